Context: an optimization exercise on an open-source flow, tuned for small area, a short achievable clock period and few clock cycles per item. The choices shown serve that exercise and are no tape-out recipe.
In this exercise RTL edits were held to simulation tests only and were not proved equivalent to the original.
Order is by start time. A run may have started before the one above it ended, and the first run may already hold edits.
The series may have gaps, and a smaller design here may also do less where the tests do not look.

==> design/flow/design.v <==
module rs528_decoder (
  input  wire       clk,
  input  wire       rst,
  input  wire       in_valid,
  output wire       in_ready,
  input  wire [9:0] in_sym,
  output reg        out_valid,
  output reg  [9:0] out_err,
  output reg        res_valid,
  output reg  [1:0] res_status,
  output reg  [3:0] res_count
);
function [9:0] gf_mul;
  input [9:0] a;
  input [9:0] b;
  reg   [18:0] p;
  integer i;
  begin
    p = 19'd0;
    for (i = 0; i < 10; i = i + 1)
      if (b[i]) p = p ^ ({9'd0, a} << i);
    for (i = 18; i >= 10; i = i - 1)
      if (p[i]) p = p ^ (19'h409 << (i - 10));
    gf_mul = p[9:0];
  end
endfunction
function [9:0] alpha_pow;
  input integer j;
  begin
    case (j)
      0: alpha_pow = 10'd1;    1: alpha_pow = 10'd2;    2: alpha_pow = 10'd4;
      3: alpha_pow = 10'd8;    4: alpha_pow = 10'd16;   5: alpha_pow = 10'd32;
      6: alpha_pow = 10'd64;   7: alpha_pow = 10'd128;  8: alpha_pow = 10'd256;
      9: alpha_pow = 10'd512;  10: alpha_pow = 10'd9;   11: alpha_pow = 10'd18;
      12: alpha_pow = 10'd36;  13: alpha_pow = 10'd72;  14: alpha_pow = 10'd144;
      default: alpha_pow = 10'd288;
    endcase
  end
endfunction
function [9:0] scale_c;
  input [3:0] h;
  begin
    case (h)
      4'd0:  scale_c = 10'd1;    4'd1:  scale_c = 10'd699;  4'd2:  scale_c = 10'd206;
      4'd3:  scale_c = 10'd680;  4'd4:  scale_c = 10'd224;  4'd5:  scale_c = 10'd769;
      4'd6:  scale_c = 10'd459;  4'd7:  scale_c = 10'd58;   4'd8:  scale_c = 10'd189;
      4'd9:  scale_c = 10'd744;  4'd10: scale_c = 10'd851;  4'd11: scale_c = 10'd237;
      4'd12: scale_c = 10'd689;  4'd13: scale_c = 10'd68;   4'd14: scale_c = 10'd333;
      default: scale_c = 10'd212;
    endcase
  end
endfunction
function [4:0] gf5_mul;
  input [4:0] a;
  input [4:0] b;
  reg   [8:0] q;
  integer i;
  begin
    q = 9'd0;
    for (i = 0; i < 5; i = i + 1)
      if (b[i]) q = q ^ ({4'd0, a} << i);
    for (i = 8; i >= 5; i = i - 1)
      if (q[i]) q = q ^ (9'd41 << (i - 5));
    gf5_mul = q[4:0];
  end
endfunction
function [4:0] gf5_inv;
  input [4:0] a;
  begin
    case (a)
      5'd0: gf5_inv = 5'd0;
      5'd1: gf5_inv = 5'd1;
      5'd2: gf5_inv = 5'd20;
      5'd3: gf5_inv = 5'd24;
      5'd4: gf5_inv = 5'd10;
      5'd5: gf5_inv = 5'd8;
      5'd6: gf5_inv = 5'd12;
      5'd7: gf5_inv = 5'd29;
      5'd8: gf5_inv = 5'd5;
      5'd9: gf5_inv = 5'd11;
      5'd10: gf5_inv = 5'd4;
      5'd11: gf5_inv = 5'd9;
      5'd12: gf5_inv = 5'd6;
      5'd13: gf5_inv = 5'd28;
      5'd14: gf5_inv = 5'd26;
      5'd15: gf5_inv = 5'd31;
      5'd16: gf5_inv = 5'd22;
      5'd17: gf5_inv = 5'd18;
      5'd18: gf5_inv = 5'd17;
      5'd19: gf5_inv = 5'd23;
      5'd20: gf5_inv = 5'd2;
      5'd21: gf5_inv = 5'd25;
      5'd22: gf5_inv = 5'd16;
      5'd23: gf5_inv = 5'd19;
      5'd24: gf5_inv = 5'd3;
      5'd25: gf5_inv = 5'd21;
      5'd26: gf5_inv = 5'd14;
      5'd27: gf5_inv = 5'd30;
      5'd28: gf5_inv = 5'd13;
      5'd29: gf5_inv = 5'd7;
      5'd30: gf5_inv = 5'd27;
      default: gf5_inv = 5'd15;
    endcase
  end
endfunction
function [9:0] gf_to_c;
  input [9:0] a;
  begin
    gf_to_c[0] = a[0] ^ a[5] ^ a[7] ^ a[8];
    gf_to_c[1] = a[1] ^ a[2] ^ a[6] ^ a[7] ^ a[8] ^ a[9];
    gf_to_c[2] = a[1];
    gf_to_c[3] = a[3] ^ a[5] ^ a[6];
    gf_to_c[4] = a[3] ^ a[6] ^ a[7] ^ a[9];
    gf_to_c[5] = a[7];
    gf_to_c[6] = a[2] ^ a[3] ^ a[4];
    gf_to_c[7] = a[4] ^ a[6] ^ a[7] ^ a[8] ^ a[9];
    gf_to_c[8] = a[1] ^ a[3] ^ a[4] ^ a[6] ^ a[8];
    gf_to_c[9] = a[2] ^ a[3] ^ a[4] ^ a[5] ^ a[7] ^ a[8] ^ a[9];
  end
endfunction
function [9:0] gf_from_c;
  input [9:0] c;
  begin
    gf_from_c[0] = c[0] ^ c[1] ^ c[5] ^ c[8] ^ c[9];
    gf_from_c[1] = c[2];
    gf_from_c[2] = c[3] ^ c[7] ^ c[9];
    gf_from_c[3] = c[1] ^ c[2] ^ c[6] ^ c[7];
    gf_from_c[4] = c[1] ^ c[2] ^ c[3] ^ c[9];
    gf_from_c[5] = c[1] ^ c[3] ^ c[4] ^ c[6] ^ c[8];
    gf_from_c[6] = c[2] ^ c[4] ^ c[7] ^ c[8];
    gf_from_c[7] = c[5];
    gf_from_c[8] = c[3] ^ c[4] ^ c[6] ^ c[9];
    gf_from_c[9] = c[1] ^ c[5] ^ c[6] ^ c[8];
  end
endfunction
function [4:0] gf_norm;
  input [9:0] c;
  reg [4:0] s, t;
  begin
    s[0] = c[5+0] ^ c[5+2];
    s[1] = c[5+0] ^ c[5+1] ^ c[5+3] ^ c[5+4];
    s[2] = c[5+0] ^ c[5+1] ^ c[5+3];
    s[3] = c[5+1] ^ c[5+4];
    s[4] = c[5+0] ^ c[5+2] ^ c[5+3];
    t[0] = c[0];
    t[1] = c[3] ^ c[4];
    t[2] = c[1];
    t[3] = c[4];
    t[4] = c[2] ^ c[3] ^ c[4];
    gf_norm = s ^ t ^ gf5_mul(c[9:5], c[4:0]);
  end
endfunction
function [9:0] gf_cinv;
  input [9:0] c;
  input [4:0] ni;
  begin
    gf_cinv = {gf5_mul(c[9:5], ni), gf5_mul(c[9:5] ^ c[4:0], ni)};
  end
endfunction
function [9:0] gf_inv;
  input [9:0] a;
  reg [9:0] c;
  begin
    c = gf_to_c(a);
    gf_inv = gf_from_c(gf_cinv(c, gf5_inv(gf_norm(c))));
  end
endfunction
  localparam N = 528;
  localparam K = 512;
  integer j;
  assign in_ready = 1'b1;
  reg       f_q;            
  reg [9:0] sym_q;
  always @(posedge clk) begin
    f_q   <= in_valid && !rst;
    sym_q <= in_sym;
  end
  reg [9:0] syn [0:15];
  reg [9:0] s_cnt;
  reg       s_done;         
  always @(posedge clk) begin
    if (rst) begin
      s_cnt  <= 10'd0;
      s_done <= 1'b0;
    end else begin
      s_done <= f_q && (s_cnt == N - 1);
      if (f_q)
        s_cnt <= (s_cnt == N - 1) ? 10'd0 : s_cnt + 10'd1;
    end
  end
  always @(posedge clk) begin
    if (f_q)
      for (j = 0; j < 16; j = j + 1)
        syn[j] <= ((s_cnt == 10'd0) ? 10'd0 : gf_mul(syn[j], alpha_pow(j))) ^ sym_q;
  end
  reg [9:0] bs  [0:15];
  reg [9:0] lr  [0:7];
  reg [9:0] l0;             
  reg [9:0] bf  [0:8];
  reg [9:0] gam;            
  reg [9:0] dlt;            
  reg [4:0] bl;             
  reg       b_fail;         
  reg       b_jmp;          
  reg       b_busy;
  reg [1:0] b_ph;           
  reg [4:0] b_c;            
  reg [3:0] b_r;            
  wire ph_sc = (b_ph == 2'd0);
  wire ph_bm = (b_ph == 2'd1);
  wire ph_om = (b_ph == 2'd2);
  wire p1    = (b_c <= 5'd8);               
  wire c8    = (b_c == 5'd8);
  wire c16   = (b_c == 5'd16);
  wire [9:0] lsel = c8 ? l0 : lr[0];
  wire       om_mask = ph_om && ({1'b0, b_c[3:0]} + {1'b0, b_r} < 5'd8);
  wire [9:0] m1a = (ph_bm && !p1) ? gam : bs[0];
  wire [9:0] m1b = ph_sc ? scale_c(b_c[3:0] + 4'd8) :
                   !p1   ? dlt :
                   om_mask ? 10'd0 : lsel;
  wire [9:0] m1  = gf_mul(m1a, m1b);
  wire [9:0] m2a = p1 ? lsel : bf[0];
  wire [9:0] m2b = !ph_bm ? 10'd0 : p1 ? gam : dlt;
  wire [9:0] m2  = gf_mul(m2a, m2b);
  wire [4:0] bl_next = {1'b0, b_r} + 5'd1 - bl;
  wire       jump    = (dlt != 10'd0) && ({bl, 1'b0} <= {2'b0, b_r});
  wire b_fin = b_busy && (b_ph == 2'd3);
  wire [9:0] bs_in = (b_busy && ph_sc)        ? m1  :
                     (b_busy && ph_om && c16) ? dlt : bs[0];
  always @(posedge clk) begin
    if (s_done) begin
      for (j = 0; j < 16; j = j + 1)
        bs[j] <= syn[(j + 8) % 16];
    end else begin
      for (j = 0; j < 15; j = j + 1)
        bs[j] <= bs[j+1];
      bs[15] <= bs_in;
    end
  end
  wire lr_turn = ph_sc ? (b_c < 5'd8) : ph_bm ? !c8 : ph_om ? (b_c < 5'd8) : 1'b0;
  wire [9:0] lr_in = ((ph_bm && !p1) || ph_om ? lr[0] : 10'd0) ^ m2;
  always @(posedge clk) begin
    if (b_busy && lr_turn) begin
      for (j = 0; j < 7; j = j + 1)
        lr[j] <= lr[j+1];
      lr[7] <= lr_in;
    end
  end
  wire bf_turn = ph_sc ? (b_c < 5'd9) : ph_bm ? (b_c < 5'd2 || !p1) : 1'b0;
  wire [9:0] bf_in = ph_bm && b_c == 5'd0 && b_jmp ? l0 :
                     ph_bm && b_c >= 5'd10         ? (b_jmp ? lr[0] : bf[0]) : 10'd0;
  always @(posedge clk) begin
    if (b_busy && bf_turn) begin
      for (j = 0; j < 8; j = j + 1)
        bf[j] <= bf[j+1];
      bf[8] <= bf_in;
    end
  end
  always @(posedge clk) begin
    if (rst) begin
      b_busy <= 1'b0;
    end else if (s_done) begin
      b_busy <= 1'b1;
      b_ph   <= 2'd0;
      b_c    <= 5'd0;
    end else if (b_busy) begin
      if (ph_sc) begin
        l0     <= 10'd1;
        gam    <= 10'd1;
        bl     <= 5'd0;
        b_fail <= 1'b0;
        b_jmp  <= 1'b1;
        b_c    <= b_c + 5'd1;
        if (b_c == 5'd15) begin
          b_ph <= 2'd1;
          b_c  <= 5'd0;
          b_r  <= 4'd0;
        end
      end else if (ph_bm || ph_om) begin
        if (p1)
          dlt <= ((b_c == 5'd0) ? 10'd0 : dlt) ^ m1;
        if (ph_bm && c8)
          l0 <= m2;
        if (ph_bm && b_c == 5'd9) begin
          b_jmp <= jump;
          if (jump) begin
            bl  <= bl_next;
            gam <= m1;
            if (bl_next > 5'd8)
              b_fail <= 1'b1;
          end
        end
        b_c <= b_c + 5'd1;
        if (c16) begin
          b_c <= 5'd0;
          b_r <= b_r + 4'd1;
          if (ph_bm && b_r == 4'd15) begin
            b_ph <= 2'd2;
            b_r  <= 4'd0;
          end
          if (ph_om && b_r == 4'd7)
            b_ph <= 2'd3;
        end
      end else begin
        b_busy <= 1'b0;
      end
    end
  end
  reg [9:0] cl  [0:8];      
  reg [9:0] co  [0:7];      
  reg [4:0] c_l;
  reg       c_fail;
  reg [4:0] roots;
  reg [9:0] c_cnt;          
  reg       c_busy;
  always @(posedge clk) begin
    if (b_fin) begin
      cl[0] <= l0;
      for (j = 1; j < 9; j = j + 1)
        cl[j] <= lr[8-j];
      for (j = 0; j < 8; j = j + 1)
        co[j] <= bs[8+j];
    end else begin
      for (j = 1; j < 9; j = j + 1)
        cl[j] <= gf_mul(cl[j], alpha_pow(j));
      for (j = 1; j < 8; j = j + 1)
        co[j] <= gf_mul(co[j], alpha_pow(j));
    end
  end
  reg [9:0] lam_val, lam_odd, om_val;
  always @(*) begin
    lam_val = 10'd0;
    lam_odd = 10'd0;
    om_val  = 10'd0;
    for (j = 0; j < 9; j = j + 1) begin
      lam_val = lam_val ^ cl[j];
      if (j % 2 == 1)
        lam_odd = lam_odd ^ cl[j];
    end
    for (j = 0; j < 8; j = j + 1)
      om_val = om_val ^ co[j];
  end
  wire       is_root    = (lam_val == 10'd0);
  wire [4:0] roots_next = ((c_cnt == 10'd0) ? 5'd0 : roots) + {4'd0, is_root};
  reg       v1, d1, r1, e1;
  reg [9:0] lo1, om1;
  reg       v2, d2, r2, e2;
  reg [9:0] cc2, om2;
  reg [4:0] ni2;
  always @(posedge clk) begin
    if (rst) begin
      c_busy <= 1'b0;
      v1 <= 1'b0; e1 <= 1'b0;
      v2 <= 1'b0; e2 <= 1'b0;
      out_valid <= 1'b0;
      res_valid <= 1'b0;
    end else begin
      if (c_busy) begin
        c_cnt <= c_cnt + 10'd1;
        roots <= roots_next;
        if (c_cnt == N - 1) begin
          c_busy <= 1'b0;
          if (c_l == 5'd0) begin
            res_status <= 2'd0;
            res_count  <= 4'd0;
          end else if (!c_fail && roots_next == c_l) begin
            res_status <= 2'd1;
            res_count  <= c_l[3:0];
          end else begin
            res_status <= 2'd2;
            res_count  <= 4'd0;
          end
        end
      end
      if (b_fin) begin
        c_busy <= 1'b1;
        c_cnt  <= 10'd0;
        c_l    <= bl;
        c_fail <= b_fail;
      end
      v1 <= c_busy && (c_cnt < K);
      e1 <= c_busy && (c_cnt == N - 1);
      v2 <= v1;
      e2 <= e1;
      out_valid <= v2;
      res_valid <= e2;
    end
  end
  always @(posedge clk) begin
    r1  <= is_root;
    lo1 <= lam_odd;
    om1 <= om_val;
    r2  <= r1;
    om2 <= om1;
    cc2 <= gf_to_c(lo1);
    ni2 <= gf5_inv(gf_norm(gf_to_c(lo1)));
    out_err <= r2 ? gf_mul(gf_from_c(gf_cinv(cc2, ni2)), om2) : 10'd0;
  end
endmodule
function [9:0] gf_mul;
  input [9:0] a;
  input [9:0] b;
  reg   [18:0] p;
  integer i;
  begin
    p = 19'd0;
    for (i = 0; i < 10; i = i + 1)
      if (b[i]) p = p ^ ({9'd0, a} << i);
    for (i = 18; i >= 10; i = i - 1)
      if (p[i]) p = p ^ (19'h409 << (i - 10));
    gf_mul = p[9:0];
  end
endfunction
function [9:0] alpha_pow;
  input integer j;
  begin
    case (j)
      0: alpha_pow = 10'd1;    1: alpha_pow = 10'd2;    2: alpha_pow = 10'd4;
      3: alpha_pow = 10'd8;    4: alpha_pow = 10'd16;   5: alpha_pow = 10'd32;
      6: alpha_pow = 10'd64;   7: alpha_pow = 10'd128;  8: alpha_pow = 10'd256;
      9: alpha_pow = 10'd512;  10: alpha_pow = 10'd9;   11: alpha_pow = 10'd18;
      12: alpha_pow = 10'd36;  13: alpha_pow = 10'd72;  14: alpha_pow = 10'd144;
      default: alpha_pow = 10'd288;
    endcase
  end
endfunction
function [9:0] scale_c;
  input [3:0] h;
  begin
    case (h)
      4'd0:  scale_c = 10'd1;    4'd1:  scale_c = 10'd699;  4'd2:  scale_c = 10'd206;
      4'd3:  scale_c = 10'd680;  4'd4:  scale_c = 10'd224;  4'd5:  scale_c = 10'd769;
      4'd6:  scale_c = 10'd459;  4'd7:  scale_c = 10'd58;   4'd8:  scale_c = 10'd189;
      4'd9:  scale_c = 10'd744;  4'd10: scale_c = 10'd851;  4'd11: scale_c = 10'd237;
      4'd12: scale_c = 10'd689;  4'd13: scale_c = 10'd68;   4'd14: scale_c = 10'd333;
      default: scale_c = 10'd212;
    endcase
  end
endfunction
function [4:0] gf5_mul;
  input [4:0] a;
  input [4:0] b;
  reg   [8:0] q;
  integer i;
  begin
    q = 9'd0;
    for (i = 0; i < 5; i = i + 1)
      if (b[i]) q = q ^ ({4'd0, a} << i);
    for (i = 8; i >= 5; i = i - 1)
      if (q[i]) q = q ^ (9'd41 << (i - 5));
    gf5_mul = q[4:0];
  end
endfunction
function [4:0] gf5_inv;
  input [4:0] a;
  begin
    case (a)
      5'd0: gf5_inv = 5'd0;
      5'd1: gf5_inv = 5'd1;
      5'd2: gf5_inv = 5'd20;
      5'd3: gf5_inv = 5'd24;
      5'd4: gf5_inv = 5'd10;
      5'd5: gf5_inv = 5'd8;
      5'd6: gf5_inv = 5'd12;
      5'd7: gf5_inv = 5'd29;
      5'd8: gf5_inv = 5'd5;
      5'd9: gf5_inv = 5'd11;
      5'd10: gf5_inv = 5'd4;
      5'd11: gf5_inv = 5'd9;
      5'd12: gf5_inv = 5'd6;
      5'd13: gf5_inv = 5'd28;
      5'd14: gf5_inv = 5'd26;
      5'd15: gf5_inv = 5'd31;
      5'd16: gf5_inv = 5'd22;
      5'd17: gf5_inv = 5'd18;
      5'd18: gf5_inv = 5'd17;
      5'd19: gf5_inv = 5'd23;
      5'd20: gf5_inv = 5'd2;
      5'd21: gf5_inv = 5'd25;
      5'd22: gf5_inv = 5'd16;
      5'd23: gf5_inv = 5'd19;
      5'd24: gf5_inv = 5'd3;
      5'd25: gf5_inv = 5'd21;
      5'd26: gf5_inv = 5'd14;
      5'd27: gf5_inv = 5'd30;
      5'd28: gf5_inv = 5'd13;
      5'd29: gf5_inv = 5'd7;
      5'd30: gf5_inv = 5'd27;
      default: gf5_inv = 5'd15;
    endcase
  end
endfunction
function [9:0] gf_to_c;
  input [9:0] a;
  begin
    gf_to_c[0] = a[0] ^ a[5] ^ a[7] ^ a[8];
    gf_to_c[1] = a[1] ^ a[2] ^ a[6] ^ a[7] ^ a[8] ^ a[9];
    gf_to_c[2] = a[1];
    gf_to_c[3] = a[3] ^ a[5] ^ a[6];
    gf_to_c[4] = a[3] ^ a[6] ^ a[7] ^ a[9];
    gf_to_c[5] = a[7];
    gf_to_c[6] = a[2] ^ a[3] ^ a[4];
    gf_to_c[7] = a[4] ^ a[6] ^ a[7] ^ a[8] ^ a[9];
    gf_to_c[8] = a[1] ^ a[3] ^ a[4] ^ a[6] ^ a[8];
    gf_to_c[9] = a[2] ^ a[3] ^ a[4] ^ a[5] ^ a[7] ^ a[8] ^ a[9];
  end
endfunction
function [9:0] gf_from_c;
  input [9:0] c;
  begin
    gf_from_c[0] = c[0] ^ c[1] ^ c[5] ^ c[8] ^ c[9];
    gf_from_c[1] = c[2];
    gf_from_c[2] = c[3] ^ c[7] ^ c[9];
    gf_from_c[3] = c[1] ^ c[2] ^ c[6] ^ c[7];
    gf_from_c[4] = c[1] ^ c[2] ^ c[3] ^ c[9];
    gf_from_c[5] = c[1] ^ c[3] ^ c[4] ^ c[6] ^ c[8];
    gf_from_c[6] = c[2] ^ c[4] ^ c[7] ^ c[8];
    gf_from_c[7] = c[5];
    gf_from_c[8] = c[3] ^ c[4] ^ c[6] ^ c[9];
    gf_from_c[9] = c[1] ^ c[5] ^ c[6] ^ c[8];
  end
endfunction
function [4:0] gf_norm;
  input [9:0] c;
  reg [4:0] s, t;
  begin
    s[0] = c[5+0] ^ c[5+2];
    s[1] = c[5+0] ^ c[5+1] ^ c[5+3] ^ c[5+4];
    s[2] = c[5+0] ^ c[5+1] ^ c[5+3];
    s[3] = c[5+1] ^ c[5+4];
    s[4] = c[5+0] ^ c[5+2] ^ c[5+3];
    t[0] = c[0];
    t[1] = c[3] ^ c[4];
    t[2] = c[1];
    t[3] = c[4];
    t[4] = c[2] ^ c[3] ^ c[4];
    gf_norm = s ^ t ^ gf5_mul(c[9:5], c[4:0]);
  end
endfunction
function [9:0] gf_cinv;
  input [9:0] c;
  input [4:0] ni;
  begin
    gf_cinv = {gf5_mul(c[9:5], ni), gf5_mul(c[9:5] ^ c[4:0], ni)};
  end
endfunction
function [9:0] gf_inv;
  input [9:0] a;
  reg [9:0] c;
  begin
    c = gf_to_c(a);
    gf_inv = gf_from_c(gf_cinv(c, gf5_inv(gf_norm(c))));
  end
endfunction
==> design/flow/run.sh <==
#!/bin/bash
# synth_recipe.tcl (not shown) runs the flow's synth.tcl, then flattens the netlist and writes it again
# the make line also repeats each setting of config.mk as NAME=value (left out here)
make -C /OpenROAD-flow-scripts/flow DESIGN_CONFIG=/design/flow/config.mk WORK_HOME=/design/flow/orfs CLKGATE_MAP_FILE= SYNTH_SCRIPT=/design/flow/synth_recipe.tcl finish
==> design/flow/config.mk <==
export PLATFORM = sky130hd
export DESIGN_NAME = rs528_decoder
export DESIGN_NICKNAME = rs528_decoder
export VERILOG_FILES = /design/flow/design.v
export SDC_FILE = /design/flow/constraint.sdc
export NUM_CORES = 8
export LEC_CHECK = 0
export CAP_MARGIN = 40
export CORE_MARGIN = 2
export CORE_UTILIZATION = 40
export SLEW_MARGIN = 40
export SYNTH_MEMORY_MAX_BITS = 16384
==> design/flow/constraint.sdc <==
create_clock -name core_clock -period 10.0 [get_ports {clk}]
set_input_delay 2.0000 -clock core_clock [delete_from_list [all_inputs] [get_ports {clk}]]
set_output_delay 2.0000 -clock core_clock [all_outputs]
set_load 0.01 [all_outputs]
==> results of run 1 <==
[state kept, by name, indices dropped and copies added (netlist names), 80 cells and up]
| signal | flops |
|---|---|
| bf | 90 |
| lr | 80 |
| co | 80 |
| syn | 160 |
| cl | 90 |
| bs | 160 |
[through the flow]
| step | instances | utilization | instance area [µm²] | setup WS, ns | hold WS, ns |
|---|---|---|---|---|---|
| 3_5_place_dp | 4800 | 0.421 | 40700 | 4.80 | 0.312 |
| 4_1_cts | 4963 | 0.451 | 43600 | 4.79 | 0.325 |
| 6_report | 4963 | 0.451 | 43600 | 4.96 | 0.325 |
| 3_3_place_gp | 4800 | 0.420 | 40600 | 5.07 | 0.310 |
| 5_1_grt | 4963 | 0.451 | 43600 | 4.48 | 0.332 |
| 2_1_floorplan | 3618 | - | 39000 | 1.35 | 0.310 |
[kinds of logic after synthesis]
family / Yosys count / share of synthesized area
buffers and inverters: 208 / 0.0205
AOI/OAI and AO/OA: 238 / 0.0364
and+or+nand+nor: 1181 / 0.124
xor gates and xnor gates: 938 / 0.221
muxes: 189 / 0.0542
DFF: 822 / 0.531
adders and majority gates: 41 / 0.0134
other: 1 / 0.0000962
[worst paths after layout]
| check | startpoint | end | slack [ns] | cells past startpoint |
|---|---|---|---|---|
| worst max-delay path | b_c[1]$_SDFFCE_PP0P_ | bs[15][4]$_DFF_P_ | 4.96 | 14 |
| worst min-delay path | om1[8]$_DFF_P_ | om2[8]$_DFF_P_ | 0.32 | 0 |
| worst max register to register | b_c[1]$_SDFFCE_PP0P_ | bs[15][4]$_DFF_P_ | 4.96 | 14 |
| worst min register to register | om1[8]$_DFF_P_ | om2[8]$_DFF_P_ | 0.32 | 0 |
[per-layer routing]
| layer | track usage | part of all wire |
|---|---|---|
| met2 | 0.287 | 0.46 |
| met1 | 0.264 | 0.48 |
| met4 | 0.0506 | 0.023 |
| met3 | 0.0230 | 0.043 |
| met5 | 0 | 0 |
[area by class of cell]
type	count	share of cell area
multi-input combinational	2588	0.404
inverter	45	0.00399
timing repair buffer	69	0.0144
sequential	822	0.475
clock inverter	41	0.00924
tap	1276	0.0366
clock buffer	122	0.0569
[cells in the mapped netlist, types with 10 or more instances]
library cell | instances | share of area
buf_1 | 19 | 0.0018
a21o_1 | 10 | 0.0019
nand3_1 | 28 | 0.0036
ha_1 | 40 | 0.013
clkbuf_1 | 136 | 0.013
nand2_1 | 753 | 0.073
nor2b_1 | 25 | 0.0040
a21oi_1 | 40 | 0.0051
edfxtp_1 | 425 | 0.33
mux2_2 | 156 | 0.045
a31oi_1 | 12 | 0.0019
nor2_1 | 270 | 0.026
nor3_1 | 11 | 0.0014
xor2_1 | 220 | 0.049
nand2b_1 | 21 | 0.0034
o21ai_0 | 111 | 0.014
o22ai_1 | 11 | 0.0018
mux2i_1 | 31 | 0.0080
and2_1 | 28 | 0.0045
xnor2_1 | 687 | 0.15
and3_1 | 10 | 0.0016
dfxtp_1 | 397 | 0.20
inv_1 | 45 | 0.0043
xnor3_1 | 19 | 0.011
==> flow_metrics.tcl, run 1 <==
set metrics [dict create \
    status "finished clean" \
    core_mm2 0.0967 \
    grtUsageTotal 0.182 \
    yosysUniqueCellTypes 68 \
    root_buffer "clkbuf_16" \
    path_common_cell "xnor2_1" \
    cp_max_fo 24 \
    critical-path-top-delay-family "XOR/XNOR gates" \
    cts_tree "built" \
    start_kind "flip-flop" \
    final_cell_mix "751 x nand2_1, 683 x xnor2_1, 425 x edfxtp_1, 394 x dfxtp_1, 268 x nor2_1" \
    fin_crit_sh 0.504 \
    antenna_found_initial 1 \
    gp_congestion 0.848 \
    clkSinkCount 822 \
    clk_latency_ns 0.66 \
    slowest_delay_ns 0.78 \
    first_pass_iters 5 \
    wire_per_inst_um 18.2 \
    period_minus_slack_ns 5.04 \
    num_io_pins 32 \
    dieArea_mm2 0.100 \
    rows 114 \
    regArea_mm2 0.0207 \
    grt_max_degree 96 \
    yosysWarnings 7 \
    async_flop_share 0 \
    grt-ovfl-total 0 \
    end_kind "flip-flop" \
    cts_hold_buf 0 \
    drt_iter0_drc 2032 \
    n_fill_cell 9020 \
    holdCritPathClass "reg -> reg" \
    multiInputGateArea_mm2 0.0176 \
    fp.dieW_um 316 \
    cap_viol_max_count 0 \
    finClkSkew_ns 0.0280 \
    clk_pin_slew_worst_paths_ns 0.06 \
    fmax_mhz 198 \
    diodes 0 \
    post_cts_resized 0 \
    fin_nets 3667 \
    required_ns 10.56 \
    fin_tns_setup_ns 0 \
    rsz0062_at_grt "false" \
    die_h_um 316 \
    max-clock-path-buffers 3 \
    synth-edff-count 425 \
    numPortBuffers 30 \
    tightest_slew_ns 0.800 \
    cts_made_buffers 87 \
    drive_gt1_frac 0.104 \
    slew_viol_final 0 \
    drc_errors 0 \
    initial_utilization 0.403 \
    final_common_cell "nand2_1" \
    avgSynthCellArea_um2 10.8 \
    arrival_ns 5.60 \
    vias_per_cell 4.88 \
    grt_pass1_vias 24000 \
    post_cts_buffers 0 \
    place_hpwl_um 60700 \
    crit_type "reg -> reg" \
    slew_headroom 0.466 \
    grt_pass1_wl_um 142000 \
    syn2layout_area_growth_pct 11.9 \
    setup_violations 0 \
    synth_seq_cells 822 \
    crit_chain "inv_1 > ha_1 > nand2b_1 > a21o_1 > nand2_1 > mux2i_2 > nor2_1 > xnor2_1 > xnor2_1 > xnor2_1 > xnor2_1 > xnor2_1 > nand3_1 > a22o_1" \
    wl_um 90400 \
    netlist_instances 3618 \
    vias 24200 \
    synth_area_mm2 0.0390 \
    htreeDepth 3 \
    timing_hold_violations_final 0 \
    seq_area_frac_synth 0.531 \
    worstPathBufferInverterCount 1 \
    synth_ff_type "edfxtp_1" \
    slowest_stage "mux2i_2" \
    drtAntennaViolNets 0 \
]
Testbench counts, summed over its fixed seeds: cycles 176,624, items 320.
Power of run 1 is left out: the tool's default activity adds up to more than one toggle a clock period on the data nets, which glitch-free logic cannot reach.
==> run 2: changes to the inputs <==
--- a/design/flow/design.v
+++ b/design/flow/design.v
@@ -157,6 +157,28 @@
     gf_cinv = {gf5_mul(c[9:5], ni), gf5_mul(c[9:5] ^ c[4:0], ni)};
   end
 endfunction
+function [9:0] gf_cmulconj;
+  input [9:0] o;
+  input [9:0] c;
+  reg [4:0] s, u, t_nu;
+  begin
+    s = gf5_mul(o[4:0], c[4:0] ^ c[9:5]);
+    u = gf5_mul(o[9:5], c[9:5]);
+    t_nu[0] = u[0] ^ u[1] ^ u[4];
+    t_nu[1] = u[0] ^ u[1] ^ u[2];
+    t_nu[2] = u[0] ^ u[1] ^ u[2] ^ u[3];
+    t_nu[3] = u[2] ^ u[3];
+    t_nu[4] = u[0] ^ u[3] ^ u[4];
+    gf_cmulconj = {gf5_mul(o[9:5] ^ o[4:0], c[4:0]) ^ s, s ^ t_nu};
+  end
+endfunction
+function [9:0] gf_cscale;
+  input [9:0] pc;
+  input [4:0] ni;
+  begin
+    gf_cscale = {gf5_mul(pc[9:5], ni), gf5_mul(pc[4:0], ni)};
+  end
+endfunction
 function [9:0] gf_inv;
   input [9:0] a;
   reg [9:0] c;
@@ -178,20 +200,27 @@
   reg [9:0] syn [0:15];
   reg [9:0] s_cnt;
   reg       s_done;         
+  reg       s_first;        
+  reg       s_last;         
   always @(posedge clk) begin
     if (rst) begin
-      s_cnt  <= 10'd0;
-      s_done <= 1'b0;
+      s_cnt   <= 10'd0;
+      s_done  <= 1'b0;
+      s_first <= 1'b1;
+      s_last  <= 1'b0;
     end else begin
-      s_done <= f_q && (s_cnt == N - 1);
-      if (f_q)
-        s_cnt <= (s_cnt == N - 1) ? 10'd0 : s_cnt + 10'd1;
+      s_done <= f_q && s_last;
+      if (f_q) begin
+        s_cnt   <= s_last ? 10'd0 : s_cnt + 10'd1;
+        s_first <= s_last;
+        s_last  <= (s_cnt == N - 2);
+      end
     end
   end
   always @(posedge clk) begin
     if (f_q)
       for (j = 0; j < 16; j = j + 1)
-        syn[j] <= ((s_cnt == 10'd0) ? 10'd0 : gf_mul(syn[j], alpha_pow(j))) ^ sym_q;
+        syn[j] <= (s_first ? 10'd0 : gf_mul(syn[j], alpha_pow(j))) ^ sym_q;
   end
   reg [9:0] bs  [0:15];
   reg [9:0] lr  [0:7];
@@ -206,27 +235,89 @@
   reg [1:0] b_ph;           
   reg [4:0] b_c;            
   reg [3:0] b_r;            
-  wire ph_sc = (b_ph == 2'd0);
-  wire ph_bm = (b_ph == 2'd1);
-  wire ph_om = (b_ph == 2'd2);
-  wire p1    = (b_c <= 5'd8);               
-  wire c8    = (b_c == 5'd8);
-  wire c16   = (b_c == 5'd16);
-  wire [9:0] lsel = c8 ? l0 : lr[0];
-  wire       om_mask = ph_om && ({1'b0, b_c[3:0]} + {1'b0, b_r} < 5'd8);
-  wire [9:0] m1a = (ph_bm && !p1) ? gam : bs[0];
-  wire [9:0] m1b = ph_sc ? scale_c(b_c[3:0] + 4'd8) :
-                   !p1   ? dlt :
-                   om_mask ? 10'd0 : lsel;
+  reg       nx_busy;
+  reg [1:0] nx_ph;
+  reg [4:0] nx_c;
+  reg [3:0] nx_r;
+  always @(*) begin
+    nx_busy = b_busy;
+    nx_ph   = b_ph;
+    nx_c    = b_c + 5'd1;
+    nx_r    = b_r;
+    if (s_done) begin
+      nx_busy = 1'b1;
+      nx_ph   = 2'd0;
+      nx_c    = 5'd0;
+    end else if (b_ph == 2'd0) begin
+      if (b_c == 5'd15) begin
+        nx_ph = 2'd1;
+        nx_c  = 5'd0;
+        nx_r  = 4'd0;
+      end
+    end else if (b_ph != 2'd3) begin
+      if (b_c == 5'd16) begin
+        nx_c = 5'd0;
+        nx_r = b_r + 4'd1;
+        if (b_ph == 2'd1 && b_r == 4'd15) begin
+          nx_ph = 2'd2;
+          nx_r  = 4'd0;
+        end
+        if (b_ph == 2'd2 && b_r == 4'd7)
+          nx_ph = 2'd3;
+      end
+    end else begin
+      nx_busy = 1'b0;
+    end
+    if (rst)
+      nx_busy = 1'b0;
+  end
+  reg       q_sc;           
+  reg       q_bm1, q_bm2;   
+  reg       q_om1, q_om;    
+  reg       q_c0, q_c8, q_c9;
+  reg       q_ls;           
+  reg       q_om16;         
+  reg       q_lrt, q_bft;   
+  reg       q_bfl0, q_bfh;  
+  reg       q_fin;          
+  reg [9:0] q_scl;          
+  always @(posedge clk) begin
+    b_busy <= nx_busy;
+    b_ph   <= nx_ph;
+    b_c    <= nx_c;
+    b_r    <= nx_r;
+    q_sc   <= nx_busy && nx_ph == 2'd0;
+    q_bm1  <= nx_busy && nx_ph == 2'd1 && nx_c <= 5'd8;
+    q_bm2  <= nx_busy && nx_ph == 2'd1 && nx_c >= 5'd9;
+    q_om1  <= nx_busy && nx_ph == 2'd2 && nx_c <= 5'd8;
+    q_om   <= nx_busy && nx_ph == 2'd2;
+    q_c0   <= nx_c == 5'd0;
+    q_c8   <= nx_c == 5'd8;
+    q_c9   <= nx_busy && nx_ph == 2'd1 && nx_c == 5'd9;
+    q_ls   <= nx_busy && nx_c <= 5'd8 &&
+              (nx_ph == 2'd1 || (nx_ph == 2'd2 && {1'b0, nx_c[3:0]} + {1'b0, nx_r} >= 5'd8));
+    q_om16 <= nx_busy && nx_ph == 2'd2 && nx_c == 5'd16;
+    q_lrt  <= nx_busy && (nx_ph == 2'd0 ? nx_c < 5'd8 :
+                          nx_ph == 2'd1 ? nx_c != 5'd8 :
+                          nx_ph == 2'd2 ? nx_c < 5'd8 : 1'b0);
+    q_bft  <= nx_busy && (nx_ph == 2'd0 ? nx_c < 5'd9 :
+                          nx_ph == 2'd1 ? (nx_c < 5'd2 || nx_c >= 5'd9) : 1'b0);
+    q_bfl0 <= nx_ph == 2'd1 && nx_c == 5'd0;
+    q_bfh  <= nx_ph == 2'd1 && nx_c >= 5'd10;
+    q_fin  <= nx_busy && nx_ph == 2'd3;
+    q_scl  <= scale_c(nx_c[3:0] + 4'd8);
+  end
+  wire [9:0] lsel = q_c8 ? l0 : lr[0];
+  wire [9:0] m1a = q_bm2 ? gam : bs[0];
+  wire [9:0] m1b = q_sc ? q_scl : q_bm2 ? dlt : q_ls ? lsel : 10'd0;
   wire [9:0] m1  = gf_mul(m1a, m1b);
-  wire [9:0] m2a = p1 ? lsel : bf[0];
-  wire [9:0] m2b = !ph_bm ? 10'd0 : p1 ? gam : dlt;
+  wire [9:0] m2a = q_bm2 ? bf[0] : lsel;
+  wire [9:0] m2b = q_bm1 ? gam : q_bm2 ? dlt : 10'd0;
   wire [9:0] m2  = gf_mul(m2a, m2b);
   wire [4:0] bl_next = {1'b0, b_r} + 5'd1 - bl;
   wire       jump    = (dlt != 10'd0) && ({bl, 1'b0} <= {2'b0, b_r});
-  wire b_fin = b_busy && (b_ph == 2'd3);
-  wire [9:0] bs_in = (b_busy && ph_sc)        ? m1  :
-                     (b_busy && ph_om && c16) ? dlt : bs[0];
+  wire b_fin = q_fin;
+  wire [9:0] bs_in = q_sc ? m1 : q_om16 ? dlt : bs[0];
   always @(posedge clk) begin
     if (s_done) begin
       for (j = 0; j < 16; j = j + 1)
@@ -237,72 +328,42 @@
       bs[15] <= bs_in;
     end
   end
-  wire lr_turn = ph_sc ? (b_c < 5'd8) : ph_bm ? !c8 : ph_om ? (b_c < 5'd8) : 1'b0;
-  wire [9:0] lr_in = ((ph_bm && !p1) || ph_om ? lr[0] : 10'd0) ^ m2;
+  wire [9:0] lr_in = ((q_bm2 || q_om) ? lr[0] : 10'd0) ^ m2;
   always @(posedge clk) begin
-    if (b_busy && lr_turn) begin
+    if (q_lrt) begin
       for (j = 0; j < 7; j = j + 1)
         lr[j] <= lr[j+1];
       lr[7] <= lr_in;
     end
   end
-  wire bf_turn = ph_sc ? (b_c < 5'd9) : ph_bm ? (b_c < 5'd2 || !p1) : 1'b0;
-  wire [9:0] bf_in = ph_bm && b_c == 5'd0 && b_jmp ? l0 :
-                     ph_bm && b_c >= 5'd10         ? (b_jmp ? lr[0] : bf[0]) : 10'd0;
+  wire [9:0] bf_in = (q_bfl0 && b_jmp) ? l0 :
+                     q_bfh ? (b_jmp ? lr[0] : bf[0]) : 10'd0;
   always @(posedge clk) begin
-    if (b_busy && bf_turn) begin
+    if (q_bft) begin
       for (j = 0; j < 8; j = j + 1)
         bf[j] <= bf[j+1];
       bf[8] <= bf_in;
     end
   end
   always @(posedge clk) begin
-    if (rst) begin
-      b_busy <= 1'b0;
-    end else if (s_done) begin
-      b_busy <= 1'b1;
-      b_ph   <= 2'd0;
-      b_c    <= 5'd0;
-    end else if (b_busy) begin
-      if (ph_sc) begin
-        l0     <= 10'd1;
-        gam    <= 10'd1;
-        bl     <= 5'd0;
-        b_fail <= 1'b0;
-        b_jmp  <= 1'b1;
-        b_c    <= b_c + 5'd1;
-        if (b_c == 5'd15) begin
-          b_ph <= 2'd1;
-          b_c  <= 5'd0;
-          b_r  <= 4'd0;
-        end
-      end else if (ph_bm || ph_om) begin
-        if (p1)
-          dlt <= ((b_c == 5'd0) ? 10'd0 : dlt) ^ m1;
-        if (ph_bm && c8)
-          l0 <= m2;
-        if (ph_bm && b_c == 5'd9) begin
-          b_jmp <= jump;
-          if (jump) begin
-            bl  <= bl_next;
-            gam <= m1;
-            if (bl_next > 5'd8)
-              b_fail <= 1'b1;
-          end
-        end
-        b_c <= b_c + 5'd1;
-        if (c16) begin
-          b_c <= 5'd0;
-          b_r <= b_r + 4'd1;
-          if (ph_bm && b_r == 4'd15) begin
-            b_ph <= 2'd2;
-            b_r  <= 4'd0;
-          end
-          if (ph_om && b_r == 4'd7)
-            b_ph <= 2'd3;
-        end
-      end else begin
-        b_busy <= 1'b0;
+    if (q_sc) begin
+      l0     <= 10'd1;
+      gam    <= 10'd1;
+      bl     <= 5'd0;
+      b_fail <= 1'b0;
+      b_jmp  <= 1'b1;
+    end
+    if (q_bm1 || q_om1)
+      dlt <= (q_c0 ? 10'd0 : dlt) ^ m1;
+    if (q_bm1 && q_c8)
+      l0 <= m2;
+    if (q_c9) begin
+      b_jmp <= jump;
+      if (jump) begin
+        bl  <= bl_next;
+        gam <= m1;
+        if (bl_next > 5'd8)
+          b_fail <= 1'b1;
       end
     end
   end
@@ -340,44 +401,29 @@
     for (j = 0; j < 8; j = j + 1)
       om_val = om_val ^ co[j];
   end
-  wire       is_root    = (lam_val == 10'd0);
-  wire [4:0] roots_next = ((c_cnt == 10'd0) ? 5'd0 : roots) + {4'd0, is_root};
-  reg       v1, d1, r1, e1;
+  reg       a1, f1, v1, e1, r1;
   reg [9:0] lo1, om1;
-  reg       v2, d2, r2, e2;
-  reg [9:0] cc2, om2;
-  reg [4:0] ni2;
+  reg       v2, e2, r2;
+  reg [9:0] p2;
+  reg [4:0] n2;
   always @(posedge clk) begin
     if (rst) begin
       c_busy <= 1'b0;
-      v1 <= 1'b0; e1 <= 1'b0;
+      a1 <= 1'b0; v1 <= 1'b0; e1 <= 1'b0;
       v2 <= 1'b0; e2 <= 1'b0;
       out_valid <= 1'b0;
       res_valid <= 1'b0;
     end else begin
       if (c_busy) begin
         c_cnt <= c_cnt + 10'd1;
-        roots <= roots_next;
-        if (c_cnt == N - 1) begin
+        if (c_cnt == N - 1)
           c_busy <= 1'b0;
-          if (c_l == 5'd0) begin
-            res_status <= 2'd0;
-            res_count  <= 4'd0;
-          end else if (!c_fail && roots_next == c_l) begin
-            res_status <= 2'd1;
-            res_count  <= c_l[3:0];
-          end else begin
-            res_status <= 2'd2;
-            res_count  <= 4'd0;
-          end
-        end
       end
       if (b_fin) begin
         c_busy <= 1'b1;
         c_cnt  <= 10'd0;
-        c_l    <= bl;
-        c_fail <= b_fail;
       end
+      a1 <= c_busy;
       v1 <= c_busy && (c_cnt < K);
       e1 <= c_busy && (c_cnt == N - 1);
       v2 <= v1;
@@ -387,14 +433,32 @@
     end
   end
   always @(posedge clk) begin
-    r1  <= is_root;
-    lo1 <= lam_odd;
-    om1 <= om_val;
+    if (c_busy && c_cnt == 10'd3) begin
+      c_l    <= bl;
+      c_fail <= b_fail;
+    end
+    f1  <= (c_cnt == 10'd0);
+    r1  <= (lam_val == 10'd0);
+    lo1 <= gf_to_c(lam_odd);
+    om1 <= gf_to_c(om_val);
+    if (a1)
+      roots <= (f1 ? 5'd0 : roots) + {4'd0, r1};
     r2  <= r1;
-    om2 <= om1;
-    cc2 <= gf_to_c(lo1);
-    ni2 <= gf5_inv(gf_norm(gf_to_c(lo1)));
-    out_err <= r2 ? gf_mul(gf_from_c(gf_cinv(cc2, ni2)), om2) : 10'd0;
+    p2  <= gf_cmulconj(om1, lo1);
+    n2  <= gf_norm(lo1);
+    out_err <= r2 ? gf_from_c(gf_cscale(p2, gf5_inv(n2))) : 10'd0;
+    if (e2) begin
+      if (c_l == 5'd0) begin
+        res_status <= 2'd0;
+        res_count  <= 4'd0;
+      end else if (!c_fail && roots == c_l) begin
+        res_status <= 2'd1;
+        res_count  <= c_l[3:0];
+      end else begin
+        res_status <= 2'd2;
+        res_count  <= 4'd0;
+      end
+    end
   end
 endmodule
 function [9:0] gf_mul;
@@ -544,6 +608,28 @@
     gf_cinv = {gf5_mul(c[9:5], ni), gf5_mul(c[9:5] ^ c[4:0], ni)};
   end
 endfunction
+function [9:0] gf_cmulconj;
+  input [9:0] o;
+  input [9:0] c;
+  reg [4:0] s, u, t_nu;
+  begin
+    s = gf5_mul(o[4:0], c[4:0] ^ c[9:5]);
+    u = gf5_mul(o[9:5], c[9:5]);
+    t_nu[0] = u[0] ^ u[1] ^ u[4];
+    t_nu[1] = u[0] ^ u[1] ^ u[2];
+    t_nu[2] = u[0] ^ u[1] ^ u[2] ^ u[3];
+    t_nu[3] = u[2] ^ u[3];
+    t_nu[4] = u[0] ^ u[3] ^ u[4];
+    gf_cmulconj = {gf5_mul(o[9:5] ^ o[4:0], c[4:0]) ^ s, s ^ t_nu};
+  end
+endfunction
+function [9:0] gf_cscale;
+  input [9:0] pc;
+  input [4:0] ni;
+  begin
+    gf_cscale = {gf5_mul(pc[9:5], ni), gf5_mul(pc[4:0], ni)};
+  end
+endfunction
 function [9:0] gf_inv;
   input [9:0] a;
   reg [9:0] c;
==> run 2 against run 1 <==
Compared with the run above: largest cell class unchanged; routed wire length fell by 3.7%; synthesized cell count shrank 5.7%; sequential share of layout area hardly changed; still clean on timing, DRC and antenna; clock-buffer cell count fell by 5; highest routed layer is now met5; register-to-register slack better by 1.6 ns; cell count fell by 4.1%; final area is 0.62% higher; utilization down 0.31 points.
==> flow_metrics.tcl, run 2 <==
set metrics [dict create \
    seq_area_frac_synth 0.528 \
    synth_seq_cells 841 \
    final_common_cell "xnor2_1" \
    post_cts_buffers 0 \
    setup_violations 0 \
    die_h_um 318 \
    wire_per_inst_um 18.3 \
    status "finished clean" \
    cts_hold_buf 0 \
    vias_per_cell 4.85 \
    numPortBuffers 30 \
    yosysMostFrequentCell "xnor2_1" \
    grt_pass1_vias 23100 \
    netlist_instances 3412 \
    post_cts_resized 0 \
    arrival_ns 1.51 \
    final_cell_mix "659 x xnor2_1, 432 x dfxtp_1, 398 x edfxtp_1, 382 x nand2_1, 264 x mux2_2" \
    finClkSkew_ns 0.0384 \
    grt_pass1_wl_um 136000 \
    grtUsageTotal 0.171 \
    yosysWarnings 7 \
    required_ns 8.00 \
    dieArea_mm2 0.101 \
    grt-ovfl-total 0 \
    first_pass_iters 5 \
    yosysUniqueCellTypes 64 \
    synth-edff-count 398 \
    synth_top_area_frac 0.303 \
    max-clock-path-buffers 3 \
    fp.dieW_um 318 \
    syn2layout_area_growth_pct 11.4 \
    slew_viol_final 0 \
    slew_headroom 0.437 \
    worstPathBufferInverterCount 1 \
    synth_common_cells "660 x xnor2_1, 443 x dfxtp_1, 398 x edfxtp_1" \
    drive_gt1_frac 0.132 \
    vias 23100 \
    slowest_stage "clkdlybuf4s50_1" \
    rsz0062_at_grt "false" \
    clkSinkCount 841 \
    fin_nets 3457 \
    start_kind "flip-flop" \
    place_hpwl_um 58700 \
    htreeDepth 3 \
    grt_max_degree 100 \
    cap_viol_max_count 0 \
    core_mm2 0.0980 \
    num_io_pins 32 \
    synth_ff_type "dfxtp_1" \
    rrSetupSlack_ns 6.52 \
    timing_hold_violations_final 0 \
    antenna_found_initial 2 \
    clk_pin_slew_worst_paths_ns 0.06 \
    drc_errors 0 \
    holdCritPathClass "reg -> reg" \
    crit_type "reg -> out" \
    gp_congestion 0.862 \
    cts_made_buffers 86 \
    crit_chain "clkdlybuf4s50_1" \
    cp_max_fo 1 \
    diodes 0 \
    end_kind "output pin" \
    clk_latency_ns 0.66 \
    synth_area_leader_cell "edfxtp_1" \
    avgSynthCellArea_um2 11.5 \
    initial_utilization 0.402 \
    fmax_mhz 285 \
    fin_tns_setup_ns 0 \
    rows 115 \
    drt_iter0_drc 1667 \
    tightest_slew_ns 0.844 \
    period_minus_slack_ns 3.51 \
    slowest_delay_ns 0.55 \
    critical-path-top-delay-family "buffers and inverters" \
    yosys-top-cells-area "edfxtp_1 30%, dfxtp_1 23%, xnor2_1 15%" \
    synth_area_mm2 0.0394 \
    drtAntennaViolNets 0 \
    cts_tree "built" \
    reg_top3 "bs (160), syn (160)" \
    root_buffer "clkbuf_16" \
    wl_um 87100 \
    async_flop_share 0 \
    fin_crit_sh 0.351 \
]
==> run 2: cell types whose count changed in the layout (fill, tap and decap cells not counted), sizes merged, moves of 10 or more <==
| cell | change |
|---|---|
| a21oi | -10 |
| buf | -14 |
| dfxtp | +46 |
| edfxtp | -27 |
| inv | +14 |
| mux2 | +109 |
| nand2 | -369 |
| nand2b | +59 |
| nand3b | +13 |
| nor2 | -16 |
| nor2b | +10 |
| o22ai | -10 |
| xnor2 | -25 |
| xor2 | +17 |
==> run 2: cell type report <==
class | instances | area [µm²]
clock buffer | 117 | 2420
clock inverter | 42 | 480
fill | 9052 | 54100
inverter | 57 | 214
multi-input combinational | 2362 | 17800
sequential | 841 | 20800
tap | 1287 | 1610
timing repair buffer | 54 | 536
==> run 2: per-stage QoR <==
stage / util / area (µm²) / setup slack [ns] / hold slack (ns) / cells
2_1_floorplan: - / 39400 / 4.66 / 0.337 / 3412
3_3_place_gp: 0.418 / 40900 / 6.37 / 0.401 / 4599
3_5_place_dp: 0.418 / 41000 / 6.36 / 0.405 / 4600
4_1_cts: 0.448 / 43900 / 6.42 / 0.416 / 4759
5_1_grt: 0.448 / 43900 / 6.32 / 0.421 / 4760
6_report: 0.448 / 43900 / 6.49 / 0.410 / 4760
==> run 2: kinds of logic (layout without fill, tap and decap cells) <==
group | count (synthesis) | count (layout) | share of synthesized area
XOR/XNOR | 934 | 934 | 0.219
AND/OR/NAND/NOR | 869 | 869 | 0.0974
flip-flops | 841 | 841 | 0.528
multiplexers | 292 | 292 | 0.0829
AO/OA/AOI/OAI | 224 | 224 | 0.0382
buffers and inverters | 209 | 270 | 0.0208
adder cells (fa/ha/maj) | 42 | 42 | 0.0137
other | 1 | 1 | 0.0000952
==> run 2: path summary, 6_finish.rpt <==
path,start,endpoint,cells after the start
hold / removal,bf[8][0]$_DFFE_PP_,bf[7][0]$_DFFE_PP_,0
hold reg to reg,bf[8][0]$_DFFE_PP_,bf[7][0]$_DFFE_PP_,0
setup / recovery,out_valid$_SDFF_PP0_,out_valid,1
setup reg to reg,q_sc$_DFF_P_,dlt[0]$_DFFE_PP_,9
==> run 2: layer usage <==
| metal | vias up | wire length (µm) | track usage |
|---|---|---|---|
| met4 | 2 | 2300 | 0.0527 |
| met5 | - | 13 | 0 |
| met3 | 130 | 3450 | 0.0241 |
| met2 | 443 | 38900 | 0.266 |
| li1 | 11300 | - | - |
| met1 | 11200 | 42400 | 0.247 |
Testbench counts for the RTL of run 2, summed over its fixed seeds: cycles 176,624, items 320.
Power of run 2 is not shown: the default activity estimate is doubtful for this run.
==> run 3: changes to the inputs <==
--- a/design/flow/design.v
+++ b/design/flow/design.v
@@ -222,9 +222,8 @@
       for (j = 0; j < 16; j = j + 1)
         syn[j] <= (s_first ? 10'd0 : gf_mul(syn[j], alpha_pow(j))) ^ sym_q;
   end
-  reg [9:0] bs  [0:15];
-  reg [9:0] lr  [0:7];
-  reg [9:0] l0;             
+  reg [9:0] bs  [0:16];
+  reg [9:0] lr  [0:8];
   reg [9:0] bf  [0:8];
   reg [9:0] gam;            
   reg [9:0] dlt;            
@@ -249,20 +248,20 @@
       nx_ph   = 2'd0;
       nx_c    = 5'd0;
     end else if (b_ph == 2'd0) begin
-      if (b_c == 5'd15) begin
+      if (b_c == 5'd16) begin
         nx_ph = 2'd1;
         nx_c  = 5'd0;
         nx_r  = 4'd0;
       end
     end else if (b_ph != 2'd3) begin
-      if (b_c == 5'd16) begin
+      if (b_c == 5'd17) begin
         nx_c = 5'd0;
         nx_r = b_r + 4'd1;
         if (b_ph == 2'd1 && b_r == 4'd15) begin
           nx_ph = 2'd2;
           nx_r  = 4'd0;
         end
-        if (b_ph == 2'd2 && b_r == 4'd7)
+        if (b_ph == 2'd2 && b_r == 4'd8)
           nx_ph = 2'd3;
       end
     end else begin
@@ -271,92 +270,67 @@
     if (rst)
       nx_busy = 1'b0;
   end
-  reg       q_sc;           
-  reg       q_bm1, q_bm2;   
-  reg       q_om1, q_om;    
-  reg       q_c0, q_c8, q_c9;
-  reg       q_ls;           
-  reg       q_om16;         
-  reg       q_lrt, q_bft;   
-  reg       q_bfl0, q_bfh;  
-  reg       q_fin;          
+  wire [4:0] nx_c1  = nx_c + 5'd1;
+  wire       nx_bm  = nx_busy && nx_ph == 2'd1;
+  wire       nx_om  = nx_busy && nx_ph == 2'd2;
+  wire       nx_sc  = nx_busy && nx_ph == 2'd0;
+  wire       nx_p1  = nx_c <= 5'd8;
+  reg       q_sc, q_p1, q_bm1, q_bm2, q_c0, q_c9, q_c17, q_ls, q_om16, q_fin, q_idle;
+  reg       q_lri, q_bfi;   
   reg [9:0] q_scl;          
   always @(posedge clk) begin
     b_busy <= nx_busy;
     b_ph   <= nx_ph;
     b_c    <= nx_c;
     b_r    <= nx_r;
-    q_sc   <= nx_busy && nx_ph == 2'd0;
-    q_bm1  <= nx_busy && nx_ph == 2'd1 && nx_c <= 5'd8;
-    q_bm2  <= nx_busy && nx_ph == 2'd1 && nx_c >= 5'd9;
-    q_om1  <= nx_busy && nx_ph == 2'd2 && nx_c <= 5'd8;
-    q_om   <= nx_busy && nx_ph == 2'd2;
+    q_sc   <= nx_sc;
+    q_p1   <= (nx_bm || nx_om) && nx_p1;
+    q_bm1  <= nx_bm && nx_p1;
+    q_bm2  <= nx_bm && !nx_p1;
     q_c0   <= nx_c == 5'd0;
-    q_c8   <= nx_c == 5'd8;
-    q_c9   <= nx_busy && nx_ph == 2'd1 && nx_c == 5'd9;
-    q_ls   <= nx_busy && nx_c <= 5'd8 &&
-              (nx_ph == 2'd1 || (nx_ph == 2'd2 && {1'b0, nx_c[3:0]} + {1'b0, nx_r} >= 5'd8));
-    q_om16 <= nx_busy && nx_ph == 2'd2 && nx_c == 5'd16;
-    q_lrt  <= nx_busy && (nx_ph == 2'd0 ? nx_c < 5'd8 :
-                          nx_ph == 2'd1 ? nx_c != 5'd8 :
-                          nx_ph == 2'd2 ? nx_c < 5'd8 : 1'b0);
-    q_bft  <= nx_busy && (nx_ph == 2'd0 ? nx_c < 5'd9 :
-                          nx_ph == 2'd1 ? (nx_c < 5'd2 || nx_c >= 5'd9) : 1'b0);
-    q_bfl0 <= nx_ph == 2'd1 && nx_c == 5'd0;
-    q_bfh  <= nx_ph == 2'd1 && nx_c >= 5'd10;
+    q_c9   <= nx_bm && nx_c == 5'd9;
+    q_c17  <= nx_c == 5'd17;
+    q_ls   <= nx_p1 && (nx_bm || (nx_om && {1'b0, nx_c[3:0]} + {1'b0, nx_r} >= 5'd9));
+    q_om16 <= nx_om && nx_c == 5'd16 && nx_r != 4'd0;
     q_fin  <= nx_busy && nx_ph == 2'd3;
-    q_scl  <= scale_c(nx_c[3:0] + 4'd8);
+    q_idle <= !nx_busy;
+    q_scl  <= scale_c(nx_c < 5'd8 ? nx_c[3:0] + 4'd9 : nx_c[3:0] - 4'd8);
+    q_lri  <= nx_c1 == 5'd8 || nx_c1 == 5'd17;
+    q_bfi  <= nx_c1 == 5'd7 || nx_c1 == 5'd16;
   end
-  wire [9:0] lsel = q_c8 ? l0 : lr[0];
-  wire [9:0] m1a = q_bm2 ? gam : bs[0];
-  wire [9:0] m1b = q_sc ? q_scl : q_bm2 ? dlt : q_ls ? lsel : 10'd0;
+  wire [9:0] m1a = q_c9 ? gam : bs[0];
+  wire [9:0] m1b = q_sc ? q_scl : q_c9 ? dlt : q_ls ? lr[0] : 10'd0;
   wire [9:0] m1  = gf_mul(m1a, m1b);
-  wire [9:0] m2a = q_bm2 ? bf[0] : lsel;
+  wire [9:0] m2a = q_bm2 ? bf[0] : lr[0];
   wire [9:0] m2b = q_bm1 ? gam : q_bm2 ? dlt : 10'd0;
   wire [9:0] m2  = gf_mul(m2a, m2b);
   wire [4:0] bl_next = {1'b0, b_r} + 5'd1 - bl;
   wire       jump    = (dlt != 10'd0) && ({bl, 1'b0} <= {2'b0, b_r});
+  wire       jmp     = q_c9 ? jump : b_jmp;
   wire b_fin = q_fin;
-  wire [9:0] bs_in = q_sc ? m1 : q_om16 ? dlt : bs[0];
-  always @(posedge clk) begin
-    if (s_done) begin
-      for (j = 0; j < 16; j = j + 1)
-        bs[j] <= syn[(j + 8) % 16];
-    end else begin
-      for (j = 0; j < 15; j = j + 1)
-        bs[j] <= bs[j+1];
-      bs[15] <= bs_in;
-    end
-  end
-  wire [9:0] lr_in = ((q_bm2 || q_om) ? lr[0] : 10'd0) ^ m2;
-  always @(posedge clk) begin
-    if (q_lrt) begin
-      for (j = 0; j < 7; j = j + 1)
-        lr[j] <= lr[j+1];
-      lr[7] <= lr_in;
-    end
-  end
-  wire [9:0] bf_in = (q_bfl0 && b_jmp) ? l0 :
-                     q_bfh ? (b_jmp ? lr[0] : bf[0]) : 10'd0;
-  always @(posedge clk) begin
-    if (q_bft) begin
-      for (j = 0; j < 8; j = j + 1)
-        bf[j] <= bf[j+1];
-      bf[8] <= bf_in;
+  wire [9:0] bs_in = q_sc ? m1 : q_om16 ? dlt : q_idle ? 10'd0 : bs[0];
+  wire [9:0] lr_in = q_sc ? {9'd0, q_lri} : ((q_bm1 ? 10'd0 : lr[0]) ^ m2);
+  wire [9:0] bf_in = q_sc  ? {9'd0, q_bfi} :
+                     q_bm2 ? (q_c17 ? 10'd0 : jmp ? lr[1] : bf[1]) : bf[0];
+  always @(posedge clk) begin
+    for (j = 0; j < 16; j = j + 1)
+      bs[j] <= bs[j+1] | ((s_done && j != 7) ? syn[(j + 9) % 17] : 10'd0);
+    bs[16] <= bs_in | (s_done ? syn[(16 + 9) % 17] : 10'd0);
+    for (j = 0; j < 8; j = j + 1) begin
+      lr[j] <= lr[j+1];
+      bf[j] <= bf[j+1];
     end
+    lr[8] <= lr_in;
+    bf[8] <= bf_in;
   end
   always @(posedge clk) begin
     if (q_sc) begin
-      l0     <= 10'd1;
       gam    <= 10'd1;
       bl     <= 5'd0;
       b_fail <= 1'b0;
-      b_jmp  <= 1'b1;
     end
-    if (q_bm1 || q_om1)
+    if (q_p1)
       dlt <= (q_c0 ? 10'd0 : dlt) ^ m1;
-    if (q_bm1 && q_c8)
-      l0 <= m2;
     if (q_c9) begin
       b_jmp <= jump;
       if (jump) begin
@@ -376,8 +350,7 @@
   reg       c_busy;
   always @(posedge clk) begin
     if (b_fin) begin
-      cl[0] <= l0;
-      for (j = 1; j < 9; j = j + 1)
+      for (j = 0; j < 9; j = j + 1)
         cl[j] <= lr[8-j];
       for (j = 0; j < 8; j = j + 1)
         co[j] <= bs[8+j];
@@ -447,17 +420,15 @@
     p2  <= gf_cmulconj(om1, lo1);
     n2  <= gf_norm(lo1);
     out_err <= r2 ? gf_from_c(gf_cscale(p2, gf5_inv(n2))) : 10'd0;
-    if (e2) begin
-      if (c_l == 5'd0) begin
-        res_status <= 2'd0;
-        res_count  <= 4'd0;
-      end else if (!c_fail && roots == c_l) begin
-        res_status <= 2'd1;
-        res_count  <= c_l[3:0];
-      end else begin
-        res_status <= 2'd2;
-        res_count  <= 4'd0;
-      end
+    if (c_l == 5'd0) begin
+      res_status <= 2'd0;
+      res_count  <= 4'd0;
+    end else if (!c_fail && roots == c_l) begin
+      res_status <= 2'd1;
+      res_count  <= c_l[3:0];
+    end else begin
+      res_status <= 2'd2;
+      res_count  <= 4'd0;
     end
   end
 endmodule
==> design/flow/flow/run.sh (new file) <==
#!/bin/bash
# Layout flow: the standard flow (standard.sh, standard synthesis included)
# with two changes to how the layout is optimised; the design, the clock
# period and the constraints are untouched:
#  - the ports are buffered with sky130_fd_sc_hd__buf_4 instead of the
#    default buffer (a delay cell);
#  - repair_timing aims for 7 ns of setup slack at the 10 ns clock, so it
#    works on every path longer than 3 ns.
# Each step's full output goes to orfs/logs; make's own output to standard.log.
set -euo pipefail
export BUFFER_PORTS_ARGS="-buffer_cell sky130_fd_sc_hd__buf_4"
export SETUP_SLACK_MARGIN=7.0
bash standard.sh > standard.log 2>&1
==> design/flow/standard.sh (new file) <==
#!/bin/bash
# synth_recipe.tcl (not shown) runs the flow's synth.tcl, then flattens the netlist and writes it again
# the make line also repeats each setting of config.mk as NAME=value (left out here)
make -C /OpenROAD-flow-scripts/flow DESIGN_CONFIG=/design/flow/config.mk WORK_HOME=/design/flow/orfs CLKGATE_MAP_FILE= SYNTH_SCRIPT=/design/flow/synth_recipe.tcl "${@:-finish}"
--- a/design/flow/config.mk
+++ b/design/flow/config.mk
@@ -7,6 +7,7 @@
 export LEC_CHECK = 0
 export CAP_MARGIN = 40
 export CORE_MARGIN = 2
-export CORE_UTILIZATION = 40
+export CORE_UTILIZATION = 55
+export PLACE_DENSITY = 0.7
 export SLEW_MARGIN = 40
 export SYNTH_MEMORY_MAX_BITS = 16384
removed: design/flow/run.sh
==> run 3 against run 2 <==
Compared with the run above: critical endpoint is now res_count[3]; die area fell by 29%; worst setup slack improved by 0.44 ns; clock skew down 0.0064 ns; sequential cell count increased by 8; global-route usage grew 7.5 points; non-clock buffer count grew 19.
==> flow_metrics.tcl, run 3 <==
set metrics [dict create \
    largest_reg_flops 170 \
    reg_top3 "bs (170), syn (160)" \
    cts_made_buffers 86 \
    place_hpwl_um 59900 \
    drtAntennaViolNets 0 \
    slowest_stage "dfxtp_2" \
    worstPathBufferInverterCount 1 \
    grt_pass1_wl_um 138000 \
    synth_area_leader_cell "dfxtp_1" \
    fp.dieW_um 267 \
    yosysMostFrequentCell "xnor2_1" \
    grtUsageTotal 0.246 \
    avgSynthCellArea_um2 11.0 \
    htreeDepth 3 \
    drive_gt1_frac 0.127 \
    fin_tns_setup_ns 0 \
    tightest_slew_ns 0.875 \
    slew_viol_final 0 \
    fmax_mhz 325 \
    final_cell_mix "653 x xnor2_1, 596 x dfxtp_1, 264 x nand2_1, 245 x xor2_1, 211 x edfxtp_1" \
    reg2reg_to "q_ls$_DFF_P_" \
    drt_iter0_drc 1699 \
    fin_nets 3512 \
    slew_headroom 0.417 \
    wl_um 88200 \
    async_flop_share 0 \
    required_ns 8.00 \
    first_pass_iters 5 \
    synth-edff-count 211 \
    root_buffer "clkbuf_16" \
    yosysWarnings 7 \
    max-clock-path-buffers 3 \
    vias_per_cell 5.44 \
    initial_utilization 0.555 \
    syn2layout_area_growth_pct 11.9 \
    status "finished clean" \
    rows 96 \
    cp.depth 1 \
    netlist_instances 3447 \
    reg2reg_depth 13 \
    num_io_pins 32 \
    seq_area_frac_synth 0.502 \
    yosysUniqueCellTypes 77 \
    cts_tree "built" \
    clk_latency_ns 0.64 \
    grt_pass1_vias 24200 \
    reg2reg_from "b_c[0]$_DFF_P_" \
    die_h_um 267 \
    fin_crit_sh 0.308 \
    period_minus_slack_ns 3.08 \
    start_kind "flip-flop" \
    clk_pin_slew_worst_paths_ns 0.06 \
    finClkSkew_ns 0.0320 \
    synth_top_area_frac 0.335 \
    rrSetupSlack_ns 7.04 \
    timing_hold_violations_final 0 \
    vias 24200 \
    synth_seq_cells 849 \
    slowest_delay_ns 0.32 \
    holdCritPathClass "reg -> reg" \
    clkSinkCount 849 \
    wire_per_inst_um 19.8 \
    crit_end "res_count[3]" \
    core_mm2 0.0686 \
    arrival_ns 1.08 \
    antenna_found_initial 1 \
    cap_viol_max_count 0 \
    diodes 0 \
    crit_chain "buf_6" \
    grt_max_degree 105 \
    cp_max_fo 1 \
    final_common_cell "xnor2_1" \
    drc_errors 0 \
    numPortBuffers 30 \
    critPathLaunch "res_count[3]$_SDFF_PP0_" \
    crit_type "reg -> out" \
    synth_common_cells "658 x xnor2_1, 638 x dfxtp_1, 266 x nand2_1" \
    synth_ff_type "dfxtp_1" \
    rsz0062_at_grt "true" \
    dieArea_mm2 0.0714 \
    grt-ovfl-total 0 \
    gp_congestion 0.875 \
    yosys-top-cells-area "dfxtp_1 34%, edfxtp_1 17%, xnor2_1 15%" \
    critical-path-top-delay-family "flip-flops" \
    largest-register "bs" \
    setup_violations 0 \
    synth_area_mm2 0.0381 \
    end_kind "output pin" \
]
run 3: final cells by class:
cell class | count | area, µm²
Clock buffer | 125 | 2480
Multi-Input combinational cell | 2399 | 18500
Fill cell | 5408 | 26000
Inverter | 43 | 161
Tap cell | 931 | 1160
Sequential cell | 849 | 19200
Clock inverter | 34 | 470
Timing Repair Buffer | 73 | 683
run 3: cells by family after synthesis:
family	share of synthesized area
buf+inv	0.0222
flops	0.502
mux	0.0442
other cells	0.0000985
xor+xnor	0.229
compound gates	0.0937
fa+ha+maj	0.0158
simple gates	0.0933
run 3: worst min-delay path by stage:
stage / cells after the start / startpoint / slack [ns] / endpoint
floorplan: 0 / bf[2][0]$_DFF_P_ / 0.31 / bf[1][0]$_DFF_P_
global placement: 0 / bf[4][8]$_DFF_P_ / 0.31 / bf[3][8]$_DFF_P_
detailed placement: 0 / bf[6][6]$_DFF_P_ / 0.31 / bf[5][6]$_DFF_P_
CTS: 0 / bf[2][6]$_DFF_P_ / 0.32 / bf[1][6]$_DFF_P_
global route: 0 / bf[7][8]$_DFF_P_ / 0.33 / bf[6][8]$_DFF_P_
finish: 0 / bf[4][8]$_DFF_P_ / 0.33 / bf[3][8]$_DFF_P_
run 3: routing by layer:
metal / share of wire / global-route usage / vias to the layer above
met5: 0 / 0 / -
met4: 0.024 / 0.0721 / 0
met3: 0.042 / 0.0313 / 152
met2: 0.47 / 0.401 / 637
met1: 0.46 / 0.344 / 11900
li1: - / - / 11600
run 3: worst reg2reg max path: stages, from the launching register on:
cell	delay, ns
dfxtp_4	0.39
inv_1	0.09
ha_1	0.20
nand4bb_1	0.20
nor2_1	0.10
a221oi_2	0.40
ha_2	0.25
inv_1	0.05
fa_2	0.51
nand3b_1	0.10
a221oi_2	0.32
nor3_2	0.06
a21oi_1	0.14
nor2_1	0.05
run 3: timing repair:
item	CTS	global route
pin swaps	3	9
setup buffers	1	16
gates resized for setup	62	47
setup endpoints to repair	64	51
hold buffers	0	0
run 3: per-stage QoR:
step                      setup slack (ns)   util  instance area (µm²)  std cells  hold slack [ns]
after floorplan                       7.00      -                38100       3447            0.310
after detailed placement              6.50  0.570                39100       4278            0.312
after CTS                             6.88  0.617                42300       4438            0.322
after global routing                  6.87  0.621                42600       4454            0.325
final                                 6.92  0.621                42600       4454            0.326
after global placement                6.46  0.569                39000       4277            0.310
Testbench counts for the RTL of run 3, summed over its fixed seeds: cycles 176,968, items 320.
Power of run 3 is not shown: the default activity estimate is doubtful for this run.
==> run 4: changes to the inputs <==
--- a/design/flow/design.v
+++ b/design/flow/design.v
@@ -191,12 +191,8 @@
   localparam K = 512;
   integer j;
   assign in_ready = 1'b1;
-  reg       f_q;            
-  reg [9:0] sym_q;
-  always @(posedge clk) begin
-    f_q   <= in_valid && !rst;
-    sym_q <= in_sym;
-  end
+  wire       f_q   = in_valid;
+  wire [9:0] sym_q = in_sym;
   reg [9:0] syn [0:15];
   reg [9:0] s_cnt;
   reg       s_done;         
==> run 4 against run 3 <==
Compared with the run above: worst hold slack worse by 0.013 ns; area after synthesis is 2.4% lower; synthesized cell count up 0.35%; final area shrank 1.7%; sequential cell count shrank 11; via count shrank 1.3%; maximum frequency down 0.34%; worst setup slack got worse by 0.010 ns; non-clock buffer count is 5 lower; highest routed layer unchanged.
==> flow_metrics.tcl, run 4 <==
set metrics [dict create \
    status "finished clean" \
    synth_area_mm2 0.0372 \
    arrival_ns 1.09 \
    slowest_stage "dfxtp_2" \
    antenna_found_initial 1 \
    clk_latency_ns 0.66 \
    avgSynthCellArea_um2 10.7 \
    cap_viol_max_count 0 \
    synth_seq_cells 838 \
    crit_chain "buf_6" \
    grt_max_degree 203 \
    required_ns 8.00 \
    slowest_delay_ns 0.32 \
    syn2layout_area_growth_pct 12.7 \
    vias_per_cell 5.42 \
    synth_ff_type "dfxtp_1" \
    end_kind "output pin" \
    vias 23900 \
    cp_max_fo 1 \
    timing_hold_violations_final 0 \
    setup_violations 0 \
    clkSinkCount 838 \
    finClkSkew_ns 0.0298 \
    synth_top_area_frac 0.338 \
    initial_utilization 0.554 \
    regArea_mm2 0.0189 \
    rrSetupSlack_ns 7.09 \
    grtUsageTotal 0.239 \
    core_mm2 0.0670 \
    num_io_pins 32 \
    slew_viol_final 0 \
    yosysWarnings 7 \
    reg2reg_to "bs[16][4]$_DFF_P_" \
    fp.dieW_um 264 \
    clk_pin_slew_worst_paths_ns 0.06 \
    max-clock-path-buffers 3 \
    drive_gt1_frac 0.124 \
    root_buffer "clkbuf_16" \
    htreeDepth 3 \
    period_minus_slack_ns 3.09 \
    yosys-top-cells-area "dfxtp_1 34%, edfxtp_1 17%, xnor2_1 17%" \
    drt_iter0_drc 1856 \
    cts_made_buffers 87 \
    grt_pass1_vias 23600 \
    gp_congestion 0.887 \
    rows 95 \
    start_kind "flip-flop" \
    numPortBuffers 30 \
    cts_hold_buf 0 \
    tightest_slew_ns 0.790 \
    synth-edff-count 211 \
    fin_crit_sh 0.309 \
    grt_pass1_wl_um 132000 \
    final_common_cell "xnor2_1" \
    synth_common_cells "706 x xnor2_1, 627 x dfxtp_1, 304 x nor2_1" \
    cts_tree "built" \
    die_h_um 264 \
    reg2reg_depth 8 \
    fin_tns_setup_ns 0 \
    wire_per_inst_um 19.2 \
    critPathLaunch "res_status[1]$_SDFF_PP0_" \
    reg2reg_from "q_c9$_DFF_P_" \
    critical-path-top-delay-family "flip-flops" \
    seq_area_frac_synth 0.508 \
    first_pass_iters 5 \
    drtAntennaViolNets 0 \
    fmax_mhz 324 \
    dieArea_mm2 0.0697 \
    slew_headroom 0.469 \
    final_cell_mix "700 x xnor2_1, 591 x dfxtp_1, 300 x nor2_1, 250 x nand2_1, 238 x xor2_1" \
    n_fill_cell 5271 \
    drc_errors 0 \
    fin_nets 3523 \
    yosysUniqueCellTypes 74 \
    holdCritPathClass "reg -> reg" \
    grt-ovfl-total 0 \
    wl_um 84600 \
    rsz0062_at_grt "true" \
    reg_top3 "bs (170), syn (160)" \
    crit_type "reg -> out" \
    largest-register "bs" \
    largest_reg_flops 170 \
    async_flop_share 0 \
    diodes 0 \
    synth_area_leader_cell "dfxtp_1" \
    crit_end "res_status[1]" \
    yosysMostFrequentCell "xnor2_1" \
    netlist_instances 3459 \
    worstPathBufferInverterCount 1 \
    multiInputGateArea_mm2 0.0179 \
    cp.depth 1 \
    place_hpwl_um 56900 \
]
[run 4: changes by cell type in the layout (fill, tap and decap cells not counted), sizes merged, moves of 15 or more]
cell    previous run  this run
nand2            266       251
xnor2            664       707
nor2             212       305
a211oi            83        24
xnor3             31        11
a21oi            124       105
[run 4: worst min-delay path by stage]
stage / slack (ns) / endpoint / cells after the start / start
6_report: 0.31 / bf[4][0]$_DFF_P_ / 0 / bf[5][0]$_DFF_P_
5_1_grt: 0.32 / bf[4][0]$_DFF_P_ / 0 / bf[5][0]$_DFF_P_
4_1_cts: 0.32 / bf[4][0]$_DFF_P_ / 0 / bf[5][0]$_DFF_P_
3_5_place_dp: 0.31 / bf[6][8]$_DFF_P_ / 0 / bf[7][8]$_DFF_P_
3_3_place_gp: 0.31 / bf[5][8]$_DFF_P_ / 0 / bf[6][8]$_DFF_P_
2_1_floorplan: 0.31 / bf[1][0]$_DFF_P_ / 0 / bf[2][0]$_DFF_P_
[run 4: routing by layer]
layer  GRT usage  wire length, µm
met5           0                0
met4      0.0674             1940
met3      0.0306             4290
met2       0.387            39700
met1       0.337            38700
[run 4: cells by family (layout without fill, tap and decap cells)]
| kind of cell | Yosys count | in the layout | synth area share |
|---|---|---|---|
| other | 1 | 1 | 0.000101 |
| AO/OA/AOI/OAI | 444 | 444 | 0.0773 |
| multiplexers | 141 | 141 | 0.0432 |
| XOR/XNOR | 958 | 958 | 0.230 |
| AND/OR/NAND/NOR | 831 | 831 | 0.103 |
| flip-flops | 838 | 838 | 0.508 |
| adder cells (fa/ha/maj) | 47 | 47 | 0.0162 |
| buffers and inverters | 199 | 277 | 0.0219 |
[run 4: cell type report]
class	count	area share
Clock buffer	116	0.0607
Clock inverter	47	0.0116
Inverter	46	0.00427
Multi-Input combinational cell	2422	0.428
Sequential cell	838	0.452
Tap cell	873	0.0261
Timing Repair Buffer	68	0.0173
[run 4: repair_timing]
| action | CTS | global route |
|---|---|---|
| gates cloned | 0 | 1 |
| setup buffers | 5 | 18 |
| setup endpoints to repair | 94 | 90 |
| endpoints found under the hold margin | 0 | 0 |
| gates resized for setup | 67 | 63 |
| pin swaps | 5 | 16 |
[run 4: through the flow]
stage / std cells / utilization / hold WS, ns / cell area (µm²) / setup WS (ns)
floorplan: 3459 / - / 0.310 / 37200 / 7.03
global placement: 4220 / 0.566 / 0.310 / 38000 / 6.00
detailed placement: 4222 / 0.568 / 0.312 / 38100 / 6.21
CTS: 4390 / 0.617 / 0.318 / 41400 / 6.88
global route: 4410 / 0.625 / 0.320 / 41900 / 6.87
finish: 4410 / 0.625 / 0.313 / 41900 / 6.91
Testbench counts for the RTL of run 4, summed over its fixed seeds: cycles 176,960, items 320.
Power of run 4 is not shown: the default activity estimate is doubtful for this run.
==> run 5: changes to the inputs <==
==> design/flow/flow/run.sh (replaced) <==
#!/bin/bash
# Layout flow: the standard flow (standard.sh, standard synthesis included)
# with these changes to how the layout is optimised; the design, the clock
# period and the constraints are untouched:
#  - the ports are buffered with sky130_fd_sc_hd__buf_4 instead of the
#    default buffer (a delay cell);
#  - repair_timing aims for 7 ns of setup slack at the 10 ns clock, so it
#    works on every path longer than 3 ns;
#  - the buffers ABC puts into the synthesised netlist are removed at
#    floorplan (repair_design buffers what needs it), and global placement
#    is not routability-driven (the design is small and routes easily).
# Each step's full output goes to orfs/logs; make's own output to standard.log.
set -euo pipefail
export BUFFER_PORTS_ARGS="-buffer_cell sky130_fd_sc_hd__buf_4"
export SETUP_SLACK_MARGIN=7.0
export REMOVE_ABC_BUFFERS=1
export GPL_ROUTABILITY_DRIVEN=0
bash standard.sh > standard.log 2>&1
==> run 5 against run 4 <==
Compared with the run above: still clean on timing, DRC and antenna; clock skew rose by 0.016 ns; area after synthesis stayed put; clock-buffer cell count unchanged; final area is 0.75% lower; worst setup slack better by 0.011 ns; worst hold slack improved by 0.0042 ns; sequential cell count stayed put; sequential share of layout area rose by 0.33 points; via count shrank 1.9%.
==> flow_metrics.tcl, run 5 <==
set metrics [dict create \
    slew_headroom 0.437 \
    antenna_found_initial 1 \
    num_io_pins 32 \
    synth_common_cells "706 x xnor2_1, 627 x dfxtp_1, 304 x nor2_1" \
    status "finished clean" \
    fin_nets 3512 \
    diodes 0 \
    synth_area_mm2 0.0372 \
    dp_cells 4219 \
    rsz0062_at_grt "true" \
    slowest_delay_ns 0.32 \
    yosysUniqueCellTypes 74 \
    finClkSkew_ns 0.0461 \
    met2WireLength_um 38700 \
    fp.dieW_um 264 \
    synth_top_area_frac 0.338 \
    wl_um 82800 \
    die_h_um 264 \
    wire_per_inst_um 18.8 \
    grt_max_degree 195 \
    cts_tree "built" \
    yosysWarnings 7 \
    vias_per_cell 5.34 \
    arrival_ns 1.08 \
    fin_crit_sh 0.308 \
    period_minus_slack_ns 3.08 \
    critPathLaunch "out_err[7]$_SDFF_PN0_" \
    fin_tns_setup_ns 0 \
    clk_latency_ns 0.66 \
    synth-edff-count 211 \
    slew_viol_final 0 \
    cts_hold_buf 0 \
    final_cells 4396 \
    seq_area_frac_synth 0.508 \
    cts_made_buffers 85 \
    holdCritPathClass "reg -> reg" \
    maxUsedRoutingLayer "met4" \
    async_flop_share 0 \
    drive_gt1_frac 0.114 \
    drtAntennaViolNets 0 \
    vias 23500 \
    clk_pin_slew_worst_paths_ns 0.06 \
    end_kind "output pin" \
    wl_met1_um 38100 \
    initial_utilization 0.554 \
    required_ns 8.00 \
    grtUsageTotal 0.235 \
    tightest_slew_ns 0.845 \
    netlist_instances 3459 \
    cp_max_fo 1 \
    worstPathBufferInverterCount 1 \
    synth_seq_cells 838 \
    timing_hold_violations_final 0 \
    reg2reg_from "q_c9$_DFF_P_" \
    reg_top3 "bs (170), syn (160)" \
    dieArea_mm2 0.0697 \
    first_pass_iters 5 \
    drt_iter0_drc 1885 \
    slowest_stage "dfxtp_2" \
    grt_pass1_wl_um 130000 \
    clkSinkCount 838 \
    min_from "bf[3][7]$_DFF_P_" \
    critical-path-top-delay-family "flip-flops" \
    final_common_cell "xnor2_1" \
    cap_viol_max_count 0 \
    crit_type "reg -> out" \
    largest-register "bs" \
    max-clock-path-buffers 3 \
    yosys-top-cells-area "dfxtp_1 34%, edfxtp_1 17%, xnor2_1 17%" \
    grt-ovfl-total 0 \
    largest_reg_flops 170 \
    htreeDepth 3 \
    rows 95 \
    root_buffer "clkbuf_16" \
    synth_area_leader_cell "dfxtp_1" \
    setup_violations 0 \
    final_cell_mix "698 x xnor2_1, 594 x dfxtp_1, 300 x nor2_1, 248 x nand2_1, 238 x xor2_1" \
    fmax_mhz 325 \
    crit_chain "buf_6" \
    syn2layout_area_growth_pct 11.8 \
    start_kind "flip-flop" \
    place_hpwl_um 55300 \
    avgSynthCellArea_um2 10.7 \
    core_mm2 0.0670 \
    grt_pass1_vias 23700 \
    yosysMostFrequentCell "xnor2_1" \
    drc_errors 0 \
    numPortBuffers 30 \
    synth_ff_type "dfxtp_1" \
    wl_met3_um 3980 \
]
run 5: cell types whose count changed in the layout (fill, tap and decap cells not counted), moves of 3 or more:
cell,delta
buf_4,-4
bufinv_16,+3
clkbuf_1,+13
clkbuf_16,-6
clkbuf_8,-8
clkinv_2,-3
clkinvlp_4,-3
dfxtp_1,+3
inv_4,-4
mux2i_2,+3
nand2_2,+3
run 5: metrics by stage:
step           hold WS, ns  cell area, µm²   util  setup WS (ns)
3_5_place_dp         0.312           38000  0.568           6.15
4_1_cts              0.311           41200  0.614           6.88
5_1_grt              0.319           41600  0.620           6.89
6_report             0.317           41600  0.620           6.92
3_3_place_gp         0.310           38000  0.566           6.04
2_1_floorplan        0.310           36500      -           4.35
run 5: path summary, 6_finish.rpt:
kind / end / slack, ns / cells past startpoint
worst max register to register: bs[16][4]$_DFF_P_ / 7.09 / 9
worst max-delay path: out_err[7] / 6.92 / 1
worst min-delay path: bf[2][7]$_DFF_P_ / 0.32 / 0
worst min register to register: bf[2][7]$_DFF_P_ / 0.32 / 0
run 5: cells by family after synthesis:
logic type | after synthesis | synth area share
flip-flops | 838 | 0.508
XOR/XNOR | 958 | 0.230
other | 1 | 0.000101
multiplexers | 141 | 0.0432
AO/OA/AOI/OAI | 444 | 0.0773
buffers and inverters | 199 | 0.0219
adder cells (fa/ha/maj) | 47 | 0.0162
AND/OR/NAND/NOR | 831 | 0.103
run 5: what timing repair did:
| action | 4_1_cts | 5_1_grt |
|---|---|---|
| setup buffers | 2 | 16 |
| gates cloned | 0 | 0 |
| gates resized for setup | 65 | 49 |
| pin swaps | 3 | 10 |
| hold endpoints to repair | 0 | 0 |
| endpoints found under the setup margin | 130 | 51 |
run 5: final cells by class:
class | count | area, µm²
clock buffers | 116 | 2350
clock inverters | 42 | 529
fillers | 5335 | 25500
inverters | 46 | 178
multi-input cells | 2422 | 17900
flip-flops and latches | 838 | 18900
well taps | 873 | 1090
repair buffers | 59 | 598
run 5: routing by layer:
layer | vias to the layer above | GRT usage
met3 | 145 | 0.0363
met2 | 599 | 0.379
met5 | - | 0
met4 | 0 | 0.0729
li1 | 11400 | -
met1 | 11300 | 0.327
Power of run 5 is not shown: the default activity estimate is doubtful for this run.

## port drivers added, routing unchanged
How much do the figures lean on ideal ports? The routed layouts below were timed once more, with nothing changed but the port constraints.
Step 1: set_driving_cell puts a clkbuf_16 on clk and a buf_2 on each other input, an assumption about the parent block.
Step 2 also shifts input and output timing later by t, the mid clock arrival at the registers, as if the neighbouring blocks saw the same clock.
Three values: ideal ports, drivers, drivers and shift; two values: the first two.
run	t, ns	setup WS [ns]	hold WS [ns]	worst register clock-pin slew, ns	pins driven straight from the clock port
run 1	0.714	4.960 / 4.960 / 4.960	0.325 / 0.325 / 0.325	0.06 / 0.06	1
run 2	0.701	6.487 / 6.424 / 6.373	0.410 / 0.410 / 0.410	0.07 / 0.07	1
run 3	0.695	6.925 / 6.862 / 6.808	0.326 / 0.326 / 0.326	0.07 / 0.07	1
run 4	0.710	6.914 / 6.848 / 6.470	0.313 / 0.313 / 0.313	0.06 / 0.06	1
run 5	0.703	6.925 / 6.856 / 6.482	0.317 / 0.317 / 0.317	0.07 / 0.07	1
After both steps every run listed still meets setup and hold. The setup slack of run 4, which loses most, moves by -0.066 ns with the drivers and by -0.444 ns with both steps.
